Source: an optimization exercise on an open RTL-to-GDS flow (aim: small area, a short achievable clock period and few clock cycles). Production flows keep margins and buffers that such runs may drop. Function was checked by simulation only, so behaviour that the tests miss may differ from the original. Runs are listed by start time; runs that overlapped did not see each other's results, and the first one shown may already differ from the original design. Some runs may be left out. An edit can pass the tests and still lose a function that they never use. Power is estimated from default activity; no workload was simulated.

==> design/flow/design.v <==
module fchain_rom (
    input  wire [3:0]  bank,
    input  wire [4:0]  phi,
    input  wire        pass,
    output reg         two,
    output reg  [5:0]  act,
    output reg  [19:0] sel,
    output reg  [35:0] d0,
    output reg  [35:0] d1,
    output reg  [35:0] d2,
    output reg  [35:0] d3,
    output reg  [35:0] d4,
    output reg  [35:0] d5
);
    always @(*) begin
        two = 1'b0;
        act = 6'd0;
        sel = 20'd0;
        d0 = 36'd0;
        d1 = 36'd0;
        d2 = 36'd0;
        d3 = 36'd0;
        d4 = 36'd0;
        d5 = 36'd0;
        case ({bank, phi, pass})
            {4'd0, 5'd0, 1'b0}: begin act = 6'h01; sel = 20'h00001; d0 = 36'h200000000; end
            {4'd1, 5'd0, 1'b0}: begin act = 6'h07; sel = 20'h00007; d0 = 36'h040000000; d1 = 36'h380000000; d2 = 36'h040000000; end
            {4'd2, 5'd0, 1'b0}: begin act = 6'h1f; sel = 20'h0001f; d0 = 36'h008000000; d1 = 36'h040000000; d2 = 36'h0b0000000; d3 = 36'h040000000; d4 = 36'h008000000; end
            {4'd3, 5'd0, 1'b0}: begin act = 6'h3f; sel = 20'h048bf; d0 = 36'h000200000; d1 = 36'h00e000000; d2 = 36'h015000000; d3 = 36'h046000000; d4 = 36'h042c00000; d5 = 36'h046000000; end
            {4'd4, 5'd0, 1'b0}: begin act = 6'h01; sel = 20'h00001; d0 = 36'h200000000; end
            {4'd5, 5'd0, 1'b0}: begin act = 6'h1f; sel = 20'h0001f; d0 = 36'h008000000; d1 = 36'h040000000; d2 = 36'h0b0000000; d3 = 36'h040000000; d4 = 36'h008000000; end
            {4'd6, 5'd0, 1'b0}: begin act = 6'h3f; sel = 20'h048bf; d0 = 36'h000200000; d1 = 36'h00e000000; d2 = 36'h015000000; d3 = 36'h046000000; d4 = 36'h042c00000; d5 = 36'h046000000; end
            {4'd7, 5'd0, 1'b0}: begin act = 6'h3f; sel = 20'h9247f; d0 = 36'h000210c41; d1 = 36'h001c0d18d; d2 = 36'h005b72cae; d3 = 36'h005a72a30; d4 = 36'h016545568; d5 = 36'h068381c0e; end
            {4'd7, 5'd1, 1'b0}: begin act = 6'h3f; sel = 20'h0003f; two = 1'b1; d0 = 36'h001c6806e; d1 = 36'h005428548; d2 = 36'h02a149cb1; d3 = 36'h00d249a01; d4 = 36'h06d58e570; d5 = 36'h071249c4e; end
            {4'd7, 5'd1, 1'b1}: begin act = 6'h0f; sel = 20'h42a00; d0 = 36'h001b8dc55; d1 = 36'h006009241; d2 = 36'h000371071; d3 = 36'h000571a6e; end
            {4'd7, 5'd2, 1'b0}: begin act = 6'h3f; sel = 20'h0003f; two = 1'b1; d0 = 36'h000571a6e; d1 = 36'h000371071; d2 = 36'h006009241; d3 = 36'h001b8dc55; d4 = 36'h071249c4e; d5 = 36'h06d58e570; end
            {4'd7, 5'd2, 1'b1}: begin act = 6'h0f; sel = 20'h42a00; d0 = 36'h00d249a01; d1 = 36'h02a149cb1; d2 = 36'h005428548; d3 = 36'h001c6806e; end
            {4'd8, 5'd0, 1'b0}: begin act = 6'h07; sel = 20'h00007; d0 = 36'h040000000; d1 = 36'h380000000; d2 = 36'h040000000; end
            {4'd9, 5'd0, 1'b0}: begin act = 6'h3f; sel = 20'h9247f; d0 = 36'h000040000; d1 = 36'h001b80000; d2 = 36'h00da40000; d3 = 36'h010c00000; d4 = 36'h069380000; d5 = 36'h040a00000; end
            {4'd10, 5'd0, 1'b0}: begin act = 6'h3f; sel = 20'h9247f; d0 = 36'h0011702ad; d1 = 36'h000b80241; d2 = 36'h005cb0356; d3 = 36'h001b4e201; d4 = 36'h009149b71; d5 = 36'h015368168; end
            {4'd10, 5'd1, 1'b0}: begin act = 6'h3f; sel = 20'h0003f; two = 1'b1; d0 = 36'h000041031; d1 = 36'h005b81a46; d2 = 36'h000ab1180; d3 = 36'h008190a86; d4 = 36'h015009aa8; d5 = 36'h00aa86045; end
            {4'd10, 5'd1, 1'b1}: begin act = 6'h0f; sel = 20'h42a00; d0 = 36'h002b4d0a9; d1 = 36'h005a10b80; d2 = 36'h00534da46; d3 = 36'h001a002b1; end
            {4'd10, 5'd2, 1'b0}: begin act = 6'h3f; sel = 20'h2913f; d0 = 36'h000549286; d1 = 36'h005ab1c41; d2 = 36'h00534d00e; d3 = 36'h00da6d269; d4 = 36'h015c4db68; d5 = 36'h015c4db68; end
            {4'd10, 5'd3, 1'b0}: begin act = 6'h3f; sel = 20'h0003f; two = 1'b1; d0 = 36'h001a002b1; d1 = 36'h00534da46; d2 = 36'h005a10b80; d3 = 36'h002b4d0a9; d4 = 36'h00aa86045; d5 = 36'h015009aa8; end
            {4'd10, 5'd3, 1'b1}: begin act = 6'h0f; sel = 20'h42a00; d0 = 36'h008190a86; d1 = 36'h000ab1180; d2 = 36'h005b81a46; d3 = 36'h000041031; end
            {4'd11, 5'd0, 1'b0}: begin act = 6'h0f; sel = 20'h0000f; d0 = 36'h000188180; d1 = 36'h001aa954e; d2 = 36'h002a2e2ae; d3 = 36'h001b50005; end
            {4'd11, 5'd1, 1'b0}: begin act = 6'h07; sel = 20'h00007; d0 = 36'h001a6db49; d1 = 36'h002a2d0a8; d2 = 36'h001a6db49; end
            {4'd11, 5'd2, 1'b0}: begin act = 6'h0f; sel = 20'h0000f; d0 = 36'h001b50005; d1 = 36'h002a2e2ae; d2 = 36'h001aa954e; d3 = 36'h000188180; end
            {4'd11, 5'd3, 1'b0}: begin act = 6'h0f; sel = 20'h0000f; d0 = 36'h001b89540; d1 = 36'h002a30085; d2 = 36'h0011400b0; d3 = 36'h0001892a9; end
            {4'd11, 5'd4, 1'b0}: begin act = 6'h0f; sel = 20'h0000f; d0 = 36'h001c4d389; d1 = 36'h002b4856d; d2 = 36'h00100dc71; d3 = 36'h000170249; end
            {4'd11, 5'd5, 1'b0}: begin act = 6'h0f; sel = 20'h0000f; d0 = 36'h001c0122d; d1 = 36'h002b45208; d2 = 36'h001049b95; d3 = 36'h000169a0d; end
            {4'd11, 5'd6, 1'b0}: begin act = 6'h0f; sel = 20'h0000f; d0 = 36'h000540a45; d1 = 36'h002b71b48; d2 = 36'h001396256; d3 = 36'h00014db80; end
            {4'd11, 5'd7, 1'b0}: begin act = 6'h0f; sel = 20'h0000f; d0 = 36'h000285006; d1 = 36'h002b81a0d; d2 = 36'h001355555; d3 = 36'h00003218e; end
            {4'd11, 5'd8, 1'b0}: begin act = 6'h0f; sel = 20'h0000f; d0 = 36'h00024518d; d1 = 36'h002c50c00; d2 = 36'h001210140; d3 = 36'h00000e406; end
            {4'd11, 5'd9, 1'b0}: begin act = 6'h0f; sel = 20'h0000f; d0 = 36'h000200cb1; d1 = 36'h002c69031; d2 = 36'h001250b96; d3 = 36'h000068589; end
            {4'd11, 5'd10, 1'b0}: begin act = 6'h0f; sel = 20'h0000f; d0 = 36'h000341356; d1 = 36'h002c01205; d2 = 36'h001595c00; d3 = 36'h000050c70; end
            {4'd11, 5'd11, 1'b0}: begin act = 6'h0f; sel = 20'h0000f; d0 = 36'h000388a48; d1 = 36'h001548589; d2 = 36'h001548589; d3 = 36'h000388a48; end
            {4'd11, 5'd12, 1'b0}: begin act = 6'h0f; sel = 20'h0000f; d0 = 36'h000050c70; d1 = 36'h001595c00; d2 = 36'h002c01205; d3 = 36'h000341356; end
            {4'd11, 5'd13, 1'b0}: begin act = 6'h0f; sel = 20'h0000f; d0 = 36'h000068589; d1 = 36'h001250b96; d2 = 36'h002c69031; d3 = 36'h000200cb1; end
            {4'd11, 5'd14, 1'b0}: begin act = 6'h0f; sel = 20'h0000f; d0 = 36'h00000e406; d1 = 36'h001210140; d2 = 36'h002c50c00; d3 = 36'h00024518d; end
            {4'd11, 5'd15, 1'b0}: begin act = 6'h0f; sel = 20'h0000f; d0 = 36'h00003218e; d1 = 36'h001355555; d2 = 36'h002b81a0d; d3 = 36'h000285006; end
            {4'd11, 5'd16, 1'b0}: begin act = 6'h0f; sel = 20'h0000f; d0 = 36'h00014db80; d1 = 36'h001396256; d2 = 36'h002b71b48; d3 = 36'h000540a45; end
            {4'd11, 5'd17, 1'b0}: begin act = 6'h0f; sel = 20'h0000f; d0 = 36'h000169a0d; d1 = 36'h001049b95; d2 = 36'h002b45208; d3 = 36'h001c0122d; end
            {4'd11, 5'd18, 1'b0}: begin act = 6'h0f; sel = 20'h0000f; d0 = 36'h000170249; d1 = 36'h00100dc71; d2 = 36'h002b4856d; d3 = 36'h001c4d389; end
            {4'd11, 5'd19, 1'b0}: begin act = 6'h0f; sel = 20'h0000f; d0 = 36'h0001892a9; d1 = 36'h0011400b0; d2 = 36'h002a30085; d3 = 36'h001b89540; end
            default: ;
        endcase
    end
endmodule
module fchain_booth #(
    parameter ND = 12,
    parameter PW = 32 + 2 * ND
) (
    input  wire [31:0]     a,
    input  wire [3*ND-1:0] dg,
    input  wire [PW-1:0]   c,
    output wire [PW-1:0]   p
);
    wire [32:0] a1 = {a[31], a};
    wire [32:0] a2 = {a, 1'b0};
    wire [PW-1:0] row [0:ND];
    genvar j;
    generate
        for (j = 0; j < ND; j = j + 1) begin : g_row
            wire one = dg[3*j], two = dg[3*j+1], neg = dg[3*j+2];
            wire [32:0] pp = (({33{one}} & a1) | ({33{two}} & a2)) ^ {33{neg}};
            if (j == 0) begin : g_first
                assign row[j] = {{(PW-35){1'b0}}, ~pp[32], pp[32], pp[32:0]};
            end else begin : g_next
                wire [PW-1:0] t = {{(PW-36){1'b0}}, 1'b1, ~pp[32], pp[31:0], 1'b0, dg[3*j-1]};
                assign row[j] = t << (2*j - 2);
            end
        end
    endgenerate
    assign row[ND] = ({{(PW-1){1'b0}}, dg[3*ND-1]} << (2*ND - 2)) + c;
    reg [PW-1:0] sum;
    integer k;
    always @(*) begin
        sum = {PW{1'b0}};
        for (k = 0; k <= ND; k = k + 1)
            sum = sum + row[k];
    end
    assign p = sum;
endmodule
module fchain_benc #(
    parameter BW = 16,
    parameter ND = (BW + 1) / 2
) (
    input  wire [BW-1:0]   b,
    output wire [3*ND-1:0] dg
);
    wire [2*ND:0] be = {{(2*ND-BW+1){b[BW-1]}}, b, 1'b0};
    genvar j;
    generate
        for (j = 0; j < ND; j = j + 1) begin : g_dig
            wire b2 = be[2*j+2], b1 = be[2*j+1], b0 = be[2*j];
            assign dg[3*j]   = b1 ^ b0;
            assign dg[3*j+1] = (b2 & ~b1 & ~b0) | (~b2 & b1 & b0);
            assign dg[3*j+2] = b2 & ~(b1 & b0);
        end
    endgenerate
endmodule
module fchain (
    input  wire        clk,
    input  wire        rst,
    output reg         in_ready,
    input  wire        in_valid,
    input  wire [31:0] in_value,
    input  wire        in_missing,
    input  wire        cfg_valid,
    input  wire [3:0]  cfg_bank,
    input  wire [31:0] cfg_gain,
    input  wire [31:0] cfg_offset,
    output reg         out_valid,
    output reg  [31:0] out_value,
    output reg         out_missing,
    output reg         out_settling,
    output reg         out_ovr,
    output reg  [3:0]  out_gap_count
);
    localparam HLEN = 78;               
    localparam NS   = 11;               
    localparam NU   = 6;                
    localparam SELW = 20;               
    localparam DW   = 36;               
    function [6:0] f_taps(input [3:0] b);
        case (b)
            4'd0:  f_taps = 7'd1;
            4'd1:  f_taps = 7'd3;
            4'd2:  f_taps = 7'd5;
            4'd3:  f_taps = 7'd9;
            4'd4:  f_taps = 7'd1;
            4'd5:  f_taps = 7'd5;
            4'd6:  f_taps = 7'd9;
            4'd7:  f_taps = 7'd31;
            4'd8:  f_taps = 7'd3;
            4'd9:  f_taps = 7'd11;
            4'd10: f_taps = 7'd41;
            4'd11: f_taps = 7'd79;
            default: f_taps = 7'd1;
        endcase
    endfunction
    function [4:0] f_r(input [3:0] b);
        case (b)
            4'd7:  f_r = 5'd3;
            4'd10: f_r = 5'd4;
            4'd11: f_r = 5'd20;
            default: f_r = 5'd1;
        endcase
    endfunction
    function f_two(input [3:0] b, input [4:0] ph);
        f_two = ((b == 4'd7) && (ph == 5'd1 || ph == 5'd2)) ||
                ((b == 4'd10) && (ph == 5'd1 || ph == 5'd3));
    endfunction
    function [4:0] f_rphi(input [3:0] b);
        case (b)
            4'd11: f_rphi = 5'd2;
            default: f_rphi = 5'd0;
        endcase
    endfunction
    reg  [3:0]  bank;
    reg  [31:0] gain;
    reg  [31:0] offset;
    reg  [31:0] hold;
    reg  [6:0]  miss_run;
    reg         need_restart;
    reg         restarted;
    reg  [6:0]  since_restart;
    reg  [4:0]  phase;
    reg         after_cfg;              
    reg  [HLEN:0] sub_hist;             
    wire [6:0]  taps  = f_taps(bank);
    wire [4:0]  dec_r = f_r(bank);
    reg         a_valid;
    reg         a_cfg;
    reg         a_rp;                   
    reg  [31:0] a_value;
    reg         a_missing;
    reg  [3:0]  a_bank;
    reg  [31:0] a_gain;
    reg  [31:0] a_offset;
    wire take = in_ready && (in_valid || cfg_valid);
    wire b_go = a_valid && !a_rp;       
    wire [3:0] bank_n  = (b_go && a_cfg) ? a_bank : bank;
    wire       rp_arm  = (b_go ? a_cfg : after_cfg) && (bank_n != 4'd0) && (bank_n != 4'd4);
    wire need_rp = in_valid && !cfg_valid && in_missing && rp_arm;
    wire [4:0] phase_n = !b_go ? phase : a_cfg ? 5'd0 :
                         (phase == dec_r - 5'd1) ? 5'd0 : phase + 5'd1;
    wire       two_arm = f_two(bank_n, phase_n);
    wire need_bub = in_valid && !cfg_valid && two_arm;
    wire        b_in        = b_go && !a_cfg;
    wire        restart_now = need_restart && !a_missing;
    wire [31:0] sub_value   = a_missing ? hold : a_value;
    wire [6:0]  miss_next   = a_missing ? (miss_run == 7'd127 ? miss_run : miss_run + 7'd1)
                                        : 7'd0;
    wire        restarted_n = restarted || restart_now;
    wire [6:0]  since_n     = restart_now ? 7'd1 :
                              (since_restart == 7'd127 ? since_restart : since_restart + 7'd1);
    wire        settle_n    = !restarted_n || (since_n < taps);
    reg         b_valid;
    reg         b_cfg;
    reg  [31:0] b_x;
    reg         b_restart;
    reg         b_outpos;
    reg  [4:0]  b_phi;
    reg         b_settle;
    reg         b_miss;
    wire [49:0] s1_lo_n;
    wire [47:0] s1_hi_n;
    wire [26:0] g_lo;
    wire [23:0] g_hi;
    fchain_benc #(.BW(17)) u_elo (.b({1'b0, gain[15:0]}), .dg(g_lo));
    fchain_benc #(.BW(16)) u_ehi (.b(gain[31:16]), .dg(g_hi));
    fchain_booth #(.ND(9)) u_slo (
        .a(b_x), .dg(g_lo), .c(50'd536870912), .p(s1_lo_n));
    fchain_booth #(.ND(8)) u_shi (
        .a(b_x), .dg(g_hi), .c({offset[31], offset[31], offset, 14'd0}), .p(s1_hi_n));
    wire [HLEN:0] gap_bits;
    genvar gg;
    generate
        for (gg = 0; gg <= HLEN; gg = gg + 1) begin : g_gap
            assign gap_bits[gg] = sub_hist[gg] && (gg < taps);
        end
    endgenerate
    wire [6:0] gap_cnt;
    fchain_popc u_popc (.x({1'b0, gap_bits}), .n(gap_cnt));
    reg         s1_valid;
    reg         s1_cfg;
    reg  [49:0] s1_lo;
    reg  [47:0] s1_hi;
    reg  [3:0]  s1_bank;
    reg         s1_restart;
    reg         s1_outpos;
    reg  [4:0]  s1_phi;
    reg         s1_settle;
    reg         s1_miss;
    reg  [3:0]  s1_gap;
    wire [63:0] sc_sum = {{14{s1_lo[49]}}, s1_lo} + {s1_hi, 16'd0};
    wire [33:0] sc_sh  = sc_sum[63:30];
    wire        sc_hi  = !sc_sh[33] && (sc_sh[32:31] != 2'b00);
    wire        sc_lo  =  sc_sh[33] && (sc_sh[32:31] != 2'b11);
    wire [31:0] sc_y   = sc_hi ? 32'h7fff_ffff : sc_lo ? 32'h8000_0000 : sc_sh[31:0];
    wire        sc_sat = sc_hi || sc_lo;
    reg  [6:0]  since_sat;              
    wire [6:0]  since_sat_n = sc_sat ? 7'd0 :
                              (since_sat == 7'd127 ? since_sat : since_sat + 7'd1);
    wire [6:0]  s1_taps = f_taps(s1_bank);
    wire [7:0]  s1_span = {1'b0, s1_taps} + {2'b00, s1_taps[6:1]};
    reg  [31:0] hist [0:HLEN-1];        
    reg  [6:0]  depth;                  
    localparam RP_IDLE = 2'd0, RP_WAIT = 2'd1, RP_ROT = 2'd2;
    reg  [1:0]  rp_state;
    reg  [6:0]  rp_cnt;
    reg  [4:0]  rp_phi;
    reg         p2_pend;                
    reg  [31:0] p2_y;
    reg  [3:0]  p2_bank;
    reg  [4:0]  p2_phi;
    wire        rp_rot  = (rp_state == RP_ROT);
    wire        rp_adv  = rp_rot && !p2_pend;           
    wire [6:0]  rp_idx  = 7'd77 - rp_cnt;              
    wire        rp_feed = rp_adv && (rp_idx < taps - 7'd1);
    wire [31:0] rp_y    = (rp_idx < depth) ? hist[HLEN-1] : 32'd0;
    wire        s2_in    = s1_valid && !s1_cfg;
    wire [3:0]  rom_bank = p2_pend ? p2_bank : rp_feed ? bank   : s1_bank;
    wire [4:0]  rom_phi  = p2_pend ? p2_phi  : rp_feed ? rp_phi : s1_phi;
    wire        rom_two;
    wire [NU-1:0] rom_act;
    wire [SELW-1:0] rom_sel;
    wire [DW-1:0] rd [0:NU-1];
    fchain_rom u_rom (
        .bank(rom_bank), .phi(rom_phi), .pass(p2_pend), .two(rom_two),
        .act(rom_act), .sel(rom_sel),
        .d0(rd[0]), .d1(rd[1]), .d2(rd[2]), .d3(rd[3]), .d4(rd[4]), .d5(rd[5])
    );
    wire [31:0] m1_y_n = p2_pend ? p2_y : rp_feed ? rp_y : sc_y;
    wire        s2_p1  = s2_in || rp_feed;              
    reg         m1_valid;
    reg         m1_cfg;
    reg         m1_emit;                
    reg         m1_restart;
    reg         m1_outpos;
    reg  [31:0] m1_y [0:NU-1];          
    reg  [DW-1:0] m1_d [0:NU-1];
    reg  [SELW-1:0] m1_sel;
    reg         m1_settle;
    reg         m1_miss;
    reg  [3:0]  m1_gap;
    reg         m1_ovrw;
    wire [34:0] p_n [0:NU-1];
    genvar gp;
    generate
        for (gp = 0; gp < NU; gp = gp + 1) begin : g_prod
            wire [55:0] pf;
            fchain_booth #(.ND(12)) u_mul (.a(m1_y[gp]), .dg(m1_d[gp]), .c(56'd0), .p(pf));
            assign p_n[gp] = pf[55:21];
        end
    endgenerate
    reg         m2_valid;
    reg         m2_cfg;
    reg         m2_emit;
    reg         m2_restart;
    reg         m2_outpos;
    reg  [34:0] m2_p [0:NU-1];
    reg  [SELW-1:0] m2_sel;
    reg         m2_settle;
    reg         m2_miss;
    reg  [3:0]  m2_gap;
    reg         m2_ovrw;
    reg  [33:0] acc [0:NS-1];
    reg  [33:0] res [0:NS-1];
    reg         acc_clr;                
    wire [34:0] tp [0:NS-1];
    wire [SELW-1:0] sl = m2_sel;
    assign tp[0]  = {35{sl[0]}} & m2_p[0];
    assign tp[1]  = {35{sl[1]}} & m2_p[1];
    assign tp[2]  = {35{sl[2]}} & m2_p[2];
    assign tp[3]  = {35{sl[3]}} & m2_p[3];
    assign tp[4]  = {35{sl[4]}} & m2_p[4];
    assign tp[5]  = {35{sl[5]}} & m2_p[5];
    assign tp[6]  = ({35{sl[6]}}  & m2_p[4]) | ({35{sl[7]}}  & m2_p[2]) |
                    ({35{sl[8]}}  & m2_p[3]) | ({35{sl[9]}}  & m2_p[0]);
    assign tp[7]  = ({35{sl[10]}} & m2_p[3]) | ({35{sl[11]}} & m2_p[1]) |
                    ({35{sl[12]}} & m2_p[2]);
    assign tp[8]  = ({35{sl[13]}} & m2_p[2]) | ({35{sl[14]}} & m2_p[0]) |
                    ({35{sl[15]}} & m2_p[1]);
    assign tp[9]  = ({35{sl[16]}} & m2_p[1]) | ({35{sl[17]}} & m2_p[0]) |
                    ({35{sl[18]}} & m2_p[3]);
    assign tp[10] = {35{sl[19]}} & m2_p[0];
    integer ai;
    always @(*) begin
        for (ai = 0; ai < NS; ai = ai + 1)
            res[ai] = (m2_restart ? 34'd0 : acc[ai]) + tp[ai][34:1] + {33'd0, tp[ai][0]};
    end
    reg         o_valid;
    reg  [33:0] o_fir;
    reg         o_settle;
    reg         o_miss;
    reg  [3:0]  o_gap;
    reg         o_ovrw;
    wire        fir_hi = !o_fir[33] && (o_fir[32:31] != 2'b00);
    wire        fir_lo =  o_fir[33] && (o_fir[32:31] != 2'b11);
    wire [31:0] fir_y  = fir_hi ? 32'h7fff_ffff : fir_lo ? 32'h8000_0000 : o_fir[31:0];
    wire        o_mis  = o_miss || o_settle;
    integer i;
    always @(posedge clk) begin
        if (rst) begin
            in_ready      <= 1'b1;
            a_valid       <= 1'b0;
            a_rp          <= 1'b0;
            bank          <= 4'd0;
            gain          <= 32'h4000_0000;
            offset        <= 32'd0;
            hold          <= 32'd0;
            miss_run      <= 7'd0;
            need_restart  <= 1'b1;
            restarted     <= 1'b0;
            since_restart <= 7'd0;
            phase         <= 5'd0;
            after_cfg     <= 1'b0;
            sub_hist      <= {(HLEN+1){1'b0}};
            b_valid       <= 1'b0;
            s1_valid      <= 1'b0;
            since_sat     <= 7'd127;
            depth         <= 7'd0;
            rp_state      <= RP_IDLE;
            p2_pend       <= 1'b0;
            m1_valid      <= 1'b0;
            m2_valid      <= 1'b0;
            o_valid       <= 1'b0;
            out_valid     <= 1'b0;
        end else begin
            if (b_go || !a_valid) begin
                a_valid  <= take;
                a_rp     <= take && need_rp;
                in_ready <= !(take && (need_rp || need_bub));
            end else if (rp_adv && rp_cnt == 7'd77) begin
                a_rp     <= 1'b0;
                in_ready <= 1'b1;
            end
            b_valid <= b_go;
            if (b_go && a_cfg) begin
                bank         <= a_bank;
                gain         <= a_gain;
                offset       <= a_offset;
                phase        <= 5'd0;
                need_restart <= 1'b1;
                restarted    <= 1'b0;
                after_cfg    <= 1'b1;
            end
            if (b_in) begin
                phase     <= (phase == dec_r - 5'd1) ? 5'd0 : phase + 5'd1;
                if (!a_missing)
                    hold <= a_value;
                miss_run      <= miss_next;
                need_restart  <= (need_restart && a_missing) || (miss_next >= taps);
                restarted     <= restarted_n;
                since_restart <= since_n;
                after_cfg     <= 1'b0;
                sub_hist      <= {sub_hist[HLEN-1:0], a_missing};
            end
            s1_valid <= b_valid;
            if (s2_in) begin
                since_sat <= since_sat_n;
                depth     <= s1_restart ? 7'd1 : (depth == HLEN ? depth : depth + 7'd1);
            end
            case (rp_state)
                RP_IDLE: if (a_valid && a_rp) begin
                    rp_state <= RP_WAIT;
                end
                RP_WAIT: begin
                    if (rp_cnt == 7'd1)
                        rp_state <= RP_ROT;
                end
                default: begin
                    if (rp_adv && rp_cnt == 7'd77)
                        rp_state <= RP_IDLE;
                end
            endcase
            p2_pend  <= !p2_pend && s2_p1 && rom_two;
            m1_valid <= s1_valid || rp_feed || p2_pend;
            m2_valid  <= m1_valid;
            o_valid   <= m2_valid && m2_emit;
            out_valid <= o_valid;
        end
    end
    always @(posedge clk) begin
        if (in_ready) begin
            a_value   <= in_value;
            a_missing <= in_missing;
            a_cfg     <= cfg_valid;
            a_bank    <= cfg_bank;
            a_gain    <= cfg_gain;
            a_offset  <= cfg_offset;
        end
        b_cfg     <= a_cfg;
        b_x       <= sub_value;
        b_restart <= restart_now;
        b_outpos  <= (phase == 5'd0);
        b_phi     <= phase;
        b_settle  <= settle_n;
        b_miss    <= a_missing;
        s1_cfg     <= b_cfg;
        s1_lo      <= s1_lo_n;
        s1_hi      <= s1_hi_n;
        s1_bank    <= bank;
        s1_restart <= b_restart;
        s1_outpos  <= b_outpos;
        s1_phi     <= b_phi;
        s1_settle  <= b_settle;
        s1_miss    <= b_miss;
        s1_gap     <= (gap_cnt > 7'd15) ? 4'd15 : gap_cnt[3:0];
        if (s2_in || rp_adv) begin
            for (i = HLEN - 1; i > 0; i = i - 1)
                hist[i] <= hist[i-1];
            hist[0] <= rp_rot ? hist[HLEN-1] : sc_y;
        end
        if (!p2_pend) begin
            p2_y    <= m1_y_n;
            p2_bank <= rom_bank;
            p2_phi  <= rom_phi;
        end
        case (rp_state)
            RP_IDLE: rp_cnt <= 7'd0;
            RP_WAIT: begin
                rp_cnt <= (rp_cnt == 7'd1) ? 7'd0 : rp_cnt + 7'd1;
                rp_phi <= f_rphi(bank);
            end
            default: if (rp_adv) begin
                rp_cnt <= rp_cnt + 7'd1;
                if (rp_feed)
                    rp_phi <= (rp_phi == dec_r - 5'd1) ? 5'd0 : rp_phi + 5'd1;
            end
        endcase
        m1_cfg     <= s1_cfg && !p2_pend;
        m1_emit    <= s2_in && s1_outpos && !p2_pend;
        m1_restart <= s2_in && s1_restart && !p2_pend;
        m1_outpos  <= p2_pend ? 1'b0 : rp_feed ? (rp_phi == 5'd0) : s1_outpos;
        for (i = 0; i < NU; i = i + 1) begin
            m1_y[i] <= rom_act[i] ? m1_y_n : 32'd0;
            m1_d[i] <= rd[i];
        end
        m1_sel     <= rom_sel;
        m1_settle  <= s1_settle;
        m1_miss    <= s1_miss;
        m1_gap     <= s1_gap;
        m1_ovrw    <= ({1'b0, since_sat_n} < s1_span);
        m2_cfg     <= m1_cfg;
        m2_emit    <= m1_emit;
        m2_restart <= m1_restart;
        m2_outpos  <= m1_outpos;
        for (i = 0; i < NU; i = i + 1)
            m2_p[i] <= p_n[i];
        m2_sel     <= m1_sel;
        m2_settle  <= m1_settle;
        m2_miss    <= m1_miss;
        m2_gap     <= m1_gap;
        m2_ovrw    <= m1_ovrw;
        acc_clr <= rst;
        if (acc_clr || (m2_valid && m2_cfg)) begin
            for (i = 0; i < NS; i = i + 1)
                acc[i] <= 34'd0;
        end else if (m2_valid && m2_outpos) begin
            for (i = 0; i < NS - 1; i = i + 1)
                acc[i] <= res[i+1];
            acc[NS-1] <= 34'd0;
        end else if (m2_valid) begin
            for (i = 0; i < NS; i = i + 1)
                acc[i] <= res[i];
        end
        o_fir    <= res[0];
        o_settle <= m2_settle;
        o_miss   <= m2_miss;
        o_gap    <= m2_gap;
        o_ovrw   <= m2_ovrw;
        out_value     <= o_mis ? 32'd0 : fir_y;
        out_missing   <= o_mis;
        out_settling  <= o_settle;
        out_ovr       <= fir_hi || fir_lo || o_ovrw;
        out_gap_count <= o_gap;
    end
endmodule
module fchain_popc (
    input  wire [79:0] x,
    output wire [6:0]  n
);
    wire [1:0] l1 [0:39];
    wire [2:0] l2 [0:19];
    wire [3:0] l3 [0:9];
    wire [4:0] l4 [0:4];
    genvar g;
    generate
        for (g = 0; g < 40; g = g + 1) begin : g1
            assign l1[g] = {1'b0, x[2*g]} + {1'b0, x[2*g+1]};
        end
        for (g = 0; g < 20; g = g + 1) begin : g2
            assign l2[g] = {1'b0, l1[2*g]} + {1'b0, l1[2*g+1]};
        end
        for (g = 0; g < 10; g = g + 1) begin : g3
            assign l3[g] = {1'b0, l2[2*g]} + {1'b0, l2[2*g+1]};
        end
        for (g = 0; g < 5; g = g + 1) begin : g4
            assign l4[g] = {1'b0, l3[2*g]} + {1'b0, l3[2*g+1]};
        end
    endgenerate
    assign n = {2'b00, l4[0]} + {2'b00, l4[1]} + {2'b00, l4[2]} + {2'b00, l4[3]} + {2'b00, l4[4]};
endmodule
==> design/flow/run.sh <==
#!/bin/bash
# synth_recipe.tcl (not shown) runs the flow's synth.tcl, then flattens the netlist and writes it again
# the make line also repeats each setting of config.mk as NAME=value (left out here)
make -C /OpenROAD-flow-scripts/flow DESIGN_CONFIG=/design/flow/config.mk WORK_HOME=/design/flow/orfs CLKGATE_MAP_FILE= SYNTH_SCRIPT=/design/flow/synth_recipe.tcl finish
==> design/flow/config.mk <==
export PLATFORM = sky130hd
export DESIGN_NAME = fchain
export DESIGN_NICKNAME = fchain
export VERILOG_FILES = /design/flow/design.v
export SDC_FILE = /design/flow/constraint.sdc
export NUM_CORES = 4
export LEC_CHECK = 0
export CAP_MARGIN = 20
export CORE_MARGIN = 2
export CORE_UTILIZATION = 25
export PLACE_DENSITY = 0.45
export SLEW_MARGIN = 20
==> design/flow/constraint.sdc <==
create_clock -name core_clock -period 30.0 [get_ports {clk}]
set_input_delay 6.0000 -clock core_clock [delete_from_list [all_inputs] [get_ports {clk}]]
set_output_delay 6.0000 -clock core_clock [all_outputs]
set_load 0.01 [all_outputs]
==> results of run 1 <==
## logic make-up (layout without fill, tap and decap cells)
logic type	after synthesis	in the layout
compound gates	5906	5906
xor+xnor	3258	3258
fa+ha+maj	3625	3625
buf+inv	4208	3970
flops	4076	4076
mux	307	307
other cells	0	67
simple gates	5004	5004
## cells in the mapped netlist, types with 52 or more instances
master	number
sky130_fd_sc_hd__edfxtp_1	2651
sky130_fd_sc_hd__inv_1	2370
sky130_fd_sc_hd__a22oi_1	2227
sky130_fd_sc_hd__fa_1	1911
sky130_fd_sc_hd__xnor2_1	1839
sky130_fd_sc_hd__ha_1	1714
sky130_fd_sc_hd__clkbuf_1	1565
sky130_fd_sc_hd__nand2_1	1481
sky130_fd_sc_hd__dfxtp_1	1425
sky130_fd_sc_hd__xor2_1	1417
sky130_fd_sc_hd__a21oi_1	1287
sky130_fd_sc_hd__nor2_1	1271
sky130_fd_sc_hd__o21ai_0	662
sky130_fd_sc_hd__nor2b_1	541
sky130_fd_sc_hd__and2_1	445
sky130_fd_sc_hd__a21o_1	413
sky130_fd_sc_hd__nor3_1	291
sky130_fd_sc_hd__mux2i_1	264
sky130_fd_sc_hd__buf_1	237
sky130_fd_sc_hd__nand3_1	234
sky130_fd_sc_hd__a211oi_1	218
sky130_fd_sc_hd__o21a_1	218
sky130_fd_sc_hd__nand2b_1	193
sky130_fd_sc_hd__nand4_1	158
sky130_fd_sc_hd__a222oi_1	106
sky130_fd_sc_hd__a31oi_1	99
sky130_fd_sc_hd__and3_1	89
sky130_fd_sc_hd__o21bai_1	88
sky130_fd_sc_hd__or3_1	54
sky130_fd_sc_hd__o211ai_1	53
sky130_fd_sc_hd__nor4_1	52
## cell usage in the layout (no fill, tap or decap), types with 99 or more instances in the layout
cell,netlist,final
sky130_fd_sc_hd__inv_1,2370,2367
sky130_fd_sc_hd__a31oi_1,99,99
sky130_fd_sc_hd__fa_1,1911,1911
sky130_fd_sc_hd__a21o_1,413,412
sky130_fd_sc_hd__o21a_1,218,218
sky130_fd_sc_hd__nand3_1,234,234
sky130_fd_sc_hd__dfxtp_1,1425,1276
sky130_fd_sc_hd__a222oi_1,106,106
sky130_fd_sc_hd__nor2b_1,541,534
sky130_fd_sc_hd__xnor2_1,1839,1835
sky130_fd_sc_hd__a22oi_1,2227,2226
sky130_fd_sc_hd__edfxtp_1,2651,2651
sky130_fd_sc_hd__buf_4,3,589
sky130_fd_sc_hd__nor3_1,291,282
sky130_fd_sc_hd__mux2i_1,264,260
sky130_fd_sc_hd__nand2_1,1481,1479
sky130_fd_sc_hd__a211oi_1,218,213
sky130_fd_sc_hd__and2_1,445,444
sky130_fd_sc_hd__clkbuf_16,0,475
sky130_fd_sc_hd__a21oi_1,1287,1275
sky130_fd_sc_hd__ha_1,1714,1709
sky130_fd_sc_hd__clkdlybuf4s50_1,0,144
sky130_fd_sc_hd__xor2_1,1417,1416
sky130_fd_sc_hd__nor2_1,1271,1266
sky130_fd_sc_hd__o21ai_0,662,660
sky130_fd_sc_hd__dfxtp_2,0,140
sky130_fd_sc_hd__nand4_1,158,158
sky130_fd_sc_hd__nand2b_1,193,185
## final cells by class
type                       count  area share
clock buffer                 598      0.0404
inverter                    2374      0.0284
tap                        14820      0.0591
multi-input combinational  18100       0.499
sequential                  4076       0.345
clock inverter               254     0.00810
antenna                       67    0.000535
timing repair buffer         744      0.0194
## worst reg2reg max path, delay by kind of cell, from the launching register on
kind                       cells  cell delay [ps]
AOI/OAI and AO/OA             18             5300
xor gates and xnor gates       3              430
adders and majority gates      7             3100
buffers and inverters          5              410
DFF                            1              840
and+or+nand+nor                5              710
## state kept, by name, indices dropped and copies added, names as in the netlist, 32 cells and up
signal	cells
a_gain	32
a_offset	32
a_value	32
acc	374
b_x	32
gain	32
hist	2496
hold	32
m1_d	175
m1_y	160
m2_p	210
o_fir	34
offset	32
out_value	32
p2_y	32
s1_hi	48
s1_lo	34
sub_hist	79
## worst paths after layout
kind | depth (start not counted) | slack, ps | startpoint | endpoint
worst min register to register | 0 | 270 | hist[38][9] | hist[39][9]
worst min-delay path | 0 | 270 | hist[38][9] | hist[39][9]
worst max register to register | 38 | 19090 | m1_y[5][3] | m2_p[5][27]
worst max-delay path | 38 | 19090 | m1_y[5][3] | m2_p[5][27]
## per-layer routing
metal / vias up / share of wire / track usage
met2: 6589 / 0.44 / 0.255
li1: 90334 / - / -
met5: - / 0.00015 / 0
met3: 1427 / 0.065 / 0.0270
met4: 24 / 0.037 / 0.0569
met1: 101543 / 0.46 / 0.232
## metrics by stage
| stage | total power, mW | cell area, um^2 |
|---|---|---|
| 2_1_floorplan | 11.3 | 280000 |
| 3_3_place_gp | 15.6 | 298000 |
| 3_5_place_dp | 15.6 | 298000 |
| 4_1_cts | 21.5 | 313000 |
| 5_1_grt | 22.4 | 314000 |
| 6_report | 21.3 | 314000 |
## where the power goes
part	switching [mW]	leakage, nW	total (mW)	internal, mW
logic	5.87	78.2	8.44	2.56
registers	0.661	36.0	7.13	6.47
clock network	2.42	7.41	5.76	3.34
==> notes.md, run 1 <==
Status
The run finished with no timing, DRC or antenna violations.

Worst setup path
The setup path with the least slack is of type register to register. The critical path contains buffers and inverters numbering 5 combined. The worst setup path is launched from a register. At the worst endpoint, the required time is about 31,000 ps.

On the worst path, the slowest cell contributes a delay of roughly 840 ps. The cell repeated most along the worst path is sky130_fd_sc_hd__fa_1. The critical-path cell with the highest stage delay is sky130_fd_sc_hd__dfxtp_1. Along the worst path, the maximum fanout reaches 20. The kind of capture point of the worst setup path is a register. The data arrival time of the critical path is about 12,000 ps. The cell family with the largest share of critical-path delay is compound AO/OA/AOI/OAI gates.

STA
The final setup skew is roughly 150 ps. The fmax is a little over 90 MHz. Setup violations remaining at the end of the flow were counted as 0. The worst setup slack after layout is ~19,000 ps. The final-layout setup total negative slack is 0 ps. The pin slew with the least headroom to its limit is approximately 1200 ps. The count of endpoints failing hold in the final timing report is 0. The tightest slew margin relative to the limit is 0.169. The final-report max-slew violation count was 0. The tightest hold margin is approximately 270 ps. Counting I/O delays and the setup requirement, the final critical path takes 10,910 ps. In the finished design, the share of the clock period the worst path needs comes to 0.364. Setup repair after global routing left no endpoint under its margin.

Placement
The number of placed instances, taps included, is about 40,000. During placement, the flow inserted port buffers numbering 145. The sum of net half-perimeters after detailed placement is 676,000 um. The placer congestion estimate is between 0.9 and 1. The pre-CTS worst setup slack is about 19,000 ps.

Synth
The post-synthesis simple-gate area fraction is 0.0862. During synthesis, Yosys emitted a total of 18 warnings. After synthesis, the share of cell area in mux cells is 0.0113. The xor and xnor area share after synthesis is 0.102. The mean cell area of the mapped netlist is 10.6 um^2. Counting flops with a built-in enable in the synthesized netlist gives 2,651. The share of the synthesized area in the top cell type is 0.285. The synthesized area is 280,000 um^2. The most area-hungry cell type in the Yosys netlist is sky130_fd_sc_hd__edfxtp_1. The share of flip-flops with an asynchronous set or reset is 0.

The count of mapped cells out of synthesis is ~26,000. The number of unique standard cell types used by synthesis is 107. The synthesized-area fraction occupied by ao, oa, aoi and oai cells is 0.144.

The number of synthesized register bits is ~4,000. Ranked by total cell area, the synthesized netlist is headed by sky130_fd_sc_hd__edfxtp_1, sky130_fd_sc_hd__fa_1, sky130_fd_sc_hd__dfxtp_1, sky130_fd_sc_hd__ha_1, sky130_fd_sc_hd__a22oi_1. The net count after synthesis is around 30,000.

Of the total synthesized cell area, the portion taken by full adders, half adders and majority gates is 0.213. The share of the Yosys chip area taken by registers is 0.387. The main combinational cell family by area after synthesis is adder cells.

Among all flip-flop cells after synthesis, the most frequent one is sky130_fd_sc_hd__edfxtp_1.

Cells and area
The final-layout fill cell count is roughly 120k. For this run, the number of standard cells in the final layout without fillers is 41,033. The layout cell share with drive strength beyond 1 is 0.0652. The area occupied by registers is roughly 110,000 um^2. The area growth from synthesis to layout is 12.1%. The final design utilization is 0.281. The net count of the finished layout is between 20,000 and 30,000. In the final layout, the multi-input gates occupy roughly 160,000 um^2.

Routing
The first detailed-routing pass took 10 iterations. The final route contains between 150k and 200k vias. The remaining number of nets flagged by the antenna check after routing is 0. The detailed router finished its first iteration with between 15,000 and 20,000 violations.

The routed design has around 950,000 um of wire. The final routed wire length divided by cell count is roughly 23 um. After detailed routing, the number of remaining DRC violations is 0. Dividing the detail-routed via count by the number of cells gives 4.87.

GRT
The initial antenna violation count is 108. Global routing finished with a remaining overflow of 0. In the global route stage, overall resource usage came out at 0.165.

The first global-routing pass estimated 1,400,000 um of wire. The via count of the first global-routing pass is a little over 200k. Entering global routing, the biggest net connects 187 pins.

Power and ir drop
The worst-case IR drop observed on VDD is approximately 210 uV. Summed over all cells, the static leakage comes to about 120 nW. In this run the power density over the cells is 68.0 nW/um^2.

CTS
The number of cells upsized or downsized after cts is 0. The clock-pin slew of the registers on the worst-case setup and hold paths is about 60 ps. The worst-case clock buffer depth is 5. The clock tree from TritonCTS is done.

After clock tree synthesis, the setup repair step added 0 buffers. The H-tree generated during clock tree synthesis spans 5 levels. The number of hold-repair buffers added at the cts stage is 0. The number of buffers created by CTS is approximately 470. The later-pin clock latency in the skew report is 1130 ps. The cell chosen for the clock root is sky130_fd_sc_hd__clkbuf_16.

The clock net in this run drives a total of 4,076 sinks.

Die
The floorplan step set the die width to between 1000 and 1500 um. about 150 I/O pins were placed. The die is 1060 um tall. The cell row count is 388. The area of the core is 1,120,000 um^2.

The die covers 1,130,000 um^2. The initial utilization of the core area, before any placement, comes to 0.251.

Min path
The worst hold path belongs to the class register to register.

Job
The number of max-capacitance violations reported is 0.
Testbench counts, summed over its fixed seeds: cycles 19,051.
==> run 2: changes to the inputs <==
--- a/design/flow/design.v
+++ b/design/flow/design.v
@@ -74,11 +74,13 @@
     input  wire [31:0]     a,
     input  wire [3*ND-1:0] dg,
     input  wire [PW-1:0]   c,
+    output wire [PW-1:0]   ps,
+    output wire [PW-1:0]   pc,
     output wire [PW-1:0]   p
 );
     wire [32:0] a1 = {a[31], a};
     wire [32:0] a2 = {a, 1'b0};
-    wire [PW-1:0] row [0:ND];
+    wire [PW-1:0] row [0:ND+1];
     genvar j;
     generate
         for (j = 0; j < ND; j = j + 1) begin : g_row
@@ -92,15 +94,75 @@
             end
         end
     endgenerate
-    assign row[ND] = ({{(PW-1){1'b0}}, dg[3*ND-1]} << (2*ND - 2)) + c;
-    reg [PW-1:0] sum;
-    integer k;
-    always @(*) begin
-        sum = {PW{1'b0}};
-        for (k = 0; k <= ND; k = k + 1)
-            sum = sum + row[k];
-    end
-    assign p = sum;
+    assign row[ND]   = {{(PW-1){1'b0}}, dg[3*ND-1]} << (2*ND - 2);
+    assign row[ND+1] = c;
+    wire [(ND+2)*PW-1:0] rows;
+    generate
+        for (j = 0; j <= ND + 1; j = j + 1) begin : g_pack
+            assign rows[j*PW +: PW] = row[j];
+        end
+    endgenerate
+    fchain_csa #(.N(ND + 2), .W(PW)) u_csa (.x(rows), .s(ps), .c(pc));
+    assign p = ps + pc;
+endmodule
+module fchain_csa #(
+    parameter N = 13,
+    parameter W = 56
+) (
+    input  wire [N*W-1:0] x,
+    output wire [W-1:0]   s,
+    output wire [W-1:0]   c
+);
+    function integer f_rows(input integer l);
+        integer k, n;
+        begin
+            n = N;
+            for (k = 0; k < l; k = k + 1)
+                n = 2 * (n / 3) + n % 3;
+            f_rows = n;
+        end
+    endfunction
+    function integer f_levels(input integer dummy);
+        integer k;
+        begin
+            k = 0;
+            while (f_rows(k) > 2)
+                k = k + 1;
+            f_levels = k;
+        end
+    endfunction
+    localparam NL = f_levels(0);
+    wire [N*W-1:0] lv [0:NL];
+    assign lv[0] = x;
+    genvar l, g;
+    generate
+        for (l = 0; l < NL; l = l + 1) begin : g_lev
+            localparam NI = f_rows(l);
+            localparam NG = NI / 3;
+            for (g = 0; g < NG; g = g + 1) begin : g_fa
+                wire [W-1:0] a = lv[l][(3*g)*W +: W];
+                wire [W-1:0] b = lv[l][(3*g+1)*W +: W];
+                wire [W-1:0] d = lv[l][(3*g+2)*W +: W];
+                wire [W-1:0] mj = (a & b) | (a & d) | (b & d);
+                assign lv[l+1][(2*g)*W +: W]   = a ^ b ^ d;
+                assign lv[l+1][(2*g+1)*W +: W] = {mj[W-2:0], 1'b0};
+            end
+            for (g = 0; g < NI % 3; g = g + 1) begin : g_pass
+                assign lv[l+1][(2*NG+g)*W +: W] = lv[l][(3*NG+g)*W +: W];
+            end
+            if (N > 2*NG + NI % 3) begin : g_pad
+                assign lv[l+1][N*W-1:(2*NG+NI%3)*W] = {((N-2*NG-NI%3)*W){1'b0}};
+            end
+        end
+    endgenerate
+    assign s = lv[NL][W-1:0];
+    generate
+        if (f_rows(NL) > 1) begin : g_c
+            assign c = lv[NL][2*W-1:W];
+        end else begin : g_nc
+            assign c = {W{1'b0}};
+        end
+    endgenerate
 endmodule
 module fchain_benc #(
     parameter BW = 16,
@@ -179,7 +241,8 @@
         endcase
     endfunction
     reg  [3:0]  bank;
-    reg  [31:0] gain;
+    reg  [47:0] gain_dg;                
+    wire [47:0] a_gain_dg;
     reg  [31:0] offset;
     reg  [31:0] hold;
     reg  [6:0]  miss_run;
@@ -199,6 +262,7 @@
     reg  [3:0]  a_bank;
     reg  [31:0] a_gain;
     reg  [31:0] a_offset;
+    fchain_benc #(.BW(32)) u_genc (.b(a_gain), .dg(a_gain_dg));
     wire take = in_ready && (in_valid || cfg_valid);
     wire b_go = a_valid && !a_rp;       
     wire [3:0] bank_n  = (b_go && a_cfg) ? a_bank : bank;
@@ -225,16 +289,10 @@
     reg  [4:0]  b_phi;
     reg         b_settle;
     reg         b_miss;
-    wire [49:0] s1_lo_n;
-    wire [47:0] s1_hi_n;
-    wire [26:0] g_lo;
-    wire [23:0] g_hi;
-    fchain_benc #(.BW(17)) u_elo (.b({1'b0, gain[15:0]}), .dg(g_lo));
-    fchain_benc #(.BW(16)) u_ehi (.b(gain[31:16]), .dg(g_hi));
-    fchain_booth #(.ND(9)) u_slo (
-        .a(b_x), .dg(g_lo), .c(50'd536870912), .p(s1_lo_n));
-    fchain_booth #(.ND(8)) u_shi (
-        .a(b_x), .dg(g_hi), .c({offset[31], offset[31], offset, 14'd0}), .p(s1_hi_n));
+    wire [63:0] s1_ss_n, s1_sc_n, s1_sp_n;
+    fchain_booth #(.ND(16)) u_scale (
+        .a(b_x), .dg(gain_dg), .c({{2{offset[31]}}, offset, 30'd536870912}),
+        .ps(s1_ss_n), .pc(s1_sc_n), .p(s1_sp_n));
     wire [HLEN:0] gap_bits;
     genvar gg;
     generate
@@ -242,20 +300,44 @@
             assign gap_bits[gg] = sub_hist[gg] && (gg < taps);
         end
     endgenerate
-    wire [6:0] gap_cnt;
-    fchain_popc u_popc (.x({1'b0, gap_bits}), .n(gap_cnt));
+    wire [31:0] gap_grp;
+    wire [79:0] gap_pad = {1'b0, gap_bits};
+    wire [159:0] gap_num;                 
+    genvar gq;
+    generate
+        for (gq = 0; gq < 80; gq = gq + 1) begin : g_num
+            assign gap_num[gq*2 +: 2] = {1'b0, gap_pad[gq]};
+        end
+        for (gq = 0; gq < 8; gq = gq + 1) begin : g_grp
+            wire [3:0] cnt;
+            fchain_popc #(.N(10), .W(4)) u_popc (
+                .x({{2'b00, gap_num[gq*20+18 +: 2]}, {2'b00, gap_num[gq*20+16 +: 2]},
+                    {2'b00, gap_num[gq*20+14 +: 2]}, {2'b00, gap_num[gq*20+12 +: 2]},
+                    {2'b00, gap_num[gq*20+10 +: 2]}, {2'b00, gap_num[gq*20+8 +: 2]},
+                    {2'b00, gap_num[gq*20+6 +: 2]},  {2'b00, gap_num[gq*20+4 +: 2]},
+                    {2'b00, gap_num[gq*20+2 +: 2]},  {2'b00, gap_num[gq*20 +: 2]}}),
+                .n(cnt));
+            assign gap_grp[gq*4 +: 4] = cnt;
+        end
+    endgenerate
     reg         s1_valid;
     reg         s1_cfg;
-    reg  [49:0] s1_lo;
-    reg  [47:0] s1_hi;
+    reg  [63:0] s1_ss;
+    reg  [63:0] s1_sc;
     reg  [3:0]  s1_bank;
     reg         s1_restart;
     reg         s1_outpos;
     reg  [4:0]  s1_phi;
     reg         s1_settle;
     reg         s1_miss;
-    reg  [3:0]  s1_gap;
-    wire [63:0] sc_sum = {{14{s1_lo[49]}}, s1_lo} + {s1_hi, 16'd0};
+    reg  [31:0] s1_gap;
+    wire [6:0]  gap_cnt;
+    fchain_popc #(.N(8), .W(7)) u_gsum (
+        .x({{3'd0, s1_gap[31:28]}, {3'd0, s1_gap[27:24]}, {3'd0, s1_gap[23:20]},
+            {3'd0, s1_gap[19:16]}, {3'd0, s1_gap[15:12]}, {3'd0, s1_gap[11:8]},
+            {3'd0, s1_gap[7:4]},   {3'd0, s1_gap[3:0]}}),
+        .n(gap_cnt));
+    wire [63:0] sc_sum = s1_ss + s1_sc;
     wire [33:0] sc_sh  = sc_sum[63:30];
     wire        sc_hi  = !sc_sh[33] && (sc_sh[32:31] != 2'b00);
     wire        sc_lo  =  sc_sh[33] && (sc_sh[32:31] != 2'b11);
@@ -312,7 +394,9 @@
     generate
         for (gp = 0; gp < NU; gp = gp + 1) begin : g_prod
             wire [55:0] pf;
-            fchain_booth #(.ND(12)) u_mul (.a(m1_y[gp]), .dg(m1_d[gp]), .c(56'd0), .p(pf));
+            wire [55:0] pf_s, pf_c;
+            fchain_booth #(.ND(12)) u_mul (.a(m1_y[gp]), .dg(m1_d[gp]), .c(56'd0),
+                                           .ps(pf_s), .pc(pf_c), .p(pf));
             assign p_n[gp] = pf[55:21];
         end
     endgenerate
@@ -369,7 +453,7 @@
             a_valid       <= 1'b0;
             a_rp          <= 1'b0;
             bank          <= 4'd0;
-            gain          <= 32'h4000_0000;
+            gain_dg       <= 48'h2000_0000_0000;    
             offset        <= 32'd0;
             hold          <= 32'd0;
             miss_run      <= 7'd0;
@@ -401,7 +485,7 @@
             b_valid <= b_go;
             if (b_go && a_cfg) begin
                 bank         <= a_bank;
-                gain         <= a_gain;
+                gain_dg      <= a_gain_dg;
                 offset       <= a_offset;
                 phase        <= 5'd0;
                 need_restart <= 1'b1;
@@ -461,15 +545,15 @@
         b_settle  <= settle_n;
         b_miss    <= a_missing;
         s1_cfg     <= b_cfg;
-        s1_lo      <= s1_lo_n;
-        s1_hi      <= s1_hi_n;
+        s1_ss      <= s1_ss_n;
+        s1_sc      <= s1_sc_n;
         s1_bank    <= bank;
         s1_restart <= b_restart;
         s1_outpos  <= b_outpos;
         s1_phi     <= b_phi;
         s1_settle  <= b_settle;
         s1_miss    <= b_miss;
-        s1_gap     <= (gap_cnt > 7'd15) ? 4'd15 : gap_cnt[3:0];
+        s1_gap     <= gap_grp;
         if (s2_in || rp_adv) begin
             for (i = HLEN - 1; i > 0; i = i - 1)
                 hist[i] <= hist[i-1];
@@ -503,7 +587,7 @@
         m1_sel     <= rom_sel;
         m1_settle  <= s1_settle;
         m1_miss    <= s1_miss;
-        m1_gap     <= s1_gap;
+        m1_gap     <= (gap_cnt > 7'd15) ? 4'd15 : gap_cnt[3:0];
         m1_ovrw    <= ({1'b0, since_sat_n} < s1_span);
         m2_cfg     <= m1_cfg;
         m2_emit    <= m1_emit;
@@ -540,28 +624,14 @@
         out_gap_count <= o_gap;
     end
 endmodule
-module fchain_popc (
-    input  wire [79:0] x,
-    output wire [6:0]  n
+module fchain_popc #(
+    parameter N = 10,
+    parameter W = 4
+) (
+    input  wire [N*W-1:0] x,
+    output wire [W-1:0]   n
 );
-    wire [1:0] l1 [0:39];
-    wire [2:0] l2 [0:19];
-    wire [3:0] l3 [0:9];
-    wire [4:0] l4 [0:4];
-    genvar g;
-    generate
-        for (g = 0; g < 40; g = g + 1) begin : g1
-            assign l1[g] = {1'b0, x[2*g]} + {1'b0, x[2*g+1]};
-        end
-        for (g = 0; g < 20; g = g + 1) begin : g2
-            assign l2[g] = {1'b0, l1[2*g]} + {1'b0, l1[2*g+1]};
-        end
-        for (g = 0; g < 10; g = g + 1) begin : g3
-            assign l3[g] = {1'b0, l2[2*g]} + {1'b0, l2[2*g+1]};
-        end
-        for (g = 0; g < 5; g = g + 1) begin : g4
-            assign l4[g] = {1'b0, l3[2*g]} + {1'b0, l3[2*g+1]};
-        end
-    endgenerate
-    assign n = {2'b00, l4[0]} + {2'b00, l4[1]} + {2'b00, l4[2]} + {2'b00, l4[3]} + {2'b00, l4[4]};
+    wire [W-1:0] cs_s, cs_c;
+    fchain_csa #(.N(N), .W(W)) u_csa (.x(x), .s(cs_s), .c(cs_c));
+    assign n = cs_s + cs_c;
 endmodule
--- a/design/flow/config.mk
+++ b/design/flow/config.mk
@@ -7,6 +7,6 @@
 export LEC_CHECK = 0
 export CAP_MARGIN = 20
 export CORE_MARGIN = 2
-export CORE_UTILIZATION = 25
-export PLACE_DENSITY = 0.45
+export CORE_UTILIZATION = 40
+export PLACE_DENSITY = 0.55
 export SLEW_MARGIN = 20
==> run 2 against run 1 <==
Critical endpoint is now in_ready. Count of clock-buffer cells in the layout decreased by 61. Critical path depth decreased by 37. Largest cell class unchanged. Utilization increased by 16 points.
==> notes.md, run 2 <==
CTS
The TritonCTS sink count is 4,153. The H-tree generated during clock tree synthesis spans 5 levels. The clock passes through at most 4 buffers. The number of cells upsized or downsized after cts is 0. After clock tree synthesis, the clock-pin slew on the worst setup and hold paths is about 60 ps. Clock tree synthesis selected as its root buffer the cell sky130_fd_sc_hd__clkbuf_16. The number of hold-repair buffers added at the cts stage is 0.

In this run, CTS created clock tree buffers numbering ~440. Post-CTS timing repair inserted 0 buffers for setup. TritonCTS built the clock tree. The later-pin clock latency in the skew report is roughly 1200 ps.

GRT
The initial antenna violation count is just under 90. The global-route total usage across every layer is 0.237. The via count of the first global-routing pass was around 200k.

Summed over all layers, the global routing overflow is 0. Entering global routing, the biggest net connects between 200 and 250 pins. The first global-routing pass estimated 1,290,000 um of wire.

Routing
The final routed wire length divided by cell count is between 20 and 25 um. Wires add up to roughly 870,000 um. In this run the remaining antenna-violating nets after routing total 0. For this run, design rule violations remaining after detail routing come to 0. The number of detailed-route iterations in the first pass is 15. The total via count in the routed design is 194,074. The detailed router finished its first iteration with 19,212 violations. The routed via count divided by cell count is between 5 and 6.

STA
The pin slew with the least headroom to its limit is ~1300 ps. For the final database, setup skew stands at about 170 ps. Headroom to the max-slew limit came out at 0.136.

Summed over all failing endpoints, the final setup total negative slack is 0 ps. The count of endpoints failing hold in the final timing report is 0. The final-report max-slew violation count came to 0. Based on the critical path, the design can be clocked at up to roughly 120 MHz. Setup violations remaining at the end of the flow were counted as 0.

Of the available clock period, the critical path in the final layout requires 0.282. Setup repair after global routing left no endpoint under its margin. The clock period could shrink to approximately 8500 ps.

Status
The flow ran to the end and the layout has no timing, DRC or antenna violations.

Die
From left edge to right edge, the die measures 845 um. For this configuration, the core starts out at a cell density of 0.401. The height of the die is around 850 um.

146 I/O pins were placed. The core region is 707,000 um^2. The area enclosed by the die boundary is approximately 710,000 um^2.

The cell row count is between 300 and 400.

Placement
The sum of net half-perimeters after detailed placement is around 610,000 um. Port buffering added approximately 150 buffers. Routability-driven placement finished with a final weighted congestion of roughly 0.94. The cell area reported after detailed placement is 294,000 um^2.

Synth
The share of the synthesized area in the top cell type is 0.281. For this run, the number of Yosys warnings is 20. In this run, distinct cell masters in the synthesized netlist total roughly 110. The main flop type after synthesis is sky130_fd_sc_hd__edfxtp_1. For this run, the register share of the synthesized area comes to 0.387.

The count of mapped cells out of synthesis is between 20,000 and 30,000. Counting flops and latches in the post-synthesis netlist gives just over 4,000. After synthesis, the cell types taking the most area are sky130_fd_sc_hd__edfxtp_1, sky130_fd_sc_hd__fa_1, sky130_fd_sc_hd__dfxtp_1, sky130_fd_sc_hd__ha_1, sky130_fd_sc_hd__a22oi_1. The commonest cells after synthesis are sky130_fd_sc_hd__inv_1, sky130_fd_sc_hd__edfxtp_1, sky130_fd_sc_hd__a22oi_1, sky130_fd_sc_hd__fa_1, sky130_fd_sc_hd__ha_1.

The synthesized area is between 200,000 and 300,000 um^2. The mean cell area of the mapped netlist is ~11 um^2. The net count after synthesis is around 30,000. The synthesized design spends more area on one cell type than any other, namely sky130_fd_sc_hd__edfxtp_1. The dominant cell by count in the synthesized netlist is sky130_fd_sc_hd__inv_1. The number of synthesized flops with an enable pin is between 2,000 and 3,000. The share of flip-flops with an asynchronous set or reset is 0.

Power and ir drop
The share of total power dissipated in sequential elements is 0.370. Of the total power, the share spent switching nets is 0.400. The power share of the clock group is 0.282. Power spread over the standard cell area amounts to 63.9 nW/um^2. The worst ir drop on vdd is 127 uV.

The analysis attributes to net switching a power of approximately 7.9 mW. In this run the static leakage power is between 100 and 150 nW. The design internal power is roughly 12 mW. The combinational cell fraction of total power is 0.348.

Min path
The launch instance of the worst min-delay path is hist[20][22]. The class of the most critical hold timing path is register to register.

Cells and area
The most common cell after layout, fill and taps aside is sky130_fd_sc_hd__inv_1. In the final layout, the registers with the most flip-flops are hist x2496, acc x374, m2_p x210. Ranked by flip-flop count, first place goes to hist. The area growth from synthesis to layout is 8.90%. The net count of the finished layout is 29,348. The library cells used most frequently in the layout, excluding fill and tap cells, are sky130_fd_sc_hd__inv_1, sky130_fd_sc_hd__edfxtp_1, sky130_fd_sc_hd__a22oi_1, sky130_fd_sc_hd__fa_1, sky130_fd_sc_hd__ha_1. The register with the most flip-flops in the layout has between 2,000 and 2,500 of them. After filler insertion, the fill cell instance count of the layout stands at 66,519. The layout cell share with drive strength beyond 1 is 0.0588. With fillers left out, the area of the finished cells amounts to roughly 310,000 um^2.

Worst setup path
The type of origin of the critical path is a register. For the worst setup path, the data arrival time is roughly 2500 ps. STA classifies the critical path endpoint as an output pin. The critical register-to-register path startpoint is m1_d[5][29].

Together, buffers and inverters on the worst path number 1. The type of the worst setup path is register to output pin. Along the worst path, the maximum fanout reaches 32. The cell family with the largest share of critical-path delay is flip-flops. The start point of the critical path is in_ready. At the worst endpoint, the required time is approximately 24,000 ps.

The critical-path cell with the highest stage delay is sky130_fd_sc_hd__dfxtp_4. Traced cell by cell, the critical path runs through clkdlybuf4s50_1. On the worst path, the slowest cell contributes a delay of between 600 and 700 ps.

Job
The tool flagged a number of max-cap violations equal to 0.
## run 2: final timing paths
| kind | slack, ps | to | depth (start not counted) |
|---|---|---|---|
| setup / recovery | 21530 | in_ready | 1 |
| setup reg to reg | 21550 | m2_p[5][29] | 24 |
| hold / removal | 290 | hist[21][22] | 0 |
| hold reg to reg | 290 | hist[21][22] | 0 |
## run 2: worst reg2reg max path: stages, from the launching register on
cell	delay [ps]
sky130_fd_sc_hd__dfxtp_2	490
sky130_fd_sc_hd__buf_4	760
sky130_fd_sc_hd__a22oi_1	230
sky130_fd_sc_hd__xnor2_1	190
sky130_fd_sc_hd__fa_1	530
sky130_fd_sc_hd__inv_1	60
sky130_fd_sc_hd__fa_1	580
sky130_fd_sc_hd__fa_1	440
sky130_fd_sc_hd__fa_1	480
sky130_fd_sc_hd__inv_1	50
sky130_fd_sc_hd__fa_1	440
sky130_fd_sc_hd__ha_1	290
sky130_fd_sc_hd__ha_1	320
sky130_fd_sc_hd__and4_1	210
sky130_fd_sc_hd__a211oi_1	190
sky130_fd_sc_hd__o221ai_1	140
sky130_fd_sc_hd__a22oi_1	690
sky130_fd_sc_hd__o31ai_1	290
sky130_fd_sc_hd__a31oi_1	540
sky130_fd_sc_hd__a31oi_1	260
sky130_fd_sc_hd__a21oi_1	440
sky130_fd_sc_hd__nand2b_1	200
sky130_fd_sc_hd__a21oi_1	250
sky130_fd_sc_hd__o21ai_0	120
sky130_fd_sc_hd__xor2_1	160
## run 2: layout make-up
type	count	area, um^2	area share
clock inverters	265	3030	0.00981
flip-flops and latches	4153	110000	0.356
diodes	41	103	0.000333
inverters	2771	10400	0.0337
multi-input cells	17070	156000	0.507
repair buffers	631	5290	0.0171
clock buffers	537	11600	0.0378
well taps	9330	11700	0.0379
## run 2: cells by family after synthesis
kind of cell	count (synthesis)	synth area share
simple gates	4315	0.0744
compound gates	5259	0.128
buf+inv	4619	0.0615
flops	4153	0.387
mux	287	0.0105
fa+ha+maj	4196	0.245
xor+xnor	3013	0.0933
## run 2: power groups by stage
| stage | Sequential (mW) | Clock (mW) | Combinational, mW |
|---|---|---|---|
| 6_report | 7.29 | 5.55 | 6.85 |
| 2_1_floorplan | 6.92 | 0 | 3.84 |
| 5_1_grt | 7.29 | 5.93 | 7.41 |
| 3_5_place_dp | 7.38 | 0 | 6.76 |
| 4_1_cts | 7.26 | 5.73 | 6.79 |
| 3_3_place_gp | 7.38 | 0 | 6.72 |
## run 2: routing by layer
metal	routed length, um	vias up	global-route usage
met5	411	-	0.000133
met4	38200	66	0.0912
met3	74500	1596	0.0502
met2	378000	7734	0.361
met1	377000	97512	0.331
li1	-	87166	-
## run 2: per-stage QoR
stage               total power [mW]  utilization  cells  setup WS (ps)  hold slack, ps
floorplan                       10.8            -  25842         -11810             310
global placement                14.1        0.415  33952          21440             311
detailed placement              14.1        0.415  33953          21540             312
CTS                             19.8        0.436  34755          21420             253
global route                    20.6        0.436  34779          21070             267
finish                          19.7        0.436  34798          21530             287
Testbench counts for the RTL of run 2, summed over its fixed seeds: cycles 19,051.
==> run 3: changes to the inputs <==
--- a/design/flow/design.v
+++ b/design/flow/design.v
@@ -355,49 +355,52 @@
     reg  [6:0]  rp_cnt;
     reg  [4:0]  rp_phi;
     reg         p2_pend;                
-    reg  [31:0] p2_y;
-    reg  [3:0]  p2_bank;
-    reg  [4:0]  p2_phi;
     wire        rp_rot  = (rp_state == RP_ROT);
     wire        rp_adv  = rp_rot && !p2_pend;           
     wire [6:0]  rp_idx  = 7'd77 - rp_cnt;              
     wire        rp_feed = rp_adv && (rp_idx < taps - 7'd1);
     wire [31:0] rp_y    = (rp_idx < depth) ? hist[HLEN-1] : 32'd0;
     wire        s2_in    = s1_valid && !s1_cfg;
-    wire [3:0]  rom_bank = p2_pend ? p2_bank : rp_feed ? bank   : s1_bank;
-    wire [4:0]  rom_phi  = p2_pend ? p2_phi  : rp_feed ? rp_phi : s1_phi;
-    wire        rom_two;
+    wire [3:0]  tok_bank = rp_feed ? bank   : s1_bank;
+    wire [4:0]  tok_phi  = rp_feed ? rp_phi : s1_phi;
+    wire [31:0] m1_y_n   = rp_feed ? rp_y   : sc_y;
+    wire        s2_p1  = s2_in || rp_feed;              
+    reg         m1_valid;
+    reg         m1_cfg;
+    reg         m1_emit;                
+    reg         m1_restart;
+    reg         m1_outpos;
+    reg  [31:0] m1_y;
+    reg  [3:0]  m1_bank;
+    reg  [4:0]  m1_phi;
+    reg         m1_pass;                
     wire [NU-1:0] rom_act;
     wire [SELW-1:0] rom_sel;
+    wire        rom_two;
     wire [DW-1:0] rd [0:NU-1];
     fchain_rom u_rom (
-        .bank(rom_bank), .phi(rom_phi), .pass(p2_pend), .two(rom_two),
+        .bank(m1_bank), .phi(m1_phi), .pass(m1_pass), .two(rom_two),
         .act(rom_act), .sel(rom_sel),
         .d0(rd[0]), .d1(rd[1]), .d2(rd[2]), .d3(rd[3]), .d4(rd[4]), .d5(rd[5])
     );
-    wire [31:0] m1_y_n = p2_pend ? p2_y : rp_feed ? rp_y : sc_y;
-    wire        s2_p1  = s2_in || rp_feed;              
-    reg         m1_valid;
-    reg         m1_cfg;
-    reg         m1_emit;                
-    reg         m1_restart;
-    reg         m1_outpos;
-    reg  [31:0] m1_y [0:NU-1];          
-    reg  [DW-1:0] m1_d [0:NU-1];
-    reg  [SELW-1:0] m1_sel;
     reg         m1_settle;
     reg         m1_miss;
     reg  [3:0]  m1_gap;
     reg         m1_ovrw;
-    wire [34:0] p_n [0:NU-1];
+    wire [34:0] ps_n [0:NU-1];
+    wire [34:0] pc_n [0:NU-1];
+    wire [NU-1:0] cy_n;
     genvar gp;
     generate
         for (gp = 0; gp < NU; gp = gp + 1) begin : g_prod
             wire [55:0] pf;
             wire [55:0] pf_s, pf_c;
-            fchain_booth #(.ND(12)) u_mul (.a(m1_y[gp]), .dg(m1_d[gp]), .c(56'd0),
+            fchain_booth #(.ND(12)) u_mul (.a(m1_y), .dg(rd[gp]), .c(56'd0),
                                            .ps(pf_s), .pc(pf_c), .p(pf));
-            assign p_n[gp] = pf[55:21];
+            wire [21:0] lo = {1'b0, pf_s[20:0]} + {1'b0, pf_c[20:0]};
+            assign ps_n[gp] = pf_s[55:21];
+            assign pc_n[gp] = pf_c[55:21];
+            assign cy_n[gp] = lo[21];
         end
     endgenerate
     reg         m2_valid;
@@ -405,7 +408,16 @@
     reg         m2_emit;
     reg         m2_restart;
     reg         m2_outpos;
-    reg  [34:0] m2_p [0:NU-1];
+    reg  [34:0] m2_ps [0:NU-1];
+    reg  [34:0] m2_pc [0:NU-1];
+    reg  [NU-1:0] m2_cy;
+    wire [34:0] m2_p [0:NU-1];
+    genvar gr;
+    generate
+        for (gr = 0; gr < NU; gr = gr + 1) begin : g_res
+            assign m2_p[gr] = m2_ps[gr] + m2_pc[gr] + {34'd0, m2_cy[gr]};
+        end
+    endgenerate
     reg  [SELW-1:0] m2_sel;
     reg         m2_settle;
     reg         m2_miss;
@@ -521,7 +533,7 @@
                         rp_state <= RP_IDLE;
                 end
             endcase
-            p2_pend  <= !p2_pend && s2_p1 && rom_two;
+            p2_pend  <= !p2_pend && s2_p1 && f_two(tok_bank, tok_phi);
             m1_valid <= s1_valid || rp_feed || p2_pend;
             m2_valid  <= m1_valid;
             o_valid   <= m2_valid && m2_emit;
@@ -559,11 +571,6 @@
                 hist[i] <= hist[i-1];
             hist[0] <= rp_rot ? hist[HLEN-1] : sc_y;
         end
-        if (!p2_pend) begin
-            p2_y    <= m1_y_n;
-            p2_bank <= rom_bank;
-            p2_phi  <= rom_phi;
-        end
         case (rp_state)
             RP_IDLE: rp_cnt <= 7'd0;
             RP_WAIT: begin
@@ -580,11 +587,12 @@
         m1_emit    <= s2_in && s1_outpos && !p2_pend;
         m1_restart <= s2_in && s1_restart && !p2_pend;
         m1_outpos  <= p2_pend ? 1'b0 : rp_feed ? (rp_phi == 5'd0) : s1_outpos;
-        for (i = 0; i < NU; i = i + 1) begin
-            m1_y[i] <= rom_act[i] ? m1_y_n : 32'd0;
-            m1_d[i] <= rd[i];
+        if (!p2_pend) begin
+            m1_y    <= m1_y_n;
+            m1_bank <= tok_bank;
+            m1_phi  <= tok_phi;
         end
-        m1_sel     <= rom_sel;
+        m1_pass    <= p2_pend;
         m1_settle  <= s1_settle;
         m1_miss    <= s1_miss;
         m1_gap     <= (gap_cnt > 7'd15) ? 4'd15 : gap_cnt[3:0];
@@ -594,8 +602,12 @@
         m2_restart <= m1_restart;
         m2_outpos  <= m1_outpos;
         for (i = 0; i < NU; i = i + 1)
-            m2_p[i] <= p_n[i];
-        m2_sel     <= m1_sel;
+        begin
+            m2_ps[i] <= ps_n[i];
+            m2_pc[i] <= pc_n[i];
+            m2_cy[i] <= cy_n[i];
+        end
+        m2_sel     <= rom_sel;
         m2_settle  <= m1_settle;
         m2_miss    <= m1_miss;
         m2_gap     <= m1_gap;
--- a/design/flow/config.mk
+++ b/design/flow/config.mk
@@ -7,6 +7,6 @@
 export LEC_CHECK = 0
 export CAP_MARGIN = 20
 export CORE_MARGIN = 2
-export CORE_UTILIZATION = 40
-export PLACE_DENSITY = 0.55
+export CORE_UTILIZATION = 50
+export PLACE_DENSITY = 0.6
 export SLEW_MARGIN = 20
==> run 3 against run 2 <==
Still clean. Hold slack better by 37 ps. Critical path type is now register to register. Clock skew is 30 ps lower. Combinational power is 8.3% higher. Largest power group is now combinational logic. Power is 2.1% lower. Register-to-register slack worse by 210 ps.
==> notes.md, run 3 <==
CTS
In this run, post-CTS repair resized a total of 0 instances. Buffers inserted during clock tree synthesis total approximately 420. No sink is reached through more buffers than the 4 on the longest clock path. The TritonCTS sink count is just over 4,000.

The H-tree generated during clock tree synthesis spans 5 levels. For the worst-skew pair, the clock arrives at the later sink with an insertion delay of 1070 ps. TritonCTS built the clock tree. In this run the post-CTS setup repair buffer count came out at 0.

The number of hold-repair buffers added at the cts stage is 0. The cell sitting at the root of the clock tree is a sky130_fd_sc_hd__clkbuf_16. The clock-pin slew of the registers on the worst-case setup and hold paths is roughly 60 ps.

Synth
Of the synthesized area, sequential elements account for 0.383. Summing every instance area after synthesis gives roughly 280,000 um^2. The commonest cells after synthesis are sky130_fd_sc_hd__inv_1, sky130_fd_sc_hd__edfxtp_1, sky130_fd_sc_hd__fa_1, sky130_fd_sc_hd__ha_1, sky130_fd_sc_hd__a22oi_1. By area the synthesized netlist is led by sky130_fd_sc_hd__edfxtp_1, sky130_fd_sc_hd__fa_1, sky130_fd_sc_hd__dfxtp_1, sky130_fd_sc_hd__ha_1, sky130_fd_sc_hd__a22oi_1. The mean cell area of the mapped netlist is between 10 and 15 um^2. Among all cell types in the netlist, the one instantiated most often is sky130_fd_sc_hd__inv_1.

The Yosys step of the flow raised 18 warnings. The number of unique standard cell types used by synthesis is between 100 and 150. The most used flip-flop cell after synthesis is sky130_fd_sc_hd__edfxtp_1. Of all cell types, the one taking the most synthesized area is sky130_fd_sc_hd__edfxtp_1.

The share of synthesized area in the top cell type comes to 0.285. The number of synthesized register bits is roughly 4,000. The share of flip-flops with an asynchronous set or reset is 0.

Counting every instance in the synthesized netlist gives ~26,000. The number of synthesized flops with an enable pin is approximately 2,700. When the netlist entered floorplanning its net count stood at around 30,000.

Power and ir drop
The share of total power dissipated in combinational logic is 0.385. The share of total power in sequential cells is 0.340. The internal portion of the total power is 11.5 mW.

Of the total power, the share spent switching nets is 0.404. Summed over all nets, the switching power comes to 7.79 mW. The worst ir drop on vdd is approximately 84 uV. The power per unit of standard cell area is 63.6 nW/um^2. The share of total power dissipated in the clock network is 0.275. The leakage dissipation is ~120 nW.

Cells and area
The area growth from synthesis to layout is 8.45%. The total number of nets in the final design is about 30,000. In the layout the commonest cells are sky130_fd_sc_hd__inv_1, sky130_fd_sc_hd__edfxtp_1, sky130_fd_sc_hd__fa_1, sky130_fd_sc_hd__ha_1, sky130_fd_sc_hd__a22oi_1. The register with the most flip-flops in the layout has around 2,500 of them. hist holds more flip-flops than any other register.

At the end of the flow the core is filled with cells to 0.544. In the final layout, the registers with the most flip-flops are hist x2496, acc x374, m2_pc x210. Leaving out fill and tap cells, the most frequent cell in the layout is sky130_fd_sc_hd__inv_1.

The layout cell share with drive strength beyond 1 is 0.0606.

STA
The final-report max-slew violation count was 0. The count of endpoints failing hold in the final timing report is 0. The final setup skew is around 140 ps. Setup violations remaining at the end of the flow were counted as 0. Setup repair after global routing left no endpoint under its margin. The final clock period utilization by the worst path is 0.289. The final-layout setup total negative slack is 0 ps.

The fmax is approximately 120 MHz. Subtracting the final worst setup slack from the clock period gives slightly below 9000 ps. For the pin with the worst max-slew slack, the measured transition is roughly 1400 ps. The tightest slew margin relative to the limit is 0.0628.

Min path
The class of the most critical hold timing path is register to register. The worst hold path terminates at s1_phi[0]. The cell depth of the worst min-delay path is 0.

The worst hold path begins at b_phi[0].

GRT
The initial antenna violation count was 41. Entering global routing, the biggest net connects around 200 pins. The global-route total usage across every layer is 0.293. The total overflow left after global routing is 0.

The via count of the first global-routing pass is 192,843. The first global-routing pass estimated ~1,300,000 um of wire.

Routing
The final routed wire length divided by cell count is about 25 um. The DRC violation count after routing is 0. Dividing the detail-routed via count by the number of cells gives 5.86. The total via count in the routed design is 193,858. The sum of routed wire length over all layers is approximately 840,000 um. The first-iteration detailed-routing DRC count is 20,682. The first TritonRoute pass finished after 8 iterations. In this run the remaining antenna-violating nets after routing total 0.

Die
The area enclosed by the die boundary is about 570,000 um^2. The number of placed I/O pins is approximately 150. The initial utilization of the core area, before any placement, comes to 0.502. Row generation in the floorplan step produced about 270 rows.

The width of the chip is around 750 um. The height of the die is about 750 um. The floorplan step defined a core boundary enclosing ~560,000 um^2.

Worst setup path
The startpoint identified for the worst register-to-register timing path is m1_phi[0]. The critical-path cell with the highest stage delay is sky130_fd_sc_hd__or4_1. STA classifies the critical path endpoint as a register. The worst setup path is launched from a register.

The worst register-to-register path ends at m2_cy[4]. The data arrival time of the critical path is 9550 ps. The number of cells on the worst reg-to-reg path is 34.

The largest incremental delay on the critical path is 770 ps. The worst-path maximum fanout is 33. For flop-to-flop paths, the worst setup slack is roughly 21,000 ps. The type of the worst setup path is register to register. The required time of the critical path is 30,900 ps.

Placement
The number of buffers added on ports is 145. Once detailed placement completed, the half-perimeter wirelength came to ~600,000 um. The congestion estimate from routability-driven global placement came to 0.985.

Job
The tool flagged a number of max-cap violations equal to 0.

Status
The flow ran to the end and the layout has no timing, DRC or antenna violations.
==> run 3: worst max-delay path by stage <==
stage	from	end	slack, ps	cells past startpoint
floorplan	rp_state[0]	hist[0][0]	-11490	4
global placement	m1_phi[0]	m2_cy[4]	21370	34
detailed placement	m1_phi[0]	m2_cy[4]	21380	34
CTS	m1_phi[0]	m2_cy[4]	21320	34
global route	m1_phi[0]	m2_cy[4]	20780	34
finish	m1_phi[0]	m2_cy[4]	21340	34
==> run 3: area by class of cell <==
type                            count  area [um^2]
Fill cell                       48407       254000
Multi-Input combinational cell  16817       155000
Sequential cell                  4021       107000
Inverter                         3331        12500
Clock buffer                      529        11200
Tap cell                         7452         9320
Timing Repair Buffer              634         5440
Clock inverter                    258         2980
Antenna cell                       32         80.1
==> run 3: power groups by stage <==
stage	combinational, mW	clock (mW)	sequential (mW)
2_1_floorplan	4.05	0	6.64
3_3_place_gp	7.18	0	6.66
3_5_place_dp	7.24	0	6.66
4_1_cts	7.28	5.46	6.55
5_1_grt	7.92	5.66	6.58
6_report	7.42	5.31	6.55
==> run 3: metal layers <==
layer,share of wire,track usage
met5,0.00012,0.000505
met4,0.053,0.136
met3,0.091,0.0626
met2,0.43,0.435
met1,0.43,0.410
==> run 3: through the flow <==
stage / setup WS (ps) / power [mW] / hold slack, ps / cell area, um^2 / std cells
2_1_floorplan: -11490 / 10.7 / 310 / 280000 / 25924
3_3_place_gp: 21370 / 13.8 / 311 / 289000 / 32252
3_5_place_dp: 21380 / 13.9 / 312 / 289000 / 32253
4_1_cts: 21320 / 19.3 / 325 / 303000 / 33040
5_1_grt: 20780 / 20.2 / 329 / 303000 / 33044
6_report: 21340 / 19.3 / 324 / 303000 / 33074
==> run 3: kinds of logic (layout without fill, tap and decap cells) <==
| logic type | after synthesis | in the layout | synth area share |
|---|---|---|---|
| buffers and inverters | 5086 | 4752 | 0.0686 |
| adders and majority gates | 4188 | 4188 | 0.248 |
| and+or+nand+nor | 4358 | 4358 | 0.0758 |
| muxes | 289 | 289 | 0.0106 |
| xor gates and xnor gates | 2686 | 2686 | 0.0842 |
| AOI/OAI and AO/OA | 5296 | 5296 | 0.130 |
| other | 0 | 32 | 0 |
| DFF | 4021 | 4021 | 0.383 |
==> run 3: worst max-delay path, delay by kind of cell, from the launching register on <==
kind            cells  cell delay [ps]
simple gates       14             3180
fa+ha+maj           7             2770
compound gates      7              870
flops               1              710
buf+inv             6             1000
Testbench counts for the RTL of run 3, summed over its fixed seeds: cycles 19,051.
==> run 4: changes to the inputs <==
--- a/design/flow/design.v
+++ b/design/flow/design.v
@@ -322,8 +322,10 @@
     endgenerate
     reg         s1_valid;
     reg         s1_cfg;
-    reg  [63:0] s1_ss;
-    reg  [63:0] s1_sc;
+    wire [30:0] s1_lo_n = {1'b0, s1_ss_n[29:0]} + {1'b0, s1_sc_n[29:0]};
+    reg  [33:0] s1_ss;
+    reg  [33:0] s1_sc;
+    reg         s1_cy;
     reg  [3:0]  s1_bank;
     reg         s1_restart;
     reg         s1_outpos;
@@ -337,8 +339,7 @@
             {3'd0, s1_gap[19:16]}, {3'd0, s1_gap[15:12]}, {3'd0, s1_gap[11:8]},
             {3'd0, s1_gap[7:4]},   {3'd0, s1_gap[3:0]}}),
         .n(gap_cnt));
-    wire [63:0] sc_sum = s1_ss + s1_sc;
-    wire [33:0] sc_sh  = sc_sum[63:30];
+    wire [33:0] sc_sh  = s1_ss + s1_sc + {33'd0, s1_cy};
     wire        sc_hi  = !sc_sh[33] && (sc_sh[32:31] != 2'b00);
     wire        sc_lo  =  sc_sh[33] && (sc_sh[32:31] != 2'b11);
     wire [31:0] sc_y   = sc_hi ? 32'h7fff_ffff : sc_lo ? 32'h8000_0000 : sc_sh[31:0];
@@ -541,7 +542,7 @@
         end
     end
     always @(posedge clk) begin
-        if (in_ready) begin
+        if (!(a_valid && a_rp)) begin
             a_value   <= in_value;
             a_missing <= in_missing;
             a_cfg     <= cfg_valid;
@@ -557,8 +558,9 @@
         b_settle  <= settle_n;
         b_miss    <= a_missing;
         s1_cfg     <= b_cfg;
-        s1_ss      <= s1_ss_n;
-        s1_sc      <= s1_sc_n;
+        s1_ss      <= s1_ss_n[63:30];
+        s1_sc      <= s1_sc_n[63:30];
+        s1_cy      <= s1_lo_n[30];
         s1_bank    <= bank;
         s1_restart <= b_restart;
         s1_outpos  <= b_outpos;
--- a/design/flow/config.mk
+++ b/design/flow/config.mk
@@ -7,6 +7,6 @@
 export LEC_CHECK = 0
 export CAP_MARGIN = 20
 export CORE_MARGIN = 2
-export CORE_UTILIZATION = 50
-export PLACE_DENSITY = 0.6
+export CORE_UTILIZATION = 40
+export PLACE_DENSITY = 0.55
 export SLEW_MARGIN = 20
==> run 4 against run 3 <==
Still clean. Sequential cell count fell by 46. Via count shrank 0.11%. Count of clock-buffer cells in the layout decreased by 2. Synthesized cell count about the same. Worst setup slack got worse by 730 ps. Cell count grew 5.6%. First-iteration DRC count decreased by 7.2%. Non-clock buffer count is 68 higher. Global-route usage down 5.1 points. Combinational power grew 1%. Power rose by 0.55%. Sequential power fell by 2%.
==> notes.md, run 4 <==
Status
The flow ran to the end and the layout has no timing, DRC or antenna violations.

CTS
The cell chosen for the clock root is sky130_fd_sc_hd__clkbuf_16. The later-pin clock latency in the skew report is 1070 ps. TritonCTS created 430 clock buffers. CTS built an H-tree with a depth of 5.

No sink is reached through more buffers than the 4 on the longest clock path. Hold repair after CTS inserted 0 buffers. The clock-pin slew of the registers on the worst-case setup and hold paths is 70 ps. The clock tree from TritonCTS is done.

CTS saw ~4,000 sinks. The number of cells upsized or downsized after cts is 0. Post-CTS timing repair inserted 0 buffers for setup.

STA
The tightest slew margin relative to the limit is 0.117. The pin slew with the least headroom to its limit is ~1300 ps. The count of endpoints failing hold in the final timing report is 0. The final-report max-slew violation count came to 0. Setup repair after global routing left no endpoint under its margin. For the final database, setup skew stands at 96.8 ps. The final clock period utilization by the worst path is 0.313. The final critical path time including I/O delays and setup is 9390 ps. The number of endpoints failing setup at the final stage is 0. The fmax is about 110 MHz. For the final routed database, the setup TNS stands at 0 ps.

Routing
The DRC violation count after routing is 0. After detailed routing, the average wire length per cell comes to about 25 um. The detail route stage leaves a number of antenna-violating nets equal to 0. The detailed router placed ~190k vias in this run. The first-iteration detailed-routing DRC count is 19,191. Summed over all layers, the routed wires come to 872,000 um. In the routed layout, each cell is associated on average with a via count of 5.54. The number of detailed-route iterations in the first pass is 8.

GRT
For this run the aggregate overflow at the end of global routing stands at 0. The initial antenna violation count was 43. The via count of the first global-routing pass is 195,826.

The first global-routing pass estimated between 1,000,000 and 1,500,000 um of wire. Entering global routing, the biggest net connects 202 pins. In the global route stage, overall resource usage came out at 0.242.

Synth
The main flop type after synthesis is sky130_fd_sc_hd__edfxtp_1. During synthesis, Yosys emitted a total of 18 warnings. The number of synthesized register bits is a little under 4,000. In the synthesized netlist, the cells that appear most often are sky130_fd_sc_hd__inv_1, sky130_fd_sc_hd__edfxtp_1, sky130_fd_sc_hd__fa_1, sky130_fd_sc_hd__a22oi_1, sky130_fd_sc_hd__ha_1. Counting every instance in the synthesized netlist gives 25,933. Sorting the synthesized cells by area gives the leading types as sky130_fd_sc_hd__edfxtp_1, sky130_fd_sc_hd__fa_1, sky130_fd_sc_hd__dfxtp_1, sky130_fd_sc_hd__ha_1, sky130_fd_sc_hd__a22oi_1. In this run, distinct cell masters in the synthesized netlist total approximately 110.

The xor and xnor area share after synthesis is 0.0841. The share of the synthesized area in the top cell type is 0.285. The synthesized-area fraction occupied by ao, oa, aoi and oai cells is 0.131. After synthesis, the share of cell area in mux cells is 0.0111. The number of synthesized flops with an enable pin is 2,651. The mapped netlist covers roughly 280,000 um^2. For this run, asynchronously set or reset flops after synthesis account for 0. Of the total synthesized cell area, the portion taken by AND, OR, NAND and NOR gates is 0.0756.

The most area-hungry cell type in the Yosys netlist is sky130_fd_sc_hd__edfxtp_1. The dominant cell by count in the synthesized netlist is sky130_fd_sc_hd__inv_1. The net count after synthesis is between 30,000 and 40,000. For this run, the register share of the synthesized area comes to 0.380.

The mean cell area of the mapped netlist is roughly 11 um^2. After synthesis, the largest family of logic cells by area is adder cells. Of the total synthesized cell area, the portion taken by full adders, half adders and majority gates is 0.249.

Die
In this run the horizontal extent of the chip is 839 um. Pin placement for this block handled around 150 I/O pins. The floorplan step defined a die boundary enclosing between 700,000 and 800,000 um^2. The height of the die is approximately 840 um. The cell row count is a little over 300. The initial cell density of the core is 0.402. The area of the core is between 600,000 and 700,000 um^2.

Worst setup path
The cell family with the largest share of critical-path delay is adder cells. By startpoint and endpoint, the worst setup path is classified as register to register. Of all nets on the critical path, the largest fanout is 29. In this run the number of cells on the critical path is 27. Data arrives at the worst endpoint at around 10,000 ps. The critical-path cell with the highest stage delay is sky130_fd_sc_hd__nor4_1.

The critical path contains buffers and inverters numbering 5 combined. In this run the critical register-to-register path is launched from m1_bank[1]. In this design, the stage delay of the slowest critical-path cell is 960 ps.

In this run the worst setup path begins at m1_bank[1]. The kind of capture point of the worst setup path is a register. The type of origin of the critical path is a register. Counting stages on the worst path, the most repeated cell is sky130_fd_sc_hd__fa_1. The required time of the critical path is between 30,000 and 40,000 ps. The worst register-to-register path has a depth of 27.

Cells and area
The area growth from synthesis to layout is 9.55%. The library cells used most frequently in the layout, excluding fill and tap cells, are sky130_fd_sc_hd__inv_1, sky130_fd_sc_hd__edfxtp_1, sky130_fd_sc_hd__fa_1, sky130_fd_sc_hd__a22oi_1, sky130_fd_sc_hd__ha_1. The register with the most flip-flops in the final layout is hist. The register with the most flip-flops in the layout has between 2,000 and 2,500 of them. The total number of nets in the final design is 29,600. The layout cell share with drive strength beyond 1 is 0.0622. Leaving out fill and tap cells, the most frequent cell in the layout is sky130_fd_sc_hd__inv_1. The multi-input combinational cells in the finished layout cover a total of ~150,000 um^2.

The number of standard cells in the layout, taps in and fillers out is 34,925. Once layout is complete, the utilization of the core stands at 0.440. In the final layout, the registers with the most flip-flops are hist x2496, acc x374, m2_pc x210. The layout has ~65,000 filler cells. Summing all flip-flop and latch instances after layout gives between 100,000 and 150,000 um^2.

Min path
The launch instance of the worst min-delay path is b_outpos. The cell depth of the worst min-delay path is 0. The class of the most critical hold timing path is register to register.

Placement
The sum of net half-perimeters after detailed placement is approximately 600,000 um. Including well taps, the total number of placed cells is about 34,000. The number of buffers added on ports is around 150.

The placer congestion estimate is between 0.9 and 1.

Job
The number of max-capacitance violations reported is 0.

Power and ir drop
In this run the power density over the cells is roughly 63 nW/um^2. The share of total power in sequential cells is 0.330. Of the total power, the share spent switching nets is 0.404. In this run the static leakage power is between 100 and 150 nW. The worst ir drop on vdd is between 90 and 100 uV.

The share of total power dissipated in the clock network is 0.282. For this design the total switching power over the nets is between 7 and 8 mW. The combinational cell fraction of total power is 0.388. The internal portion of the total power is 11.6 mW.
run 4: worst register-to-register path, cell delays in order (launching register included):
cell                       delay [ps]
sky130_fd_sc_hd__edfxtp_1         640
sky130_fd_sc_hd__nor4b_2          280
sky130_fd_sc_hd__buf_4            200
sky130_fd_sc_hd__nand3_1           90
sky130_fd_sc_hd__buf_4            560
sky130_fd_sc_hd__inv_1            630
sky130_fd_sc_hd__nor4_1           970
sky130_fd_sc_hd__nand3_1          840
sky130_fd_sc_hd__buf_4            540
sky130_fd_sc_hd__a22oi_1          260
sky130_fd_sc_hd__xnor2_1          120
sky130_fd_sc_hd__fa_1             520
sky130_fd_sc_hd__fa_1             580
sky130_fd_sc_hd__fa_1             440
sky130_fd_sc_hd__fa_1             500
sky130_fd_sc_hd__inv_1             50
sky130_fd_sc_hd__ha_1             270
sky130_fd_sc_hd__ha_1             280
sky130_fd_sc_hd__ha_1             310
sky130_fd_sc_hd__nor2b_1          130
sky130_fd_sc_hd__o21ai_0          170
sky130_fd_sc_hd__nand2b_1          80
sky130_fd_sc_hd__a21oi_1          160
sky130_fd_sc_hd__nor2b_1           70
sky130_fd_sc_hd__o21ai_0          160
sky130_fd_sc_hd__nand2b_1          70
sky130_fd_sc_hd__a221oi_1         310
sky130_fd_sc_hd__o21ai_1          120
run 4: kinds of logic after synthesis:
| family | count (synthesis) |
|---|---|
| adders and majority gates | 4189 |
| muxes | 303 |
| xor gates and xnor gates | 2676 |
| DFF | 3975 |
| AOI/OAI and AO/OA | 5333 |
| buffers and inverters | 5132 |
| and+or+nand+nor | 4325 |
run 4: final cells by class:
type | instances | area share
multi-input cells | 16826 | 0.506
flip-flops and latches | 3975 | 0.347
inverters | 3371 | 0.0414
well taps | 9240 | 0.0378
clock buffers | 527 | 0.0377
repair buffers | 702 | 0.0193
clock inverters | 274 | 0.0101
diodes | 10 | 0.0000818
run 4: per-stage QoR:
| step | setup slack (ps) | power (mW) | hold WS [ps] | instance area [um^2] |
|---|---|---|---|---|
| finish | 20610 | 19.4 | 322 | 306000 |
| global route | 20360 | 20.4 | 331 | 306000 |
| CTS | 20780 | 19.5 | 325 | 306000 |
| detailed placement | 20740 | 13.9 | 312 | 291000 |
| global placement | 20580 | 13.9 | 311 | 291000 |
| floorplan | -11500 | 10.7 | 310 | 279000 |
run 4: path summary, 6_finish.rpt:
| check | end | slack (ps) |
|---|---|---|
| setup reg to reg | m2_cy[2] | 20610 |
| setup / recovery | m2_cy[2] | 20610 |
| hold reg to reg | s1_outpos | 320 |
| hold / removal | s1_outpos | 320 |
run 4: per-layer routing:
metal | share of wire | vias up | routed length [um] | track usage
met2 | 0.44 | 7887 | 385000 | 0.376
li1 | - | 87097 | - | -
met3 | 0.080 | 1847 | 69500 | 0.0475
met5 | 0.00041 | - | 356 | 0.000678
met1 | 0.43 | 96769 | 371000 | 0.328
met4 | 0.052 | 44 | 45500 | 0.108
run 4: power by group through the flow:
stage          clock network, mW  registers (mW)  logic (mW)
2_1_floorplan                  0            6.54        4.13
3_3_place_gp                   0            6.51        7.35
3_5_place_dp                   0            6.51        7.40
4_1_cts                     5.66            6.39        7.45
5_1_grt                     5.86            6.42        8.09
6_report                    5.47            6.39        7.52
Testbench counts for the RTL of run 4, summed over its fixed seeds: cycles 19,051.
==> run 5: changes to the inputs <==
--- a/design/flow/config.mk
+++ b/design/flow/config.mk
@@ -8,5 +8,7 @@
 export CAP_MARGIN = 20
 export CORE_MARGIN = 2
 export CORE_UTILIZATION = 40
+export CTS_CLUSTER_DIAMETER = 100
+export CTS_CLUSTER_SIZE = 25
 export PLACE_DENSITY = 0.55
 export SLEW_MARGIN = 20
==> run 5 against run 4 <==
Hold slack improved by 12 ps. Area after synthesis is the same. Non-clock buffer count shrank 1. Combinational power hardly changed. Wire length fell by 0.73%. Synthesized cell count is the same. Power shrank 10%. Worst setup slack got worse by 98 ps. Fmax fell by 1.0%. Critical path depth did not move. Critical endpoint unchanged.
==> notes.md, run 5 <==
Synth
The synthesized netlist occupies a cell area of between 200,000 and 300,000 um^2. The number of unique standard cell types used by synthesis is 112. The number of synthesized register bits is just under 4,000.

The number of nets in the synthesized netlist is 30,227. The main flop type after synthesis is sky130_fd_sc_hd__edfxtp_1. A synthesized cell averages around 11 um^2. The dominant cell by count in the synthesized netlist is sky130_fd_sc_hd__inv_1. After synthesis, the cell types taking the most area are sky130_fd_sc_hd__edfxtp_1, sky130_fd_sc_hd__fa_1, sky130_fd_sc_hd__dfxtp_1, sky130_fd_sc_hd__ha_1, sky130_fd_sc_hd__a22oi_1.

The Yosys step of the flow raised 18 warnings. The count of mapped cells out of synthesis is 25,933. The number of synthesized flops with an enable pin is ~2,700.

Of the synthesized area, sequential elements account for 0.380. Sorting the synthesized cells by how often they occur yields sky130_fd_sc_hd__inv_1, sky130_fd_sc_hd__edfxtp_1, sky130_fd_sc_hd__fa_1, sky130_fd_sc_hd__a22oi_1, sky130_fd_sc_hd__ha_1. The share of flip-flops with an asynchronous set or reset is 0.

The synthesized design spends more area on one cell type than any other, namely sky130_fd_sc_hd__edfxtp_1. The share of synthesized area in the top cell type comes to 0.285.

STA
Setup violations remaining at the end of the flow were counted as 0. Headroom to the max-slew limit came out at 0.115. The final-layout setup total negative slack is 0 ps. The final-report max-slew violation count is 0.

The final critical path time including I/O delays and setup is around 9500 ps. The count of endpoints failing hold in the final timing report is 0. The final clock period utilization by the worst path is 0.316. The pin slew with the least headroom to its limit is between 1000 and 1500 ps. Setup repair after global routing left no endpoint under its margin. Clock skew on the completed layout was measured at ~90 ps. The fmax is between 100 and 150 MHz.

Die
The initial cell density of the core is 0.402. The cell row count is 306. The height of the die is between 800 and 900 um. The area of the core is between 600,000 and 700,000 um^2. The die covers 704,000 um^2. The width of the chip is roughly 840 um. Pin placement for this block handled roughly 150 I/O pins.

GRT
The global-route wire length before repair is about 1,300,000 um. Entering global routing, the biggest net connects ~200 pins. The initial antenna violation count was 42. The via count of the first global-routing pass is just under 200k. The global-route total usage across every layer is 0.240. The total grt overflow is 0.

CTS
TritonCTS built the clock tree. The cell chosen for the clock root is sky130_fd_sc_hd__clkbuf_16. The number of hold-repair buffers added at the cts stage is 0.

The number of buffers created by CTS is 219. CTS built an H-tree with a depth of 4. The clock-pin slew of the registers on the worst-case setup and hold paths is roughly 90 ps. After clock tree synthesis, the repair step resized 0 gates.

The TritonCTS sink count is approximately 4,000. After clock tree synthesis, the setup repair step added 0 buffers. The longest clock path from root to sink contains 4 buffers.

At the later pin of the worst-skew pair, clock insertion delay measures ~1000 ps.

Routing
The first routing iteration left 19,371 violations. The final routed wire length divided by cell count is around 25 um. The sum of routed wire length over all layers is between 800,000 and 900,000 um. Detailed routing placed a total of a little under 400,000 um of wire on met2. The routed design uses ~66,000 um of met3 wire.

The remaining number of nets flagged by the antenna check after routing is 0. The total via count in the routed design is about 190k. Before antenna repair, the detailed router went through 10 iterations. The DRC violation count after routing is 0.

The highest metal layer used by the detailed router is met5. The met1 wire length is 371,000 um. Using the TritonRoute via totals, the vias-per-cell ratio works out to around 5.6.

Placement
At the end of routability-driven placement, the weighted congestion stood at 0.950. The sum of net half-perimeters after detailed placement is about 600,000 um. The number of buffers added on ports is 145.

Min path
The worst hold path belongs to the class register to register. The worst hold path begins at m2_gap[1]. Along the worst hold path, the cell count comes to 0.

Cells and area
The sequential cells in the finished layout cover a total of 106,000 um^2. The largest register by flop count is hist. The final design utilization is 0.429. Leaving out fill and tap cells, the most frequent cell in the layout is sky130_fd_sc_hd__inv_1. The area growth from synthesis to layout is 6.90%. The final-layout fill cell count is approximately 66,000.

The total number of nets in the final design is 29,388. In the layout the commonest cells are sky130_fd_sc_hd__inv_1, sky130_fd_sc_hd__edfxtp_1, sky130_fd_sc_hd__fa_1, sky130_fd_sc_hd__a22oi_1, sky130_fd_sc_hd__ha_1. The number of flip-flops under the largest register name is 2,496. Of the cells placed in the final design, the portion with a size suffix greater than 1 is 0.0489. The area occupied by multi-input gates is between 150,000 and 200,000 um^2.

The largest registers in the layout are hist x2496, acc x374, m2_pc x210.

Power and ir drop
For this design the total switching power over the nets is around 7.5 mW. The share of total power dissipated in the clock network is 0.199. The share of total power dissipated in combinational logic is 0.433. Of the total power, the share spent switching nets is 0.429. The overall power after layout is ~17 mW.

The design internal power is between 9 and 10 mW. The worst ir drop on vdd is just over 100 uV. Summed over all cells, the static leakage comes to about 120 nW. The share of total power dissipated in sequential elements is 0.368. Dividing total power by cell area gives a power density of just under 60 nW/um^2.

Worst setup path
The start point of the critical path is m1_bank[1]. Measured in cells, the most critical reg-to-reg path has a length of 27. In this run the worst path has a maximum fanout of 29. The data arrival time of the critical path is 10,340 ps. The type of origin of the critical path is a register. The kind of capture point of the worst setup path is a register. Data on the critical path is required at its endpoint by 30,850 ps.

The critical register-to-register path startpoint is m1_bank[1]. By startpoint and endpoint, the worst setup path is classified as register to register.

Status
The flow ran to the end and the layout has no timing, DRC or antenna violations.

Job
The number of max-capacitance violations reported is 0.
[run 5: cell counts after synthesis]
Identical to the previous run, type by type.
[run 5: logic make-up after synthesis]
family	share of synthesized area
xor+xnor	0.0841
buf+inv	0.0693
compound gates	0.131
flops	0.380
fa+ha+maj	0.249
mux	0.0111
simple gates	0.0756
[run 5: area by class of cell]
type | count | area share
diodes | 22 | 0.000185
clock buffers | 284 | 0.0195
clock inverters | 81 | 0.00461
inverters | 3371 | 0.0425
multi-input cells | 16826 | 0.519
flip-flops and latches | 3975 | 0.356
well taps | 9240 | 0.0387
repair buffers | 701 | 0.0197
[run 5: worst paths after layout]
check | endpoint | slack [ps]
min reg2reg | o_gap[1] | 330
max | m2_cy[2] | 20510
max reg2reg | m2_cy[2] | 20510
min | o_gap[1] | 330
[run 5: per-layer routing]
layer / global-route usage / up-vias
met4: 0.104 / 40
met5: 0.000678 / -
met1: 0.328 / 96657
met3: 0.0428 / 1626
li1: - / 86427
met2: 0.375 / 7600
[run 5: critical path, stage by stage (launching register included)]
cell,delay [ps]
sky130_fd_sc_hd__edfxtp_1,640
sky130_fd_sc_hd__nor4b_2,270
sky130_fd_sc_hd__buf_4,200
sky130_fd_sc_hd__nand3_1,90
sky130_fd_sc_hd__buf_4,570
sky130_fd_sc_hd__inv_1,620
sky130_fd_sc_hd__nor4_1,980
sky130_fd_sc_hd__nand3_1,850
sky130_fd_sc_hd__buf_4,540
sky130_fd_sc_hd__a22oi_1,230
sky130_fd_sc_hd__xnor2_1,120
sky130_fd_sc_hd__fa_1,520
sky130_fd_sc_hd__fa_1,580
sky130_fd_sc_hd__fa_1,440
sky130_fd_sc_hd__fa_1,500
sky130_fd_sc_hd__inv_1,50
sky130_fd_sc_hd__ha_1,270
sky130_fd_sc_hd__ha_1,280
sky130_fd_sc_hd__ha_1,310
sky130_fd_sc_hd__nor2b_1,130
sky130_fd_sc_hd__o21ai_0,170
sky130_fd_sc_hd__nand2b_1,80
sky130_fd_sc_hd__a21oi_1,160
sky130_fd_sc_hd__nor2b_1,70
sky130_fd_sc_hd__o21ai_0,160
sky130_fd_sc_hd__nand2b_1,70
sky130_fd_sc_hd__a221oi_1,310
sky130_fd_sc_hd__o21ai_1,120
[run 5: stage by stage]
stage | area (um^2) | instances | setup slack [ps] | hold WS (ps)
after floorplan | 279000 | 25933 | -11500 | 310
after global placement | 291000 | 34112 | 20580 | 311
after detailed placement | 291000 | 34112 | 20740 | 312
after CTS | 298000 | 34477 | 20700 | 334
after global routing | 298000 | 34482 | 20260 | 341
final | 298000 | 34500 | 20510 | 334
[run 5: power by group through the flow]
| stage | clock network (mW) | logic (mW) | registers [mW] |
|---|---|---|---|
| final | 3.46 | 7.52 | 6.38 |
| after global routing | 3.78 | 8.09 | 6.41 |
| after CTS | 3.61 | 7.45 | 6.39 |
| after detailed placement | 0 | 7.40 | 6.51 |
| after global placement | 0 | 7.35 | 6.51 |
| after floorplan | 0 | 4.13 | 6.54 |
==> run 6: changes to the inputs <==
--- a/design/flow/design.v
+++ b/design/flow/design.v
@@ -372,16 +372,17 @@
     reg         m1_restart;
     reg         m1_outpos;
     reg  [31:0] m1_y;
-    reg  [3:0]  m1_bank;
+    reg  [3:0]  m1_bank;                
     reg  [4:0]  m1_phi;
-    reg         m1_pass;                
+    reg  [DW-1:0] m1_d [0:NU-1];
+    reg  [SELW-1:0] m1_sel;
     wire [NU-1:0] rom_act;
     wire [SELW-1:0] rom_sel;
     wire        rom_two;
     wire [DW-1:0] rd [0:NU-1];
     fchain_rom u_rom (
-        .bank(m1_bank), .phi(m1_phi), .pass(m1_pass), .two(rom_two),
-        .act(rom_act), .sel(rom_sel),
+        .bank(p2_pend ? m1_bank : tok_bank), .phi(p2_pend ? m1_phi : tok_phi),
+        .pass(p2_pend), .two(rom_two), .act(rom_act), .sel(rom_sel),
         .d0(rd[0]), .d1(rd[1]), .d2(rd[2]), .d3(rd[3]), .d4(rd[4]), .d5(rd[5])
     );
     reg         m1_settle;
@@ -396,7 +397,7 @@
         for (gp = 0; gp < NU; gp = gp + 1) begin : g_prod
             wire [55:0] pf;
             wire [55:0] pf_s, pf_c;
-            fchain_booth #(.ND(12)) u_mul (.a(m1_y), .dg(rd[gp]), .c(56'd0),
+            fchain_booth #(.ND(12)) u_mul (.a(m1_y), .dg(m1_d[gp]), .c(56'd0),
                                            .ps(pf_s), .pc(pf_c), .p(pf));
             wire [21:0] lo = {1'b0, pf_s[20:0]} + {1'b0, pf_c[20:0]};
             assign ps_n[gp] = pf_s[55:21];
@@ -594,7 +595,9 @@
             m1_bank <= tok_bank;
             m1_phi  <= tok_phi;
         end
-        m1_pass    <= p2_pend;
+        for (i = 0; i < NU; i = i + 1)
+            m1_d[i] <= rd[i];
+        m1_sel     <= rom_sel;
         m1_settle  <= s1_settle;
         m1_miss    <= s1_miss;
         m1_gap     <= (gap_cnt > 7'd15) ? 4'd15 : gap_cnt[3:0];
@@ -609,7 +612,7 @@
             m2_pc[i] <= pc_n[i];
             m2_cy[i] <= cy_n[i];
         end
-        m2_sel     <= rom_sel;
+        m2_sel     <= m1_sel;
         m2_settle  <= m1_settle;
         m2_miss    <= m1_miss;
         m2_gap     <= m1_gap;
--- a/design/flow/config.mk
+++ b/design/flow/config.mk
@@ -8,7 +8,5 @@
 export CAP_MARGIN = 20
 export CORE_MARGIN = 2
 export CORE_UTILIZATION = 40
-export CTS_CLUSTER_DIAMETER = 100
-export CTS_CLUSTER_SIZE = 25
 export PLACE_DENSITY = 0.55
 export SLEW_MARGIN = 20
==> run 6 against run 5 <==
Synthesized cell count rose by 0.83%. Combinational power down 2%. Critical endpoint is now hist[41][16]. Die area is 1.8% higher. Still clean. Largest power group unchanged. Clock power rose by 66%. Cell count grew 2.1%. Via count grew 1.9%. Count of clock-buffer cells in the layout up 293.
==> notes.md, run 6 <==
Status
The flow ran to the end and the layout has no timing, DRC or antenna violations.

Routing
The sum of routed wire length over all layers is about 880,000 um. The first routing iteration left 19,495 violations. The first detailed-routing pass took 11 iterations. The total via count in the routed design is around 200k. In this run the remaining antenna-violating nets after routing total 0. The DRC violation count after routing is 0.

The routed via count divided by cell count is around 5.6. The final routed wire length divided by cell count is 24.8 um.

Min path
The class of the most critical hold timing path is register to register.

STA
The fmax is ~120 MHz. Setup violations remaining at the end of the flow were counted as 0. The clock arrives with about 160 ps of skew.

In this run the tightest slew margin relative to its limit is 0.169. The count of endpoints failing hold in the final timing report is 0. The final-report max-slew violation count is 0. The final-layout setup total negative slack is 0 ps. The pin slew with the least headroom to its limit is 1240 ps. The final critical path time including I/O delays and setup is between 8000 and 9000 ps. The final clock period utilization by the worst path is 0.290. Setup repair after global routing left no endpoint under its margin. The tightest hold margin is approximately 300 ps.

Die
The width of the chip is approximately 850 um. The area enclosed by the die boundary is 717,000 um^2. The area of the core is 708,000 um^2.

The initial cell density of the core is 0.402. The cell row count is approximately 300. In this run the count of I/O pins placed on the die edge is between 100 and 150.

The die is between 800 and 900 um tall.

Worst setup path
The cell repeated most along the worst path is sky130_fd_sc_hd__buf_4. The critical register-to-register path startpoint is rp_state[0]. The number of cells traversed by the worst register-to-register path is 10.

At the worst endpoint, the arrival time is just over 9000 ps. The setup slack of the worst register-to-register path is between 20,000 and 25,000 ps. Walking the worst path, the cells encountered are nand2b_2 > o21ai_4 > buf_4 > buf_4 > buf_4 > buf_4 > buf_4 > buf_4 > buf_4 > buf_4. The critical path is of the register to register type. The critical path ends at hist[41][16]. On the critical path, the stage with the largest delay is an instance of sky130_fd_sc_hd__o21ai_4. In this run the worst path has a maximum fanout of 78.

In this run the worst setup path begins at rp_state[0]. The endpoint identified for the worst register-to-register timing path is hist[41][16]. The worst setup path is captured at a register. The required time of the critical path is between 30,000 and 40,000 ps. In this design, the stage delay of the slowest critical-path cell is roughly 960 ps.

The worst setup path is launched from a register.

Power and ir drop
Power spread over the standard cell area amounts to 63.8 nW/um^2. The leakage dissipation is 126 nW. The worst ir drop on vdd is about 90 uV.

Synth
The commonest cells after synthesis are sky130_fd_sc_hd__inv_1, sky130_fd_sc_hd__edfxtp_1, sky130_fd_sc_hd__fa_1, sky130_fd_sc_hd__a22oi_1, sky130_fd_sc_hd__ha_1. The main flop type after synthesis is sky130_fd_sc_hd__edfxtp_1. Yosys printed 20 warnings. Summing every instance area after synthesis gives roughly 280,000 um^2. In the synthesized netlist, the number of instances is roughly 26,000. Of the total synthesized cell area, the portion taken by XOR and XNOR cells is 0.0916.

The number of synthesized flops with an enable pin is around 2,600. Of the total synthesized cell area, the portion taken by full adders, half adders and majority gates is 0.245. The number of different library cells used by synthesis comes to around 100. The net count after synthesis is slightly above 30,000. The share of the Yosys chip area taken by registers is 0.386. Summed over all instances, the cell type with the most area after synthesis is sky130_fd_sc_hd__edfxtp_1.

After synthesis, the share of flip-flops with an asynchronous set or reset is 0. The mean cell area of the mapped netlist is roughly 11 um^2. The share of synthesized area in the top cell type comes to 0.279. The main combinational cell family by area after synthesis is adder cells. Yosys attributes the largest share of cell area to sky130_fd_sc_hd__edfxtp_1, sky130_fd_sc_hd__fa_1, sky130_fd_sc_hd__dfxtp_1, sky130_fd_sc_hd__ha_1, sky130_fd_sc_hd__a22oi_1.

The post-synthesis simple-gate area fraction is 0.0706. Measured against the total synthesized area, the mux share comes to 0.0108. The dominant cell by count in the synthesized netlist is sky130_fd_sc_hd__inv_1.

The number of synthesized register bits is ~4,200. The synthesized-area fraction occupied by ao, oa, aoi and oai cells is 0.126.

Placement
During placement, the flow inserted port buffers numbering 145. Detailed placement finished with a half-perimeter wire length of about 600,000 um. The congestion estimate from routability-driven global placement came to ~0.95. The number of placed cells counting well taps is 34,385.

Job
Max-cap violations in this run came to 0.

GRT
The maximum number of pins on one net before global-route repair is a little under 200. The initial antenna violation count is 39. The via count of the first global-routing pass is about 200k. The global-route wire length before repair is ~1,300,000 um.

In the global route stage, overall resource usage came out at 0.238. After global routing the overflow that remains totals 0.

Cells and area
The area growth from synthesis to layout is 9.25%. Of the cells placed in the final design, the portion with a size suffix greater than 1 is 0.0607. The register with the most flip-flops in the layout has approximately 2,500 of them. At the end of the flow the core is filled with cells to 0.439. Leaving out fill and tap cells, the most frequent cells in the layout are sky130_fd_sc_hd__inv_1, sky130_fd_sc_hd__edfxtp_1, sky130_fd_sc_hd__fa_1, sky130_fd_sc_hd__a22oi_1, sky130_fd_sc_hd__ha_1. The largest register by flop count is hist.

The net count of the finished layout is ~30,000. The number of standard cells in the layout, taps in and fillers out is 35,240. In the final layout, the registers with the most flip-flops are hist x2496, acc x374, m2_pc x210.

Leaving out fill and tap cells, the most frequent cell in the layout is sky130_fd_sc_hd__inv_1.

CTS
Post-CTS repair changed the size of 0 cells. The H-tree generated during clock tree synthesis spans 5 levels. Buffers inserted during clock tree synthesis total ~450.

No sink is reached through more buffers than the 4 on the longest clock path. The tree built by TritonCTS fans out to 4,160 sinks. TritonCTS built the clock tree. The number of hold buffers added after CTS was 0.

The number of buffers inserted by post-CTS setup repair is 0. The clock-pin slew of the registers on the worst-case setup and hold paths is about 70 ps. For the worst-skew pair, the clock arrives at the later sink with an insertion delay of approximately 1100 ps. The cell chosen for the clock root is sky130_fd_sc_hd__clkbuf_16.
-- run 6: worst min-delay path by stage --
stage	from	end	slack, ps	depth (start not counted)
5_1_grt	m1_settle	m2_settle	320	0
4_1_cts	b_miss	s1_miss	320	0
3_3_place_gp	m1_sel[14]	m2_sel[14]	310	0
3_5_place_dp	m1_sel[14]	m2_sel[14]	310	0
2_1_floorplan	s1_miss	m1_miss	310	0
6_report	m1_settle	m2_settle	300	0
-- run 6: routing by layer --
layer  vias up  part of all wire  global-route usage  wire (um)
met2      8368              0.43               0.362     381000
met4        16             0.055               0.114      48100
met1     98403              0.43               0.326     375000
met5         -           0.00011                   0        100
met3      1938             0.083              0.0473      72400
li1      87209                 -                   -          -
-- run 6: cells by family after synthesis --
| kind of cell | Yosys count |
|---|---|
| compound gates | 5184 |
| xor+xnor | 2971 |
| fa+ha+maj | 4203 |
| buf+inv | 5229 |
| flops | 4160 |
| mux | 301 |
| simple gates | 4100 |
-- run 6: worst max-delay path, delay by kind of cell (launching register included) --
kind | cells | cell delay [ps]
buffers and inverters | 8 | 5970
AO/OA/AOI/OAI | 1 | 960
AND/OR/NAND/NOR | 1 | 640
flip-flops | 1 | 350
-- run 6: final cells by class --
class / instances / area, um^2
multi-input combinational: 16759 / 155000
clock inverter: 260 / 3310
fill: 66299 / 397000
timing repair buffer: 622 / 5250
clock buffer: 577 / 12100
inverter: 3360 / 12600
sequential: 4160 / 110000
antenna: 17 / 42.5
tap: 9485 / 11900
-- run 6: per-stage QoR --
| step | worst slack [ps] | area [um^2] | total power, mW |
|---|---|---|---|
| 6_report | 21310 | 311000 | 19.8 |
| 5_1_grt | 20600 | 311000 | 20.8 |
| 4_1_cts | 21180 | 310000 | 19.9 |
| 3_5_place_dp | 21210 | 295000 | 14.0 |
| 3_3_place_gp | 21290 | 295000 | 14.0 |
| 2_1_floorplan | -11630 | 284000 | 11.1 |
-- run 6: report_power, final --
group / total, mW / switching (mW) / internal (mW) / leakage, nW
Combinational: 7.36 / 5.16 / 2.20 / 81.6
Sequential: 6.69 / 0.205 / 6.48 / 36.6
Clock: 5.76 / 2.44 / 3.32 / 7.45
Total: 19.8 / 7.81 / 12.0 / 126
Testbench counts for the RTL of run 6, summed over its fixed seeds: cycles 19,051.

## port drivers added, routing unchanged
No port has a modelled driver above. Below, the same layouts with a new extraction and two added sets of constraints.
Step 1: set_driving_cell puts a clkbuf_16 on clk and a buf_2 on each other input, an assumption about the parent block.
Step 2, shift: input delay + t, output delay - t, t = (earliest + latest rising clock arrival at the registers) / 2. This alone moves slack from input paths to output paths.
a / b / c = no drivers / after step 1 / after step 2; a / b = the first two.
run	shift t [ns]	slack for setup (ns)	slew at the worst register clock pin (ns)	worst slew at a driven data input, ns
run 1	1.204	19.088 / 19.088 / 19.088	0.09 / 0.09	0.21
run 2	1.201	21.534 / 21.392 / 21.553	0.08 / 0.08	0.18
run 3	1.133	21.342 / 21.342 / 21.342	0.08 / 0.08	0.12
run 4	1.165	20.610 / 20.610 / 20.610	0.07 / 0.07	0.11
run 5	1.126	20.512 / 20.512 / 20.512	0.11 / 0.11	0.13
run 6	1.171	21.309 / 21.309 / 21.309	0.08 / 0.08	0.04
After both steps setup and hold are still met in every run listed.
